What follows belongs to an exercise in optimizing a design on an open flow for small area; a production flow would make more cautious choices. Function was checked by simulation only, so behaviour that the tests miss may differ from the original. The runs stand in the order in which they began. Some may have run side by side, so a run need not build on the results above it, and the first need not be the original design. The series may have gaps, and a smaller design here may also do less where the tests do not look. Power is estimated from default activity; no workload was simulated.

`flow/run.sh`:
```
#!/bin/bash
# synth_recipe.tcl (not shown) runs the flow's synth.tcl, then flattens the netlist and writes it again
# the make line also repeats each setting of config.mk as NAME=value (left out here)
make -C /OpenROAD-flow-scripts/flow DESIGN_CONFIG=/design/flow/config.mk WORK_HOME=/design/flow/orfs CLKGATE_MAP_FILE= SYNTH_SCRIPT=/design/flow/synth_recipe.tcl finish
```
`flow/config.mk`:
```
export PLATFORM = sky130hd
export DESIGN_NAME = ls_solver
export DESIGN_NICKNAME = ls_solver
export VERILOG_FILES = /design/flow/design.v
export SDC_FILE = /design/flow/constraint.sdc
export NUM_CORES = 4
export LEC_CHECK = 0
export CAP_MARGIN = 20
export CELL_PAD_IN_SITES_DETAIL_PLACEMENT = 2
export CELL_PAD_IN_SITES_GLOBAL_PLACEMENT = 4
export CORE_MARGIN = 2
export CORE_UTILIZATION = 15
export PLACE_DENSITY = 0.3
export SLEW_MARGIN = 20
```
`flow/constraint.sdc`:
```
create_clock -name core_clock -period 12.0 [get_ports {clk}]
set_input_delay 2.4000 -clock core_clock [delete_from_list [all_inputs] [get_ports {clk}]]
set_output_delay 2.4000 -clock core_clock [all_outputs]
set_load 0.01 [all_outputs]
```
`flow/design.v`:
```
module ls_solver (
    input  wire         clk,
    input  wire         rst,             
    input  wire         start,
    input  wire [11:0]  start_first,     
    input  wire [11:0]  start_count,     
    input  wire [15:0]  start_max_run,   
    input  wire         abort,
    input  wire         clear,           
    output wire [11:0]  node_addr,
    input  wire [255:0] nodes,           
    input  wire         win_en,
    input  wire         win_we,
    input  wire [3:0]   win_addr,
    input  wire [7:0]   win_wdata,
    output reg  [7:0]   win_rdata,
    output reg          busy,
    output reg          done,
    output reg          fault,
    output reg          aborted,
    output reg  [7:0]   fcode,
    output reg  [15:0]  last_clocks,
    output reg  [31:0]  fault_count,
    output reg  [3:0]   err,             
    input  wire [3:0]   err_clr          
);
    localparam BITS = 128;
    localparam OP_NOP  = 6'h00;
    localparam OP_AND  = 6'h01;
    localparam OP_OR   = 6'h02;
    localparam OP_XOR  = 6'h03;
    localparam OP_MOV  = 6'h04;
    localparam OP_SET  = 6'h05;
    localparam OP_RST  = 6'h06;
    localparam OP_SR   = 6'h07;
    localparam OP_RS   = 6'h08;
    localparam OP_EDGE = 6'h09;
    localparam FC_BADOP    = 8'h01;
    localparam FC_ADDR     = 8'h02;
    localparam FC_OVERTIME = 8'h05;
    reg [BITS-1:0] bf;
    wire [BITS-1:0] bfv = {bf[BITS-1:1], 1'b0};    
    reg [11:0] cur_addr;      
    reg [11:0] remaining;     
    reg [15:0] clocks;        
    reg [15:0] max_run;
    assign node_addr = cur_addr;
    reg [BITS-1:0] bf_eval;   
    reg            node_fault;
    reg [7:0]      node_fcode;
    integer k;
    reg [63:0] n;
    reg [5:0]  op;
    reg        ia, ib, ir;
    reg [17:0] fa, fb, fd;
    reg        av, bv, dv, oldb, r;
    reg        use_b, use_ad;
    always @* begin
        bf_eval    = bfv;
        node_fault = 1'b0;
        node_fcode = 8'h00;
        for (k = 0; k < 4; k = k + 1) begin
            n  = nodes[64*k +: 64];
            op = n[63:58];
            ia = n[57];
            ib = n[56];
            ir = n[55];
            fa = n[53:36];
            fb = n[35:18];
            fd = n[17:0];
            use_ad = (op != OP_NOP);
            use_b  = !(op == OP_NOP || op == OP_MOV || op == OP_SET || op == OP_RST);
            av   = (fa < BITS) ? bfv[fa[6:0]] ^ ia : 1'b0;
            oldb = (fb < BITS) ? bfv[fb[6:0]] : 1'b0;
            bv   = oldb ^ ib;
            dv   = (fd < BITS) ? bfv[fd[6:0]] : 1'b0;
            if (!node_fault) begin
                if (op > OP_EDGE) begin
                    node_fault = 1'b1;
                    node_fcode = FC_BADOP;
                end else if (use_ad && (fa >= BITS || fd >= BITS || (use_b && fb >= BITS))) begin
                    node_fault = 1'b1;
                    node_fcode = FC_ADDR;
                end
            end
            case (op)
                OP_AND:  r = (av & bv) ^ ir;
                OP_OR:   r = (av | bv) ^ ir;
                OP_XOR:  r = av ^ bv ^ ir;
                OP_MOV:  r = av ^ ir;
                OP_SET:  r = dv | av;
                OP_RST:  r = dv & ~av;
                OP_SR:   r = av | (dv & ~bv);
                OP_RS:   r = ~bv & (av | dv);
                OP_EDGE: r = av & ~oldb;
                default: r = 1'b0;
            endcase
            if (op == OP_EDGE && fb < BITS)
                bf_eval[fb[6:0]] = av;
            if (op >= OP_AND && op <= OP_EDGE && fd < BITS)
                bf_eval[fd[6:0]] = r;
        end
        bf_eval[0] = 1'b0;    
    end
    wire start_bad   = start && (start_count == 12'd0);
    wire start_busy  = start && !start_bad && busy;
    wire start_ok    = start && !start_bad && !busy;
    wire overtime    = (clocks + 16'd1) > max_run;
    wire end_fault   = busy && (node_fault || overtime);
    wire end_done    = busy && !end_fault && (remaining == 12'd1);
    wire end_abort   = busy && abort && !end_fault && !end_done;
    wire run_ends    = end_fault || end_done || end_abort;
    wire win_busy    = (win_en || clear) && busy;
    always @(posedge clk) begin
        if (rst) begin
            busy        <= 1'b0;
            done        <= 1'b0;
            fault       <= 1'b0;
            aborted     <= 1'b0;
            fcode       <= 8'h00;
            last_clocks <= 16'h0000;
            fault_count <= 32'h0000_0000;
            err         <= 4'h0;
            cur_addr    <= 12'h000;
            remaining   <= 12'h000;
            clocks      <= 16'h0000;
            max_run     <= 16'h0000;
        end else begin
            err <= (err & ~err_clr)
                 | {start_bad, abort && (!busy || end_fault || end_done), start_busy, win_busy};
            if (start_ok) begin
                busy      <= 1'b1;
                done      <= 1'b0;
                cur_addr  <= start_first;
                remaining <= start_count;
                clocks    <= 16'h0000;
                max_run   <= start_max_run;
            end else if (busy) begin
                cur_addr  <= cur_addr + 12'd1;
                remaining <= remaining - 12'd1;
                clocks    <= clocks + 16'd1;
                if (run_ends) begin
                    busy    <= 1'b0;
                    done    <= end_done;
                    fault   <= end_fault;
                    aborted <= end_abort;
                end
                if (end_done)
                    last_clocks <= clocks + 16'd1;
                if (end_fault) begin
                    fcode <= node_fault ? node_fcode : FC_OVERTIME;
                    if (fault_count != 32'hFFFF_FFFF)
                        fault_count <= fault_count + 32'd1;
                end
            end
        end
    end
    always @(posedge clk) begin
        if (busy) begin
            if (!end_fault)
                bf <= bf_eval;
        end else if (clear) begin
            bf <= {BITS{1'b0}};
        end else if (win_en && win_we) begin
            bf[{win_addr, 3'b000} +: 8] <= (win_addr == 4'd0) ? {win_wdata[7:1], 1'b0}
                                                             : win_wdata;
        end
    end
    always @(posedge clk) begin
        if (win_en && !win_we)
            win_rdata <= busy ? 8'h00 : bfv[{win_addr, 3'b000} +: 8];
    end
endmodule
```
==> results of run 1 <==
worst max-delay path by stage:
| stage | startpoint | to | slack, ns | depth (start not counted) |
|---|---|---|---|---|
| 4_1_cts | nodes[164] | bf[41] | 2.01 | 24 |
| 6_report | nodes[164] | bf[41] | 1.70 | 24 |
| 2_1_floorplan | nodes[160] | bf[100] | 2.02 | 8 |
| 5_1_grt | nodes[164] | bf[41] | 1.69 | 24 |
| 3_5_place_dp | nodes[164] | bf[41] | 1.35 | 24 |
| 3_3_place_gp | nodes[164] | bf[41] | 1.38 | 24 |
cell families after synthesis:
logic type / after synthesis
other: 1
DFF: 250
buffers and inverters: 804
AOI/OAI and AO/OA: 2241
adders and majority gates: 62
xor gates and xnor gates: 102
muxes: 643
and+or+nand+nor: 2468
routing by layer:
layer	track usage (%)	wire length, microns	share of wire [%]
met5	0	240	0.038
met4	22.5	45000	7.2
met3	7.92	49300	7.9
met1	47.2	266000	42
met2	53.9	265000	42
report_power, final:
group | switching [uW] | internal [uW]
clock | 582 | 698
combinational | 2640 | 1040
sequential | 180 | 1010
total | 3400 | 2740
worst min-delay path, stage by stage (launching register included):
cell and delay, ns:
dfxtp_1 0.31, nand2_1 0.05, a21oi_1 0.05
final cells by class:
| type | count | area, sq um |
|---|---|---|
| well taps | 4346 | 5440 |
| repair buffers | 958 | 8130 |
| inverters | 104 | 390 |
| multi-input cells | 5521 | 40200 |
| clock buffers | 59 | 1160 |
| clock inverters | 13 | 134 |
| flip-flops and latches | 250 | 6360 |
| fillers | 38000 | 265000 |
| diodes | 89 | 223 |
registers in the layout, summed over array words and instances, names as in the netlist:
signal	count
aborted	1
bf	127
busy	1
clocks	16
cur_addr	12
done	1
err	4
fault	1
fault_count	32
fcode	3
last_clocks	16
max_run	16
remaining	12
win_rdata	8
metrics by stage:
stage	cell area (sq um)	setup WS, ns	utilization (%)	total power, uW	instances
final	62000	1.70	19.0	6150	11300
after global routing	61800	1.69	18.9	6150	11300
after CTS	61800	2.01	18.9	6040	11300
after detailed placement	60500	1.35	18.5	4730	11200
after global placement	60400	1.38	18.5	4710	11200
after floorplan	49300	2.02	-	2530	6575
synthesized netlist by cell type (30+ instances only):
master     count  share of area [%]
nor4_1        64               0.81
o221ai_1      94                1.7
nand2b_1      80                1.0
mux4_2       348                 16
buf_1         50               0.38
a2111oi_0     32               0.57
inv_1         96               0.73
or3_1         38               0.48
a22o_1        32               0.57
mux2_2        30               0.69
a31oi_1      135                1.7
xnor2_1       43               0.76
o211ai_1     130                2.0
a21oi_1      424                4.3
buf_2         78               0.79
and3_1        87                1.1
xor2_1        59                1.0
o22ai_1      148                1.9
o22a_1        33               0.59
a32oi_1       87                1.5
nand4_1       53               0.67
mux2i_1      261                5.3
nand3_1      245                2.5
nor2_1       711                5.4
clkbuf_1     540                4.1
nor3_1       164                1.7
ha_1          62                1.6
a22oi_1      144                2.2
a211oi_1     121                1.8
and2_1        74               0.94
nand2_1      759                5.8
nor2b_1       87                1.1
o31ai_1       46               0.70
o21ai_0      311                3.2
a221oi_1      66                1.2
dfxtp_1      115                4.7
a221o_1       40               0.81
edfxtp_1     135                8.2
==> results.cfg, run 1 <==
[sta]
worst_pin_slew_ns = 1.33
rsz0062_at_grt = no
clock_skew_ns = 0.0807
tns_ns = 0
fmax_ghz = 0.0971
fin_crit_ns = 10.30
drv_slew = 0
whs_ns = 0.458
setup_viol = 0
hold_viol = 0
slew_headroom_pct = 10.9
finalCritPeriodShare_pct = 85.8

[detailed_routing]
first_pass_iters = 6
drtIter0Drc = 8606
ant_nets = 0
postRouteWirelength_microns = 626000
detail_route.wl_per_cell_microns = 55.2
drc = 0
via_count = 69300
via_per_inst = 6.11

[floorplanning]
die_w_microns = 577
core_sq_um = 327000
initial_core_util_pct = 15.1
die_area_sq_um = 333000
die_h_microns = 577
pin_count = 403
num_rows = 210

[layout]
fin_nets = 7256
drive_above_1_share_pct = 17.3
final_common_cell = nand2_1
syn2layout_area_growth_pct = 25.9
final_cell_mix = nand2_1, nor2_1, buf_4

[placed_design]
port_buffers = 393
place.gp.congestion = 0.977
dp_hpwl_microns = 479000

[global_route]
grt_pass1_vias = 68400
grt_antenna_before_repair = 141
grt_overflow = 0
grt_pass1_wl_microns = 783000
grt_use_total_pct = 36.2
grt_max_degree = 84

[critical_path]
path_class = primary input to flip-flop
startpoint_type = primary input
reg2reg_slack_ns = 3.45
r2r_end = bf[41]
worstPathRequired_ns = 12.39
cp_top_family = compound AO/OA/AOI/OAI gates
endpoint_kind = flip-flop
slowest_delay_ns = 1.07
crit_buf_inv = 6
crit_arrival_ns = 10.68
rr_worst_depth = 23
timing.rr.start = bf[54]
cp_max_fo = 14
cp_common_cell = buf_4
path_cells = clkdlybuf4s50_1 -> buf_4 -> mux4_2 -> a22oi_1 -> a21oi_1 -> or4_1 -> or3_1 -> nand3_1 -> inv_1 -> ha_1 -> and2_1 -> or4bb_1 -> o221a_2 -> xnor2_1 -> a2bb2oi_1 -> nand3_1 -> a2111oi_4 -> buf_4 -> nor3_2 -> buf_4 -> a221oi_1 -> a21boi_0 -> o21ai_0 -> buf_4
crit_slowest_cell = clkdlybuf4s50_1

[hold_path]
worstHoldPathCells = 2
worstHoldEndpoint = max_run[15]
hp-start = max_run[15]
worstHoldPathType = flip-flop to flip-flop

[synthesis]
synth_compound_area_share_pct = 31.9
synth_comb_area_leader = compound AO/OA/AOI/OAI gates
netlist_instances = 6571
synth-seq-area-share_pct = 12.9
syn_avg_cell_area_sq_um = 7.50
async_flop_share_pct = 0
synth-main-ff-cell = edfxtp_1
synth-seq-cells = 250
synth_edf_count = 135
synth-adder-area-share_pct = 1.57
ys_warn_count = 1
yosysUniqueCellTypes = 105
synth_xor_xnor_area_share_pct = 1.81
synth-simple-area-share_pct = 23.1
syn_area_sq_um = 49300
muxShareOfSynthArea_pct = 22.0

[cts]
cts_buffer_depth = 3
holdBufCountCts = 0
cts_setup_buffers = 0
path_clk_slew_ns = 0.06
clk_latency_ns = 0.70
cts_tree = built
htreeDepth = 2
cts_root_buf = clkbuf_16
numCtsBuffers = 40
cts.sinks = 250
cts_resized = 0

[run]
drv_cap = 0

[outcome]
status = timing/DRC/antenna clean

[pwr]
power_density_nw_per_um2 = 99.1
power.leakage_uw = 0.0194
worst_ir_drop_vdd_v = 0.0000646
==> run 2, diff against run 1 <==
==> flow/design.v (replaced) <==
module ls_solver (
    input  wire         clk,
    input  wire         rst,             
    input  wire         start,
    input  wire [11:0]  start_first,     
    input  wire [11:0]  start_count,     
    input  wire [15:0]  start_max_run,   
    input  wire         abort,
    input  wire         clear,           
    output wire [11:0]  node_addr,
    input  wire [255:0] nodes,           
    input  wire         win_en,
    input  wire         win_we,
    input  wire [3:0]   win_addr,
    input  wire [7:0]   win_wdata,
    output reg  [7:0]   win_rdata,
    output reg          busy,
    output reg          done,
    output reg          fault,
    output reg          aborted,
    output wire [7:0]   fcode,
    output wire [15:0]  last_clocks,
    output reg  [31:0]  fault_count,
    output reg  [3:0]   err,             
    input  wire [3:0]   err_clr          
);
    localparam OP_NOP  = 6'h00;
    localparam OP_AND  = 6'h01;
    localparam OP_OR   = 6'h02;
    localparam OP_XOR  = 6'h03;
    localparam OP_MOV  = 6'h04;
    localparam OP_SET  = 6'h05;
    localparam OP_RST  = 6'h06;
    localparam OP_SR   = 6'h07;
    localparam OP_RS   = 6'h08;
    localparam OP_EDGE = 6'h09;
    reg  [127:1] bf;
    wire [127:0] bfv = {bf, 1'b0};
    reg [11:0] cur_addr;      
    reg [11:0] rem;           
    reg        ot;            
    reg [11:0] cnt;           
    reg [11:0] last_q;
    reg [1:0]  fc;            
    assign node_addr   = cur_addr;
    assign last_clocks = {4'h0, last_q};
    assign fcode       = {5'h00, fc[1] & fc[0], fc[1] & ~fc[0], fc[0]};
    wire [5:0]  op  [0:3];
    wire        ia  [0:3];
    wire        ib  [0:3];
    wire        ir  [0:3];
    wire [17:0] fa  [0:3];
    wire [17:0] fb  [0:3];
    wire [17:0] fd  [0:3];
    wire [6:0]  adr_a [0:3];
    wire [6:0]  adr_b [0:3];
    wire [6:0]  adr_d [0:3];
    genvar g;
    generate
        for (g = 0; g < 4; g = g + 1) begin : fld
            assign op[g] = nodes[64*g+58 +: 6];
            assign ia[g] = nodes[64*g+57];
            assign ib[g] = nodes[64*g+56];
            assign ir[g] = nodes[64*g+55];
            assign fa[g] = nodes[64*g+36 +: 18];
            assign fb[g] = nodes[64*g+18 +: 18];
            assign fd[g] = nodes[64*g    +: 18];
            assign adr_a[g] = busy ? fa[g][6:0] : {win_addr, 3'(4 + g)};
            assign adr_b[g] = busy ? fb[g][6:0] : {win_addr, 3'(g)};
            assign adr_d[g] = busy ? fd[g][6:0] : {win_addr, 3'(4 + g)};
        end
    endgenerate
    function automatic [7:0] dec3(input [2:0] x);
        dec3 = 8'd1 << x;
    endfunction
    function automatic [15:0] dec4(input [3:0] x);
        dec4 = 16'd1 << x;
    endfunction
    function automatic rd(input [127:0] v, input [6:0] x);
        reg [7:0]  lo;
        reg [15:0] hi;
        reg        acc, grp;
        integer    h, l;
        begin
            lo  = dec3(x[2:0]);
            hi  = dec4(x[6:3]);
            acc = 1'b0;
            for (h = 0; h < 16; h = h + 1) begin
                grp = 1'b0;
                for (l = 0; l < 8; l = l + 1)
                    grp = grp | (lo[l] & v[8*h + l]);
                acc = acc | (hi[h] & grp);
            end
            rd = acc;
        end
    endfunction
    wire [3:0] ra, rb;        
    generate
        for (g = 0; g < 4; g = g + 1) begin : rdp
            assign ra[g] = rd(bfv, adr_a[g]);
            assign rb[g] = rd(bfv, adr_b[g]);
        end
    endgenerate
    reg [3:0] nf_op, nf_ad;           
    reg [3:0] act_b, act_d;           
    reg [3:0] wr_d;                   
    reg [3:0] val_b, val_d;           
    reg       av, bv;
    integer   k;
    always @* begin
        for (k = 0; k < 4; k = k + 1) begin
            av = ra[k] ^ ia[k];
            bv = rb[k] ^ ib[k];
            nf_op[k] = (op[k] > OP_EDGE);
            nf_ad[k] = (op[k] != OP_NOP) && (op[k] <= OP_EDGE) &&
                       ((|fa[k][17:7]) || (|fd[k][17:7]) ||
                        (!(op[k] == OP_MOV || op[k] == OP_SET || op[k] == OP_RST) && (|fb[k][17:7])));
            act_b[k] = (op[k] == OP_EDGE);
            act_d[k] = (op[k] != OP_NOP) && (op[k] <= OP_EDGE);
            val_b[k] = av;
            case (op[k])
                OP_AND:  begin wr_d[k] = 1'b1;     val_d[k] = (av & bv) ^ ir[k]; end
                OP_OR:   begin wr_d[k] = 1'b1;     val_d[k] = (av | bv) ^ ir[k]; end
                OP_XOR:  begin wr_d[k] = 1'b1;     val_d[k] = av ^ bv ^ ir[k];   end
                OP_MOV:  begin wr_d[k] = 1'b1;     val_d[k] = av ^ ir[k];        end
                OP_SET:  begin wr_d[k] = av;       val_d[k] = 1'b1;              end
                OP_RST:  begin wr_d[k] = av;       val_d[k] = 1'b0;              end
                OP_SR:   begin wr_d[k] = av | bv;  val_d[k] = av;                end
                OP_RS:   begin wr_d[k] = av | bv;  val_d[k] = ~bv;               end
                OP_EDGE: begin wr_d[k] = 1'b1;     val_d[k] = av & ~rb[k];       end
                default: begin wr_d[k] = 1'b0;     val_d[k] = 1'b0;              end
            endcase
        end
    end
    wire [3:0] nf = nf_op | nf_ad;
    wire       node_fault = |nf;
    wire [1:0] node_fc = nf[0] ? {nf_ad[0], nf_op[0]} :
                         nf[1] ? {nf_ad[1], nf_op[1]} :
                         nf[2] ? {nf_ad[2], nf_op[2]} :
                                 {nf_ad[3], nf_op[3]};
    wire start_bad   = start && (start_count == 12'd0);
    wire start_busy  = start && !start_bad && busy;
    wire start_ok    = start && !start_bad && !busy;
    wire last        = (rem == 12'd0);
    wire end_fault   = busy && (node_fault || (last && ot));
    wire end_done    = busy && !node_fault && last && !ot;
    wire end_abort   = busy && abort && !end_fault && !end_done;
    wire run_ends    = end_fault || end_done || end_abort;
    wire win_busy    = (win_en || clear) && busy;
    wire        st_ot  = ({4'h0, start_count} > start_max_run);
    wire [11:0] st_rem = st_ot ? start_max_run[11:0] : start_count - 12'd1;
    always @(posedge clk) begin
        if (rst) begin
            busy        <= 1'b0;
            done        <= 1'b0;
            fault       <= 1'b0;
            aborted     <= 1'b0;
            fc          <= 2'b00;
            last_q      <= 12'h000;
            fault_count <= 32'h0000_0000;
            err         <= 4'h0;
        end else begin
            err <= (err & ~err_clr)
                 | {start_bad, abort && (!busy || end_fault || end_done), start_busy, win_busy};
            if (start_ok) begin
                busy <= 1'b1;
                done <= 1'b0;
            end else if (busy) begin
                if (run_ends) begin
                    busy    <= 1'b0;
                    done    <= end_done;
                    fault   <= end_fault;
                    aborted <= end_abort;
                end
                if (end_done)
                    last_q <= cnt;
                if (end_fault) begin
                    fc <= node_fault ? node_fc : 2'b11;
                    if (fault_count != 32'hFFFF_FFFF)
                        fault_count <= fault_count + 32'd1;
                end
            end
        end
    end
    always @(posedge clk) begin
        if (start_ok) begin
            cur_addr <= start_first;
            rem      <= st_rem;
            ot       <= st_ot;
            cnt      <= start_count;
        end else begin
            cur_addr <= cur_addr + 12'd1;
            rem      <= rem - 12'd1;
        end
    end
    wire [6:0] wadr [0:7];
    wire [7:0] wact, wval;
    generate
        for (g = 0; g < 4; g = g + 1) begin : wp
            assign wadr[2*g]     = adr_b[g];
            assign wadr[2*g + 1] = adr_d[g];
            assign wact[2*g]     = act_b[g];
            assign wact[2*g + 1] = act_d[g];
        end
    endgenerate
    reg  [7:0] wsup;
    integer    w, u;
    always @* begin
        for (w = 0; w < 8; w = w + 1) begin
            wsup[w] = 1'b0;
            for (u = w + 1; u < 8; u = u + 1)
                if (wact[u] && wadr[u] == wadr[w])
                    wsup[w] = 1'b1;
        end
    end
    wire       bwe = busy && !end_fault;
    wire       iwe = !busy && win_en && win_we && !clear;
    wire       clr = !busy && clear;
    wire [7:0] wen, wv;
    generate
        for (g = 0; g < 4; g = g + 1) begin : we
            assign wen[2*g]     = busy ? (bwe && act_b[g] && !wsup[2*g]) : iwe;
            assign wen[2*g + 1] = busy ? (bwe && wr_d[g] && !wsup[2*g + 1]) : iwe;
            assign wv[2*g]      = busy ? val_b[g] : win_wdata[g];
            assign wv[2*g + 1]  = busy ? val_d[g] : win_wdata[4 + g];
        end
    endgenerate
    reg [15:0] hs [0:7];
    reg [15:0] hc [0:7];
    reg [7:0]  lo [0:7];
    always @* begin
        for (w = 0; w < 8; w = w + 1) begin
            hs[w] = wen[w] &&  wv[w] ? dec4(wadr[w][6:3]) : 16'h0000;
            hc[w] = wen[w] && !wv[w] ? dec4(wadr[w][6:3]) : 16'h0000;
            lo[w] = dec3(wadr[w][2:0]);
        end
    end
    reg [127:1] bset, bclr;
    integer     i;
    always @* begin
        for (i = 1; i < 128; i = i + 1) begin
            bset[i] = 1'b0;
            bclr[i] = 1'b0;
            for (w = 0; w < 8; w = w + 1) begin
                bset[i] = bset[i] | (hs[w][i >> 3] & lo[w][i & 7]);
                bclr[i] = bclr[i] | (hc[w][i >> 3] & lo[w][i & 7]);
            end
        end
    end
    always @(posedge clk)
        bf <= bset | (bf & ~bclr & ~{127{clr}});
    always @(posedge clk) begin
        if (win_en && !win_we)
            win_rdata <= busy ? 8'h00 : {ra, rb};
    end
endmodule
==> flow/flow/run.sh (new file) <==
#!/bin/bash
# Standard layout, except that synthesis maps the logic with an area-only ABC
# script (flow/area.abc) instead of ORFS's abc_area/abc_speed script. Registers,
# flattening and renaming are exactly those of synth_recipe.tcl.
set -euo pipefail
here=$(pwd)
{
  printf 'proc abc {args} {\n'
  printf '  set i [lsearch -exact $args -script]\n'
  printf '  if {$i >= 0} { lset args [expr {$i + 1}] {%s} }\n' "$here/flow/area.abc"
  printf '  yosys abc {*}$args\n'
  printf '}\n'
  cat synth_recipe.tcl
} > own_synth.tcl
bash standard.sh SYNTH_SCRIPT="$here/own_synth.tcl" finish > flow.log 2>&1
==> flow/flow/area.abc (new file) <==
strash
dch
map -a
topo
==> flow/standard.sh (new file) <==
#!/bin/bash
# synth_recipe.tcl (not shown) runs the flow's synth.tcl, then flattens the netlist and writes it again
# the make line also repeats each setting of config.mk as NAME=value (left out here)
make -C /OpenROAD-flow-scripts/flow DESIGN_CONFIG=/design/flow/config.mk WORK_HOME=/design/flow/orfs CLKGATE_MAP_FILE= SYNTH_SCRIPT=/design/flow/synth_recipe.tcl "${@:-finish}"
==> flow/config.mk (replaced) <==
export PLATFORM = sky130hd
export DESIGN_NAME = ls_solver
export DESIGN_NICKNAME = ls_solver
export VERILOG_FILES = /design/flow/design.v
export SDC_FILE = /design/flow/constraint.sdc
export NUM_CORES = 4
export LEC_CHECK = 0
export ABC_AREA = 1
export CAP_MARGIN = 20
export CORE_MARGIN = 2
export CORE_UTILIZATION = 45
export PLACE_DENSITY = 0.65
export SLEW_MARGIN = 20
removed: flow/run.sh
==> results.cfg, run 2 <==
[synthesis]
syn_area_sq_um = 31000
syn_avg_cell_area_sq_um = 6.25
synth-main-ff-cell = dfxtp_1
synth_top_cell_by_area = dfxtp_1
async_flop_share_pct = 0
ys_warn_count = 4
synth_area_leaders = dfxtp_1, o22ai_1, a221oi_1
synth.most_common_cell = nor2_1
synth_top_area_share_pct = 13.2
synth_edf_count = 21
yosysUniqueCellTypes = 45
netlist_instances = 4958
synthTopCellsByCount = nor2_1, clkinv_1, nand2_1
synth-seq-cells = 226
synth-seq-area-share_pct = 15.3

[cts]
cts_buffer_depth = 3
cts_resized = 0
cts.sinks = 226
holdBufCountCts = 0
htreeDepth = 1
cts_root_buf = clkbuf_16
numCtsBuffers = 31
cts_setup_buffers = 0

[placed_design]
port_buffers = 389
dp_slack_ns = 1.48
dp.cells = 6510
dp_hpwl_microns = 194000
place.gp.congestion = 1.33

[floorplanning]
die_w_microns = 267
pin_count = 403
initial_core_util_pct = 45.3
num_rows = 96
die_h_microns = 267

[outcome]
stop_stage = global routing
status = did not finish
error = [ERROR GRT-0116] Global routing finished with congestion. Check the congestion regions in the DRC Viewer.

[global_route]
grt_pass1_vias = 57900
grt_overflow = 392
grt_pass1_wl_microns = 454000
grt_use_total_pct = 86.3
grt_max_degree = 128
## run 2: kinds of logic after synthesis
logic type | after synthesis | share of synthesized area, %
AO/OA/AOI/OAI | 2100 | 48.5
XOR/XNOR | 39 | 1.10
adder cells (fa/ha/maj) | 24 | 0.968
buffers and inverters | 723 | 8.87
flip-flops | 226 | 15.3
other | 1 | 0.0121
AND/OR/NAND/NOR | 1845 | 25.3
## run 2: how the worst min path moves through the flow
stage                         start   endpoint  slack (ns)  cells past startpoint
after detailed placement  last_q[8]  last_q[8]        0.46                      2
after floorplan              rem[0]     rem[0]        0.44                      1
after CTS                    err[0]     err[0]        0.47                      2
after global placement       err[0]     err[0]        0.45                      2
## run 2: layer usage
layer,GRT overflow,track usage (%)
met2,113,95.6
met5,14,59.8
met1,56,88.5
met4,122,79.5
met3,87,78.4
## run 2: power by group through the flow
stage	sequential, uW	combinational [uW]	clock, uW
2_1_floorplan	851	465	0
3_3_place_gp	856	1110	0
3_5_place_dp	858	1110	0
4_1_cts	842	1110	966
## run 2: through the flow
stage / cell area, sq um / hold slack, ns / util (%)
after detailed placement: 38400 / 0.460 / 56.0
after floorplan: 31000 / 0.440 / -
after global placement: 38300 / 0.451 / 56.0
after CTS: 39400 / 0.475 / 57.5
==> run 3, diff against run 2 <==
--- a/flow/design.v
+++ b/flow/design.v
@@ -35,6 +35,6 @@
     localparam OP_RS   = 6'h08;
     localparam OP_EDGE = 6'h09;
-    reg  [127:1] bf;
-    wire [127:0] bfv = {bf, 1'b0};
+    reg  [127:1] bf_n;                              
+    wire [127:0] bfv = {~bf_n, 1'b0};
     reg [11:0] cur_addr;      
     reg [11:0] rem;           
@@ -142,5 +142,5 @@
     wire start_busy  = start && !start_bad && busy;
     wire start_ok    = start && !start_bad && !busy;
-    wire last        = (rem == 12'd0);
+    wire last        = (rem[11:1] == 11'd0) && (rem[0] == !ot);
     wire end_fault   = busy && (node_fault || (last && ot));
     wire end_done    = busy && !node_fault && last && !ot;
@@ -148,6 +148,31 @@
     wire run_ends    = end_fault || end_done || end_abort;
     wire win_busy    = (win_en || clear) && busy;
-    wire        st_ot  = ({4'h0, start_count} > start_max_run);
-    wire [11:0] st_rem = st_ot ? start_max_run[11:0] : start_count - 12'd1;
+    reg         st_ot;
+    reg  [11:0] addr_inc, rem_dec;
+    reg  [31:0] fcnt_inc;
+    reg         cy;
+    integer     j;
+    always @* begin
+        st_ot = 1'b0;                        
+        for (j = 0; j < 16; j = j + 1)
+            st_ot = (j < 12 ? (start_count[j % 12] & ~start_max_run[j]) : 1'b0) |
+                    (~((j < 12 ? start_count[j % 12] : 1'b0) ^ start_max_run[j]) & st_ot);
+        cy = 1'b1;
+        for (j = 0; j < 12; j = j + 1) begin
+            addr_inc[j] = cur_addr[j] ^ cy;
+            cy = cy & cur_addr[j];
+        end
+        cy = 1'b1;
+        for (j = 0; j < 12; j = j + 1) begin
+            rem_dec[j] = rem[j] ^ cy;
+            cy = cy & ~rem[j];
+        end
+        cy = ~&fault_count;                  
+        for (j = 0; j < 32; j = j + 1) begin
+            fcnt_inc[j] = fault_count[j] ^ cy;
+            cy = cy & fault_count[j];
+        end
+    end
+    wire [11:0] st_rem = st_ot ? start_max_run[11:0] : start_count;
     always @(posedge clk) begin
         if (rst) begin
@@ -177,6 +202,5 @@
                 if (end_fault) begin
                     fc <= node_fault ? node_fc : 2'b11;
-                    if (fault_count != 32'hFFFF_FFFF)
-                        fault_count <= fault_count + 32'd1;
+                    fault_count <= fcnt_inc;
                 end
             end
@@ -190,6 +214,6 @@
             cnt      <= start_count;
         end else begin
-            cur_addr <= cur_addr + 12'd1;
-            rem      <= rem - 12'd1;
+            cur_addr <= addr_inc;
+            rem      <= rem_dec;
         end
     end
@@ -226,12 +250,12 @@
         end
     endgenerate
-    reg [15:0] hs [0:7];
-    reg [15:0] hc [0:7];
-    reg [7:0]  lo [0:7];
+    reg [15:0] hw [0:7];
+    reg [7:0]  ls [0:7];
+    reg [7:0]  lc [0:7];
     always @* begin
         for (w = 0; w < 8; w = w + 1) begin
-            hs[w] = wen[w] &&  wv[w] ? dec4(wadr[w][6:3]) : 16'h0000;
-            hc[w] = wen[w] && !wv[w] ? dec4(wadr[w][6:3]) : 16'h0000;
-            lo[w] = dec3(wadr[w][2:0]);
+            hw[w] = wen[w] ? dec4(wadr[w][6:3]) : 16'h0000;
+            ls[w] =  wv[w] ? dec3(wadr[w][2:0]) : 8'h00;
+            lc[w] = !wv[w] ? dec3(wadr[w][2:0]) : 8'h00;
         end
     end
@@ -243,11 +267,11 @@
             bclr[i] = 1'b0;
             for (w = 0; w < 8; w = w + 1) begin
-                bset[i] = bset[i] | (hs[w][i >> 3] & lo[w][i & 7]);
-                bclr[i] = bclr[i] | (hc[w][i >> 3] & lo[w][i & 7]);
+                bset[i] = bset[i] | (hw[w][i >> 3] & ls[w][i & 7]);
+                bclr[i] = bclr[i] | (hw[w][i >> 3] & lc[w][i & 7]);
             end
         end
     end
     always @(posedge clk)
-        bf <= bset | (bf & ~bclr & ~{127{clr}});
+        bf_n <= ~(bset | (~bf_n & ~bclr & ~{127{clr}}));
     always @(posedge clk) begin
         if (win_en && !win_we)
==> flow/flow/run.sh (replaced) <==
#!/bin/bash
# Standard layout with two changes:
#  - synthesis maps the logic with an area-only ABC script (flow/area.abc, three rounds of map -a)
#    instead of ORFS's abc_area/abc_speed script; registers, flattening and
#    renaming are exactly those of synth_recipe.tcl;
#  - every input and output port still gets a buffer, but a buf_1.
set -euo pipefail
here=$(pwd)
{
  printf 'proc abc {args} {\n'
  printf '  set i [lsearch -exact $args -script]\n'
  printf '  if {$i >= 0} { lset args [expr {$i + 1}] {%s} }\n' "$here/flow/area.abc"
  printf '  yosys abc {*}$args\n'
  printf '}\n'
  cat synth_recipe.tcl
} > own_synth.tcl
bash standard.sh SYNTH_SCRIPT="$here/own_synth.tcl" \
  BUFFER_PORTS_ARGS="-buffer_cell sky130_fd_sc_hd__buf_1" finish > flow.log 2>&1
==> flow/flow/area.abc (replaced) <==
strash
dch
map -a
topo
strash
dch
map -a
topo
strash
dch
map -a
topo
--- a/flow/config.mk
+++ b/flow/config.mk
@@ -6,8 +6,9 @@
 export NUM_CORES = 4
 export LEC_CHECK = 0
-export ABC_AREA = 1
 export CAP_MARGIN = 20
+export CELL_PAD_IN_SITES_DETAIL_PLACEMENT = 2
+export CELL_PAD_IN_SITES_GLOBAL_PLACEMENT = 4
 export CORE_MARGIN = 2
-export CORE_UTILIZATION = 45
-export PLACE_DENSITY = 0.65
+export CORE_UTILIZATION = 20
+export PLACE_DENSITY = 0.35
 export SLEW_MARGIN = 20
==> results.cfg, run 3 <==
[placed_design]
port_buffers = 389
dp.cells = 7293
dp_hpwl_microns = 292000
place.gp.congestion = 1.13

[global_route]
grt_max_degree = 53
grt_use_total_pct = 50.7
grt_pass1_vias = 52700
grt_antenna_before_repair = 62
grt_overflow = 0
grt_pass1_wl_microns = 507000

[cts]
numCtsBuffers = 40
clk_latency_ns = 0.69
cts_resized = 0
path_clk_slew_ns = 0.07
cts_buffer_depth = 3
cts.sinks = 226
cts_tree = built
cts_setup_buffers = 0
htreeDepth = 2
holdBufCountCts = 0
cts_root_buf = clkbuf_16

[layout]
regArea_sq_um = 4740
multi_input_area_sq_um = 22300
largest_register = bf_n
fillCellCount = 17800
syn2layout_area_growth_pct = 31.2
drive_above_1_share_pct = 11.1
top_regs = bf_n: 127 flops, fault_count: 32 flops
final_cell_count_no_fill = 7434
largest_reg_flops = 127
final_common_cell = o22ai_1
fin_nets = 5812
fin_util_pct = 26.3
final_cell_mix = o22ai_1, clkinv_1, nor2_1

[synthesis]
synth_top_cell_by_area = o22ai_1
ys_warn_count = 4
syn_avg_cell_area_sq_um = 6.43
synth-seq-cells = 226
synth-main-ff-cell = dfxtp_1
synth.most_common_cell = o22ai_1
synthTopCellsByCount = o22ai_1, clkinv_1, nor2_1
synth-seq-area-share_pct = 16.2
syn_area_sq_um = 29100
netlist_instances = 4530
synth_top_area_share_pct = 23.9
synth_edf_count = 21
yosysUniqueCellTypes = 47
synth_area_leaders = o22ai_1, dfxtp_1, clkinv_1
async_flop_share_pct = 0

[hold_path]
hp-start = fc[1]
worstHoldEndpoint = fc[1]
worstHoldPathCells = 2
worstHoldPathType = flip-flop to flip-flop

[floorplanning]
core_sq_um = 145000
die_w_microns = 386
pin_count = 403
initial_core_util_pct = 20.1
die_h_microns = 386
die_area_sq_um = 149000
num_rows = 140

[sta]
rsz0062_at_grt = no
worst_pin_slew_ns = 1.46
setup_viol = 0
clock_skew_ns = 0.0671
finalCritPeriodShare_pct = 89.3
slew_headroom_pct = -0.0441
fin_crit_ns = 10.72
fmax_ghz = 0.0933
drv_slew = 1
hold_viol = 0
tns_ns = 0

[pwr]
combinationalPowerShare_pct = 36.8
power_uw = 3460
p_seq_share_pct = 25.4
clkPwrFrac_pct = 37.8
power_density_nw_per_um2 = 90.4
p_sw_uw = 1640
swShare_pct = 47.6
internal-power_uw = 1810
power.leakage_uw = 0.0108
worst_ir_drop_vdd_v = 0.0000888

[detailed_routing]
via_count = 56100
detail_route.wl_per_cell_microns = 53.0
first_pass_iters = 10
drtIter0Drc = 9170
via_per_inst = 7.54
ant_nets = 0
drc = 0
postRouteWirelength_microns = 394000

[outcome]
status = finished with violations
failed_checks = capacitance limit, slew limit

[critical_path]
timing.rr.start = busy
cp_max_fo = 16
startpoint_type = primary input
r2r_end = bf_n[116]
endpoint_kind = flip-flop
reg2reg_slack_ns = 2.22
crit_arrival_ns = 11.16
rr_worst_depth = 26
worstPathRequired_ns = 12.44
path_class = primary input to flip-flop

[run]
drv_cap = 1
==> run 3: cell types whose count changed after synthesis, sizes merged, moves of 51 or more <==
cell | previous run | this run
nor2 | 719 | 515
a2111oi | 23 | 95
o22ai | 581 | 1112
o2111ai | 179 | 34
o311ai | 52 | 1
nand2 | 648 | 389
a221oi | 337 | 120
o41ai | 60 | 115
a21oi | 227 | 167
nor3 | 163 | 221
clkinv | 713 | 612
==> run 3: kinds of logic after synthesis <==
kind of cell | after synthesis | share of synthesized area [%]
buffers and inverters | 622 | 8.14
XOR/XNOR | 12 | 0.361
flip-flops | 226 | 16.2
adder cells (fa/ha/maj) | 70 | 3.00
AND/OR/NAND/NOR | 1371 | 20.5
other | 1 | 0.0129
AO/OA/AOI/OAI | 2228 | 51.7
==> run 3: how the worst max path moves through the flow <==
stage               cells after the start        from   endpoint
floorplan                              23        busy   bf_n[27]
global placement                       24  nodes[146]  bf_n[116]
detailed placement                     24  nodes[146]  bf_n[116]
CTS                                    24  nodes[146]  bf_n[116]
global route                           24  nodes[146]  bf_n[116]
finish                                 24  nodes[146]  bf_n[116]
==> run 3: final cells by class <==
class	instances	share of cell area [%]
Antenna cell	62	0.406
Clock buffer	49	2.84
Clock inverter	25	0.697
Inverter	612	6.02
Multi-Input combinational cell	3690	58.2
Sequential cell	226	12.4
Tap cell	1917	6.27
Timing Repair Buffer	853	13.2
==> run 3: power groups by stage <==
stage	clock network [uW]	logic, uW	registers, uW
after floorplan	0	438	881
after global placement	0	1150	887
after detailed placement	0	1160	889
after CTS	1310	1160	872
after global routing	1330	1250	880
final	1310	1270	876
==> run 3: layer usage <==
metal	vias to the layer above	part of all wire, %	track usage, %
met5	-	0.37	6.21
met3	1978	14	27.4
met4	59	10	41.7
met1	27900	37	57.3
met2	5661	38	68.8
li1	20500	-	-
==> run 3: stage by stage <==
| step | cell area (sq um) | hold slack [ns] | setup slack, ns |
|---|---|---|---|
| after CTS | 37900 | 0.469 | 1.80 |
| after global placement | 36600 | 0.450 | 1.26 |
| after detailed placement | 36600 | 0.460 | 1.16 |
| final | 38200 | 0.463 | 1.28 |
| after global routing | 38100 | 0.489 | 1.42 |
| after floorplan | 29200 | 0.435 | 4.06 |
==> run 3: critical path: stages <==
cell	delay, ns
buf_1	0.40
clkinv_1	0.44
nor2_1	0.75
nor3_1	0.20
clkinv_1	0.44
o22ai_1	0.16
o41ai_1	0.77
nand3_1	0.33
nor2_1	0.22
nand3_1	0.26
xor2_1	0.25
ha_1	0.31
nand2_1	0.06
o21ai_0	0.07
a22oi_1	0.18
o21ai_0	0.13
xnor2_1	0.22
o221ai_1	0.13
o21ai_1	0.65
clkinv_1	0.60
nand2_1	0.71
buf_4	0.44
o22ai_1	0.11
nor4_1	0.86
==> run 4, diff against run 3 <==
==> flow/run.sh (new file) <==
#!/bin/bash
# synth_recipe.tcl (not shown) runs the flow's synth.tcl, then flattens the netlist and writes it again
# the make line also repeats each setting of config.mk as NAME=value (left out here)
make -C /OpenROAD-flow-scripts/flow DESIGN_CONFIG=/design/flow/config.mk WORK_HOME=/design/flow/orfs CLKGATE_MAP_FILE= SYNTH_SCRIPT=/design/flow/synth_recipe.tcl finish
--- a/flow/config.mk
+++ b/flow/config.mk
@@ -6,4 +6,5 @@
 export NUM_CORES = 4
 export LEC_CHECK = 0
+export ABC_AREA = 1
 export CAP_MARGIN = 20
 export CELL_PAD_IN_SITES_DETAIL_PLACEMENT = 2
removed: flow/flow/run.sh
removed: flow/flow/area.abc
removed: flow/standard.sh
==> results.cfg, run 4 <==
[sta]
rsz0062_at_grt = no
fmax_ghz = 0.101
setup_viol = 0
finalCritPeriodShare_pct = 82.7
clock_skew_ns = 0.0566
slew_headroom_pct = 9.74
tns_ns = 0
setup_ws_ns = 2.07
hold_viol = 0
drv_slew = 0
fin_crit_ns = 9.93
worst_pin_slew_ns = 1.34

[detailed_routing]
via_per_inst = 5.95
postRouteWirelength_microns = 460000
via_count = 68700
drtIter0Drc = 8321
first_pass_iters = 5
ant_nets = 0
detail_route.wl_per_cell_microns = 39.8
drc = 0

[pwr]
p_sw_uw = 1840
swShare_pct = 50.0
power_uw = 3690
power.leakage_uw = 0.0236
internal-power_uw = 1840
combinationalPowerShare_pct = 42.7
worst_ir_drop_vdd_v = 0.0000889
power_density_nw_per_um2 = 71.9
clkPwrFrac_pct = 34.2
p_seq_share_pct = 23.2

[layout]
largest_reg_flops = 127
drive_above_1_share_pct = 7.52
final_common_cell = nand2_1
fillCellCount = 26600
top_regs = bf_n: 127 flops, fault_count: 32 flops
largest_register = bf_n
post-route-cell-area_sq_um = 51300
fin_nets = 9073
syn2layout_area_growth_pct = 22.3
final_cell_mix = nand2_1, nor2_1, nand3_1

[synthesis]
syn_area_sq_um = 42000
async_flop_share_pct = 0
synth_edf_count = 21
synth-seq-area-share_pct = 11.3
yosysUniqueCellTypes = 57
ys_warn_count = 4
synthTopCellsByCount = nand2_1, nor2_1, nand3_1
syn_avg_cell_area_sq_um = 4.95
synth_top_cell_by_area = nand2_1
synth-seq-cells = 226
synth-main-ff-cell = dfxtp_1
netlist_instances = 8480
synth_top_area_share_pct = 24.8
synth_area_leaders = nand2_1, nand3_1, nor2_1
synth.most_common_cell = nand2_1

[floorplanning]
pin_count = 403
die_area_sq_um = 213000
die_h_microns = 462
initial_core_util_pct = 20.1
die_w_microns = 462
core_sq_um = 209000
num_rows = 168

[cts]
numCtsBuffers = 37
holdBufCountCts = 0
cts_setup_buffers = 0
htreeDepth = 2
cts.sinks = 226
clk_latency_ns = 0.67
cts_buffer_depth = 3
path_clk_slew_ns = 0.06
cts_root_buf = clkbuf_16
cts_tree = built
cts_resized = 0

[critical_path]
cp_top_family = simple AND/OR/NAND/NOR gates
endpoint_kind = flip-flop
slowest_delay_ns = 0.75
crit_arrival_ns = 10.37
cp_max_fo = 11
crit_buf_inv = 5
startpoint_type = primary input
path_class = primary input to flip-flop
reg2reg_slack_ns = 3.27
crit_slowest_cell = clkdlybuf4s50_1
cp_common_cell = nand2_1
worstPathRequired_ns = 12.44

[placed_design]
place.gp.congestion = 1.02
port_buffers = 389
dp_hpwl_microns = 349000
place_area_sq_um = 49900
dp_slack_ns = 1.95

[global_route]
grt_antenna_before_repair = 39
grt_pass1_vias = 67600
grt_pass1_wl_microns = 610000
grt_use_total_pct = 41.7
grt_overflow = 0
grt_max_degree = 71

[run]
drv_cap = 0

[hold_path]
worstHoldPathType = flip-flop to flip-flop

[outcome]
status = timing/DRC/antenna clean
==> run 4: per-layer routing <==
| metal | vias to the layer above | GRT usage, % | part of all wire (%) |
|---|---|---|---|
| li1 | 28600 | - | - |
| met1 | 35400 | 53.0 | 41 |
| met2 | 3770 | 61.6 | 42 |
| met3 | 991 | 11.5 | 9.8 |
| met4 | 24 | 26.3 | 7.5 |
| met5 | - | 0 | 0.042 |
==> run 4: cell type report <==
type	instances	area (sq um)	share of cell area, %
diodes	22	55.1	0.107
clock buffers	47	1050	2.04
clock inverters	20	251	0.490
inverters	518	1950	3.80
multi-input cells	7147	33000	64.4
flip-flops and latches	226	4740	9.24
well taps	2805	3510	6.84
repair buffers	754	6710	13.1
==> run 4: power groups by stage <==
stage                     clock network (uW)  registers, uW  logic, uW
after floorplan                            0            841        629
after global placement                     0            866       1490
after detailed placement                   0            867       1510
after CTS                               1280            850       1510
after global routing                    1300            855       1590
final                                   1260            854       1570
==> run 4: stage by stage <==
step / util [%] / hold WS [ns] / cells
after detailed placement: 23.9 / 0.456 / 11500
after CTS: 24.5 / 0.466 / 11500
after floorplan: - / 0.472 / 8488
final: 24.6 / 0.464 / 11500
after global placement: 23.9 / 0.450 / 11400
after global routing: 24.5 / 0.488 / 11500
==> run 4: path summary, 6_finish.rpt <==
check / start / to / cells after the start
setup reg to reg: busy / bf_n[76] / 32
setup / recovery: nodes[21] / bf_n[76] / 29
hold / removal: last_q[3] / last_q[3] / 2
hold reg to reg: last_q[3] / last_q[3] / 2
==> run 4: cell families (layout without fill, tap and decap cells) <==
kind of cell               after synthesis  after routing  synth area share [%]
DFF                                    226            226                  11.3
adders and majority gates               70             70                  2.09
and+or+nand+nor                       6297           6297                  64.7
buffers and inverters                 1115           1339                  11.2
AOI/OAI and AO/OA                      766            766                  10.6
xor gates and xnor gates                 5              5                 0.104
other                                    1             31               0.00894
==> run 4: worst min-delay path, stage by stage, from the launching register on <==
cell	delay, ns
dfxtp_1	0.31
nand2_1	0.06
a21oi_1	0.05
==> run 5, diff against run 4 <==
==> flow/flow/run.sh (new file) <==
#!/bin/bash
# Standard layout with two changes:
#  - synthesis maps the logic with an area-only ABC script (flow/area.abc, three rounds of map -a)
#    instead of ORFS's abc_area/abc_speed script; registers, flattening and
#    renaming are exactly those of synth_recipe.tcl;
#  - every input and output port still gets a buffer, but a buf_1.
set -euo pipefail
here=$(pwd)
{
  printf 'proc abc {args} {\n'
  printf '  set i [lsearch -exact $args -script]\n'
  printf '  if {$i >= 0} { lset args [expr {$i + 1}] {%s} }\n' "$here/flow/area.abc"
  printf '  yosys abc {*}$args\n'
  printf '}\n'
  cat synth_recipe.tcl
} > own_synth.tcl
bash standard.sh SYNTH_SCRIPT="$here/own_synth.tcl" \
  BUFFER_PORTS_ARGS="-buffer_cell sky130_fd_sc_hd__buf_1" finish > flow.log 2>&1
==> flow/flow/area.abc (new file) <==
strash
dch
map -a
topo
strash
dch
map -a
topo
strash
dch
map -a
topo
==> flow/standard.sh (new file) <==
#!/bin/bash
# synth_recipe.tcl (not shown) runs the flow's synth.tcl, then flattens the netlist and writes it again
# the make line also repeats each setting of config.mk as NAME=value (left out here)
make -C /OpenROAD-flow-scripts/flow DESIGN_CONFIG=/design/flow/config.mk WORK_HOME=/design/flow/orfs CLKGATE_MAP_FILE= SYNTH_SCRIPT=/design/flow/synth_recipe.tcl "${@:-finish}"
--- a/flow/config.mk
+++ b/flow/config.mk
@@ -6,10 +6,11 @@
 export NUM_CORES = 4
 export LEC_CHECK = 0
-export ABC_AREA = 1
-export CAP_MARGIN = 20
+export CAP_MARGIN = 35
 export CELL_PAD_IN_SITES_DETAIL_PLACEMENT = 2
 export CELL_PAD_IN_SITES_GLOBAL_PLACEMENT = 4
 export CORE_MARGIN = 2
 export CORE_UTILIZATION = 20
+export GPL_TIMING_DRIVEN = 0
 export PLACE_DENSITY = 0.35
-export SLEW_MARGIN = 20
+export SETUP_SLACK_MARGIN = 1.0
+export SLEW_MARGIN = 35
removed: flow/run.sh
==> results.cfg, run 5 <==
[layout]
fin_nets = 5416
final_common_cell = o22ai_1
final_cell_mix = o22ai_1, clkinv_1, nor2_1
largest_register = bf_n
fillCellCount = 17600
fin_util_pct = 25.2
top_regs = bf_n: 127 flops, fault_count: 32 flops
largest_reg_flops = 127
drive_above_1_share_pct = 8.37
final_cell_count_no_fill = 7013
syn2layout_area_growth_pct = 25.6

[detailed_routing]
via_per_inst = 7.49
first_pass_iters = 8
via_count = 52500
drtIter0Drc = 8179
detail_route.wl_per_cell_microns = 52.5
ant_nets = 0
drc = 0
postRouteWirelength_microns = 368000

[synthesis]
async_flop_share_pct = 0
synthTopCellsByCount = o22ai_1, clkinv_1, nor2_1
synth-main-ff-cell = dfxtp_1
synth-seq-cells = 226
synth_area_leaders = o22ai_1, dfxtp_1, clkinv_1
syn_area_sq_um = 29100
netlist_instances = 4530
synth_edf_count = 21
ys_warn_count = 4
synth_top_area_share_pct = 23.9
synth_top_cell_by_area = o22ai_1
synth.most_common_cell = o22ai_1
synth-seq-area-share_pct = 16.2
yosysUniqueCellTypes = 47
syn_avg_cell_area_sq_um = 6.43

[sta]
finalCritPeriodShare_pct = 94.5
drv_slew = 0
slew_headroom_pct = 20.6
whs_ns = 0.473
setup_ws_ns = 0.665
clock_skew_ns = 0.0788
hold_viol = 0
worst_pin_slew_ns = 1.18
fmax_ghz = 0.0882
fin_crit_ns = 11.34
rsz0062_at_grt = yes
tns_ns = 0
setup_viol = 0

[placed_design]
place.gp.congestion = 1.12
dp_hpwl_microns = 264000
dp.cells = 6897
port_buffers = 389
dp_slack_ns = -0.0750

[floorplanning]
pin_count = 403
die_h_microns = 386
die_w_microns = 386
die_area_sq_um = 149000
num_rows = 140
initial_core_util_pct = 20.1
core_sq_um = 145000

[global_route]
grt_antenna_before_repair = 46
grt_pass1_wl_microns = 479000
grt_overflow = 0
grt_use_total_pct = 47.4
grt_max_degree = 67
grt_pass1_vias = 50100

[cts]
numCtsBuffers = 39
cts_tree = built
cts_root_buf = clkbuf_16
path_clk_slew_ns = 0.06
cts_buffer_depth = 3
cts.sinks = 226
clk_latency_ns = 0.69
htreeDepth = 2

[critical_path]
worstPathRequired_ns = 12.41
path_class = primary input to flip-flop
cp_max_fo = 18
endpoint_kind = flip-flop
crit_arrival_ns = 11.75
startpoint_type = primary input

[pwr]
power.leakage_uw = 0.00939
power_density_nw_per_um2 = 91.0
worst_ir_drop_vdd_v = 0.0000911

[run]
drv_cap = 0

[hold_path]
worstHoldPathType = flip-flop to flip-flop

[outcome]
status = timing/DRC/antenna clean
[run 5: what timing repair did]
action                                  CTS  global route
gates resized for setup                   5             9
endpoints found under the setup margin   24            24
pin swaps                                 0             0
setup buffers                             0             0
hold buffers                              0             0
[run 5: layout make-up]
| cell class | instances | area (sq um) | share of cell area [%] |
|---|---|---|---|
| multi-input combinational | 3690 | 23000 | 62.9 |
| buffer | 10 | 75.1 | 0.205 |
| antenna | 41 | 103 | 0.280 |
| sequential | 226 | 4750 | 13.0 |
| inverter | 612 | 2410 | 6.57 |
| tap | 1917 | 2400 | 6.55 |
| timing repair buffer | 448 | 2590 | 7.08 |
| clock buffer | 58 | 1170 | 3.19 |
| clock inverter | 11 | 105 | 0.287 |
[run 5: cells by family after synthesis]
family / after synthesis / synth area share, %
compound gates: 2228 / 51.7
simple gates: 1371 / 20.5
buf+inv: 622 / 8.14
flops: 226 / 16.2
fa+ha+maj: 70 / 3.00
xor+xnor: 12 / 0.361
other cells: 1 / 0.0129
[run 5: worst paths after layout]
kind	startpoint	end	slack, ns	depth (start not counted)
min reg2reg	fc[1]	fc[1]	0.47	2
max reg2reg	busy	bf_n[97]	1.02	28
max	nodes[83]	bf_n[97]	0.66	26
min	fc[1]	fc[1]	0.47	2
[run 5: critical path, stage by stage]
cell,delay [ns]
buf_1,0.40
clkinv_1,0.61
nor2_2,0.64
nor3_1,0.15
clkinv_2,0.41
o22ai_1,0.15
o41ai_1,1.01
nand3_1,0.28
nor2_1,0.22
nand3_1,0.41
xor2_1,0.36
clkinv_1,0.15
ha_1,0.22
clkinv_1,0.06
o21ai_0,0.09
nand3_1,0.08
a31oi_1,0.14
nor4_1,0.40
o21ai_0,0.23
nor2_1,0.86
nand2_1,0.86
clkinv_1,0.43
a21oi_1,0.11
o21ai_0,0.09
a221oi_1,0.08
nor4_1,0.79
[run 5: stage by stage]
| stage | power [uW] | area (sq um) |
|---|---|---|
| after detailed placement | 2010 | 35000 |
| after CTS | 3230 | 36300 |
| final | 3330 | 36600 |
| after global routing | 3350 | 36500 |
| after floorplan | 1320 | 29200 |
| after global placement | 1930 | 33000 |
[run 5: where the power goes]
| group | internal, uW | leakage [uW] | switching (uW) |
|---|---|---|---|
| registers | 810 | 0.00187 | 120 |
| clock network | 694 | 0.000632 | 544 |
| logic | 239 | 0.00688 | 925 |
[run 5: routing by layer]
layer	vias up	GRT usage [%]	part of all wire, %
met5	-	3.77	0.28
met4	31	33.3	8.8
met3	1470	24.1	14
met2	4836	65.1	39
met1	26600	56.1	38
li1	19700	-	-
==> run 6, diff against run 5 <==
--- a/flow/config.mk
+++ b/flow/config.mk
@@ -6,11 +6,12 @@
 export NUM_CORES = 4
 export LEC_CHECK = 0
-export CAP_MARGIN = 35
+export CAP_MARGIN = 25
 export CELL_PAD_IN_SITES_DETAIL_PLACEMENT = 2
 export CELL_PAD_IN_SITES_GLOBAL_PLACEMENT = 4
 export CORE_MARGIN = 2
 export CORE_UTILIZATION = 20
+export CTS_BUF_LIST = sky130_fd_sc_hd__clkbuf_8
 export GPL_TIMING_DRIVEN = 0
 export PLACE_DENSITY = 0.35
-export SETUP_SLACK_MARGIN = 1.0
-export SLEW_MARGIN = 35
+export SETUP_SLACK_MARGIN = 0.7
+export SLEW_MARGIN = 25
==> results.cfg, run 6 <==
[sta]
hold_viol = 0
fmax_ghz = 0.0864
rsz0062_at_grt = yes
worst_pin_slew_ns = 1.29
fin_crit_ns = 11.57
drv_slew = 0
finalCritPeriodShare_pct = 96.4
clock_skew_ns = 0.116
tns_ns = 0
slew_headroom_pct = 13.7
setup_viol = 0

[synthesis]
synth-main-ff-cell = dfxtp_1
synth_top_area_share_pct = 23.9
async_flop_share_pct = 0
syn_avg_cell_area_sq_um = 6.43
netlist_instances = 4530
synth_top_cell_by_area = o22ai_1
yosysUniqueCellTypes = 47
synth-seq-area-share_pct = 16.2
ys_warn_count = 4
syn_area_sq_um = 29100
synth_edf_count = 21
synth.most_common_cell = o22ai_1
synth_area_leaders = o22ai_1, dfxtp_1, clkinv_1
synthTopCellsByCount = o22ai_1, clkinv_1, nor2_1
synth-seq-cells = 226

[placed_design]
dp_hpwl_microns = 266000
port_buffers = 389
dp.cells = 6903
place.gp.congestion = 1.12
place_area_sq_um = 34700

[detailed_routing]
via_count = 52800
drtIter0Drc = 8305
via_per_inst = 7.49
drc = 0
ant_nets = 0
postRouteWirelength_microns = 368000
first_pass_iters = 9
detail_route.wl_per_cell_microns = 52.3

[global_route]
grt_max_degree = 67
grt_pass1_wl_microns = 480000
grt_antenna_before_repair = 36
grt_overflow = 0
grt_use_total_pct = 47.4
grt_pass1_vias = 50300

[critical_path]
timing.rr.start = busy
endpoint_kind = flip-flop
slowest_delay_ns = 1.02
cp_max_fo = 17
reg2reg_slack_ns = 0.95
worstPathRequired_ns = 12.64
crit_slowest_cell = o41ai_1
r2r_end = bf_n[96]
cp_top_family = compound AO/OA/AOI/OAI gates
rr_worst_depth = 28
cp_common_cell = clkinv_1
path_class = primary input to flip-flop
crit_arrival_ns = 12.22
crit_buf_inv = 6
startpoint_type = primary input

[floorplanning]
initial_core_util_pct = 20.1
die_w_microns = 386
core_sq_um = 145000
pin_count = 403
die_area_sq_um = 149000
die_h_microns = 386
num_rows = 140

[run]
drv_cap = 0

[layout]
drive_above_1_share_pct = 6.89
final_common_cell = o22ai_1
fin_util_pct = 24.9
fin_nets = 5439
final_cell_count_no_fill = 7046
largest_reg_flops = 127
post-route-cell-area_sq_um = 36100
top_regs = bf_n: 127 flops, fault_count: 32 flops
final_cell_mix = o22ai_1, clkinv_1, nor2_1
syn2layout_area_growth_pct = 24.0
largest_register = bf_n

[pwr]
worst_ir_drop_vdd_v = 0.0000720
power_density_nw_per_um2 = 90.7
power_uw = 3280
power.leakage_uw = 0.00934

[cts]
htreeDepth = 2
cts_root_buf = clkbuf_8
cts_buffer_depth = 3
cts_tree = built
clk_latency_ns = 0.89
cts.sinks = 226
numCtsBuffers = 57
path_clk_slew_ns = 0.06

[hold_path]
worstHoldEndpoint = fault
worstHoldPathCells = 2
worstHoldPathType = flip-flop to flip-flop
hp-start = fault

[outcome]
status = timing/DRC/antenna clean
-- run 6: cell count changes in the layout (fill, tap and decap cells not counted), sizes merged --
cell and change:
clkinv +4, clkinvlp -3, inv +18, bufinv +4, buf +5, clkbuf +13, diode -8
-- run 6: through the flow --
stage	setup slack [ns]	hold slack, ns
floorplan	4.06	0.435
global placement	-7.36	0.451
detailed placement	-0.875	0.461
CTS	0.842	0.470
global route	0.654	0.496
finish	0.427	0.464
-- run 6: cell families after synthesis --
| family | count (synthesis) | synth area share (%) |
|---|---|---|
| buf+inv | 622 | 8.14 |
| other cells | 1 | 0.0129 |
| fa+ha+maj | 70 | 3.00 |
| flops | 226 | 16.2 |
| simple gates | 1371 | 20.5 |
| compound gates | 2228 | 51.7 |
| xor+xnor | 12 | 0.361 |
-- run 6: worst max path at each step --
stage / from / endpoint / depth (start not counted)
2_1_floorplan: busy / bf_n[27] / 23
3_3_place_gp: busy / bf_n[71] / 21
3_5_place_dp: nodes[191] / bf_n[71] / 27
4_1_cts: nodes[191] / bf_n[71] / 27
5_1_grt: nodes[191] / bf_n[71] / 27
6_report: nodes[20] / bf_n[96] / 26
-- run 6: layer usage --
| layer | part of all wire (%) | global-route usage (%) |
|---|---|---|
| met5 | 0.39 | 2.89 |
| met4 | 8.6 | 33.2 |
| met3 | 14 | 23.1 |
| met2 | 39 | 65.4 |
| met1 | 38 | 56.7 |
-- run 6: cell type report --
class                      instances  area [sq um]
buffer                            10          75.1
fill                           17700        109000
sequential                       226          4740
tap                             1917          2400
multi-input combinational       3690         22700
clock buffer                      71           977
inverter                         612          2340
antenna                           33          82.6
timing repair buffer             453          2570
clock inverter                    34           293
-- run 6: worst reg2reg max path, delay by kind of cell, from the launching register on --
kind                     cells  cell delay (ns)
buffers and inverters        7             2.66
flip-flops                   1             0.61
XOR/XNOR                     1             0.27
adder cells (fa/ha/maj)      1             0.22
AO/OA/AOI/OAI                9             2.68
AND/OR/NAND/NOR             10             4.42
-- run 6: repair_timing --
item / 4_1_cts / 5_1_grt
endpoints found under the setup margin: 8 / 18
setup buffers: 0 / 0
hold buffers: 0 / 0
gates resized for setup: 3 / 5
-- run 6: power breakdown --
part / leakage (uW) / switching [uW] / internal [uW] / total (uW)
registers: 0.00188 / 119 / 810 / 929
logic: 0.00673 / 916 / 238 / 1150
clock network: 0.000727 / 553 / 641 / 1190
==> run 7, diff against run 6 <==
--- a/flow/config.mk
+++ b/flow/config.mk
@@ -6,5 +6,5 @@
 export NUM_CORES = 4
 export LEC_CHECK = 0
-export CAP_MARGIN = 25
+export CAP_MARGIN = 35
 export CELL_PAD_IN_SITES_DETAIL_PLACEMENT = 2
 export CELL_PAD_IN_SITES_GLOBAL_PLACEMENT = 4
@@ -14,4 +14,4 @@
 export GPL_TIMING_DRIVEN = 0
 export PLACE_DENSITY = 0.35
-export SETUP_SLACK_MARGIN = 0.7
-export SLEW_MARGIN = 25
+export SETUP_SLACK_MARGIN = 1.0
+export SLEW_MARGIN = 35
==> results.cfg, run 7 <==
[layout]
largest_register = bf_n
regArea_sq_um = 4740
syn2layout_area_growth_pct = 25.6
top_regs = bf_n: 127 flops, fault_count: 32 flops
post-route-cell-area_sq_um = 36600
final_common_cell = o22ai_1
fillCellCount = 17600
final_cell_mix = o22ai_1, clkinv_1, nor2_1
fin_util_pct = 25.2
fin_nets = 5433
drive_above_1_share_pct = 8.66
largest_reg_flops = 127
final_cell_count_no_fill = 7052
multi_input_area_sq_um = 23000

[critical_path]
crit_arrival_ns = 11.95
endpoint_kind = flip-flop
startpoint_type = primary input
path_class = primary input to flip-flop
cp_max_fo = 17
worstPathRequired_ns = 12.61

[floorplanning]
num_rows = 140
initial_core_util_pct = 20.1
die_area_sq_um = 149000
pin_count = 403
core_sq_um = 145000
die_w_microns = 386
die_h_microns = 386

[global_route]
grt_pass1_vias = 50300
grt_overflow = 0
grt_antenna_before_repair = 47
grt_use_total_pct = 47.3
grt_pass1_wl_microns = 479000
grt_max_degree = 67

[detailed_routing]
drc = 0
first_pass_iters = 9
detail_route.wl_per_cell_microns = 52.2
drtIter0Drc = 8458
ant_nets = 0
via_per_inst = 7.52
via_count = 53000
postRouteWirelength_microns = 368000

[sta]
fmax_ghz = 0.0881
whs_ns = 0.469
setup_viol = 0
finalCritPeriodShare_pct = 94.5
slew_headroom_pct = 20.6
fin_crit_ns = 11.34
hold_viol = 0
rsz0062_at_grt = yes
clock_skew_ns = 0.127
worst_pin_slew_ns = 1.18
tns_ns = 0
drv_slew = 0

[pwr]
clkPwrFrac_pct = 36.6
power_density_nw_per_um2 = 90.3
p_sw_uw = 1610
combinationalPowerShare_pct = 35.2
p_seq_share_pct = 28.1
swShare_pct = 48.6
internal-power_uw = 1700
power.leakage_uw = 0.00949
worst_ir_drop_vdd_v = 0.0000721

[hold_path]
worstHoldPathType = flip-flop to flip-flop

[placed_design]
port_buffers = 389
dp_hpwl_microns = 264000
place_area_sq_um = 35000
dp.cells = 6897
place.gp.congestion = 1.12

[outcome]
status = timing/DRC/antenna clean

[synthesis]
synth_top_area_share_pct = 23.9
syn_avg_cell_area_sq_um = 6.43
synthTopCellsByCount = o22ai_1, clkinv_1, nor2_1
synth_edf_count = 21
synth-seq-cells = 226
ys_warn_count = 4
synth.most_common_cell = o22ai_1
syn_area_sq_um = 29100
yosysUniqueCellTypes = 47
synth-seq-area-share_pct = 16.2
synth_top_cell_by_area = o22ai_1
netlist_instances = 4530
async_flop_share_pct = 0
synth-main-ff-cell = dfxtp_1
synth_area_leaders = o22ai_1, dfxtp_1, clkinv_1

[cts]
cts_root_buf = clkbuf_8
cts_resized = 3
clk_latency_ns = 0.90
path_clk_slew_ns = 0.06
cts_buffer_depth = 3
numCtsBuffers = 58
cts_setup_buffers = 0
cts_tree = built
holdBufCountCts = 0
htreeDepth = 2
cts.sinks = 226

[run]
drv_cap = 0
run 7: cell counts after synthesis:
No cell type changed its count.
run 7: layout make-up:
class / instances / area share [%]
repair buffers: 446 / 7.05
clock buffers: 79 / 2.97
inverters: 612 / 6.54
clock inverters: 30 / 0.605
diodes: 42 / 0.287
plain buffers: 10 / 0.205
flip-flops and latches: 226 / 13.0
well taps: 1917 / 6.55
multi-input cells: 3690 / 62.8
run 7: worst max-delay path, stage by stage:
cell and delay (ns):
buf_1 0.18, nor2_1 0.65, clkinv_1 0.57, nor3_1 0.86, clkinv_1 0.94, o22ai_1 0.44
nor4_2 0.19, o31ai_1 0.24, nor3_1 0.11, nand3_1 0.34, xor2_1 0.27, clkinv_1 0.15
ha_1 0.22, clkinv_1 0.06, nand3_1 0.07, a21oi_1 0.18, a211o_2 0.13, xnor2_1 0.12
o211ai_1 0.12, o21ai_2 0.09, buf_6 0.21, clkinv_1 0.39, nand2_2 0.96, clkinv_1 1.12
a2111oi_0 0.84
run 7: metal layers:
metal | part of all wire, % | routed length (microns) | global-route usage (%) | vias to the layer above
met4 | 8.8 | 32300 | 33.4 | 30
met1 | 38 | 141000 | 56.1 | 26800
met3 | 14 | 51100 | 24.1 | 1505
met2 | 39 | 143000 | 65.0 | 4960
met5 | 0.23 | 830 | 2.40 | -
li1 | - | - | - | 19700
run 7: final timing paths:
| check | from | end | slack, ns | cells after the start |
|---|---|---|---|---|
| min | fc[1] | fc[1] | 0.47 | 2 |
| min reg2reg | fc[1] | fc[1] | 0.47 | 2 |
| max reg2reg | busy | bf_n[114] | 0.74 | 27 |
| max | nodes[82] | bf_n[114] | 0.66 | 25 |
run 7: power by group through the flow:
stage	Sequential (uW)	Clock (uW)	Combinational (uW)
finish	930	1210	1160
global route	926	1240	1160
CTS	916	1200	1080
detailed placement	932	0	1070
global placement	935	0	998
floorplan	881	0	438
run 7: per-stage QoR:
step	power (uW)	worst slack, ns
2_1_floorplan	1320	4.06
3_3_place_gp	1930	-7.36
3_5_place_dp	2010	-0.0750
4_1_cts	3200	0.995
5_1_grt	3320	0.929
6_report	3300	0.656
run 7: cell families (layout without fill, tap and decap cells):
group,after synthesis,in the layout,share of synthesized area [%]
simple gates,1371,1371,20.5
buf+inv,622,1177,8.14
xor+xnor,12,12,0.361
other cells,1,51,0.0129
flops,226,226,16.2
compound gates,2228,2228,51.7
fa+ha+maj,70,70,3.00
==> run 8, diff against run 7 <==
==> flow/config.mk (replaced) <==
export PLATFORM = sky130hd
export DESIGN_NAME = ls_solver
export DESIGN_NICKNAME = ls_solver
export VERILOG_FILES = /design/flow/design.v
export SDC_FILE = /design/flow/constraint.sdc
export NUM_CORES = 4
export LEC_CHECK = 0
export CAP_MARGIN = 25
export CELL_PAD_IN_SITES_DETAIL_PLACEMENT = 2
export CELL_PAD_IN_SITES_GLOBAL_PLACEMENT = 4
export CORE_MARGIN = 2
export CORE_UTILIZATION = 20
export CTS_BUF_LIST = sky130_fd_sc_hd__clkbuf_4
export GPL_TIMING_DRIVEN = 0
export PLACE_DENSITY = 0.35
export SETUP_SLACK_MARGIN = 0.7
export SLEW_MARGIN = 25
==> results.cfg, run 8 <==
[critical_path]
endpoint_kind = flip-flop
timing.rr.start = busy
worstPathRequired_ns = 12.88
crit_slowest_cell = o41ai_1
crit_arrival_ns = 12.23
slowest_delay_ns = 1.00
cp-startpoint = nodes[20]
cp_max_fo = 17
rr_worst_depth = 28
cp_top_family = compound AO/OA/AOI/OAI gates
path_class = primary input to flip-flop
path_depth = 26
crit_buf_inv = 6
cp_common_cell = clkinv_1
startpoint_type = primary input

[detailed_routing]
via_per_inst = 7.47
postRouteWirelength_microns = 368000
drtIter0Drc = 8381
drc = 0
via_count = 53200
first_pass_iters = 10
ant_nets = 0
detail_route.wl_per_cell_microns = 51.7

[cts]
clk_latency_ns = 1.19
path_clk_slew_ns = 0.06
cts_root_buf = clkbuf_4
cts_tree = built
cts.sinks = 226
htreeDepth = 3
cts_buffer_depth = 3
holdBufCountCts = 0
numCtsBuffers = 86

[synthesis]
synth-main-ff-cell = dfxtp_1
synth_area_leaders = o22ai_1, dfxtp_1, clkinv_1
netlist_instances = 4530
syn_area_sq_um = 29100
synth_top_area_share_pct = 23.9
synth-seq-cells = 226
ys_warn_count = 4
syn_avg_cell_area_sq_um = 6.43
async_flop_share_pct = 0
yosysUniqueCellTypes = 47
synth_top_cell_by_area = o22ai_1
synth.most_common_cell = o22ai_1
synth_edf_count = 21
synthTopCellsByCount = o22ai_1, clkinv_1, nor2_1
synth-seq-area-share_pct = 16.2

[global_route]
grt_pass1_vias = 50500
grt_antenna_before_repair = 43
grt_use_total_pct = 47.5
grt_pass1_wl_microns = 480000
grt_max_degree = 67
grt_overflow = 0

[pwr]
combinationalPowerShare_pct = 36.8
worst_ir_drop_vdd_v = 0.0000542
p_sw_uw = 1590
clkPwrFrac_pct = 33.5
swShare_pct = 50.6
power_density_nw_per_um2 = 86.8
internal-power_uw = 1540
power.leakage_uw = 0.00927
p_seq_share_pct = 29.7

[layout]
syn2layout_area_growth_pct = 23.7
final_cell_count_no_fill = 7117
largest_register = bf_n
top_regs = bf_n: 127 flops, fault_count: 32 flops
post-route-cell-area_sq_um = 36100
fin_util_pct = 24.8
final_cell_mix = o22ai_1, clkinv_1, nor2_1
fin_nets = 5470
largest_reg_flops = 127
drive_above_1_share_pct = 7.86
final_common_cell = o22ai_1

[sta]
whs_ns = 0.464
fmax_ghz = 0.0880
setup_viol = 0
drv_slew = 0
clock_skew_ns = 0.128
hold_viol = 0
worst_pin_slew_ns = 1.31
rsz0062_at_grt = no
finalCritPeriodShare_pct = 94.7
setup_ws_ns = 0.641
fin_crit_ns = 11.36
slew_headroom_pct = 12.6

[floorplanning]
pin_count = 403
die_w_microns = 386
die_h_microns = 386
initial_core_util_pct = 20.1
num_rows = 140
core_sq_um = 145000
die_area_sq_um = 149000

[hold_path]
worstHoldPathType = flip-flop to flip-flop
worstHoldPathCells = 2
hp-start = fault

[outcome]
status = timing/DRC/antenna clean

[placed_design]
dp_slack_ns = -0.875
dp_hpwl_microns = 266000
place.gp.congestion = 1.12
dp.cells = 6903
port_buffers = 389
place_area_sq_um = 34700

[run]
drv_cap = 0
-- run 8: cell counts after synthesis --
No cell type changed its count.
-- run 8: area by class of cell --
type	instances	area, sq um
diodes	59	148
plain buffers	10	75.1
clock buffers	132	991
clock inverters	16	93.8
fillers	17700	109000
inverters	612	2340
multi-input cells	3690	22700
flip-flops and latches	226	4740
well taps	1917	2400
repair buffers	455	2620
-- run 8: path summary, 6_finish.rpt --
| kind | slack [ns] | end |
|---|---|---|
| min reg2reg | 0.46 | fault |
| min | 0.46 | fault |
| max | 0.64 | bf_n[96] |
| max reg2reg | 1.04 | bf_n[96] |
-- run 8: worst reg2reg max path, delay by kind of cell, from the launching register on --
kind            cells  cell delay [ns]
simple gates       10             4.38
buf+inv             7             2.66
compound gates      9             2.62
flops               1             0.61
xor+xnor            1             0.27
fa+ha+maj           1             0.22
-- run 8: what timing repair did --
item                                   in CTS  in global routing
resized for setup                           2                  3
endpoints found under the hold margin       0                  0
setup endpoints to repair                   2                 10
setup buffers                               0                  0
-- run 8: metrics by stage --
stage	TNS, ns	power, uW
finish	0	3130
global route	0	3160
detailed placement	-3.72	2000
global placement	-767.64	1930
floorplan	0	1320
CTS	0	3040
-- run 8: logic make-up after synthesis --
group | Yosys count | synth area share [%]
xor+xnor | 12 | 0.361
compound gates | 2228 | 51.7
fa+ha+maj | 70 | 3.00
buf+inv | 622 | 8.14
other cells | 1 | 0.0129
flops | 226 | 16.2
simple gates | 1371 | 20.5
-- run 8: power groups by stage --
stage | combinational, uW | sequential (uW) | clock (uW)
2_1_floorplan | 438 | 881 | 0
3_3_place_gp | 998 | 935 | 0
3_5_place_dp | 1070 | 931 | 0
4_1_cts | 1070 | 915 | 1050
5_1_grt | 1150 | 925 | 1080
6_report | 1150 | 928 | 1050
-- run 8: layer usage --
metal / wire [microns] / share of wire (%) / vias up / track usage (%)
met5: 402 / 0.11 / - / 2.57
met1: 140000 / 38 / 26700 / 56.1
li1: - / - / 19800 / -
met4: 32500 / 8.8 / 22 / 34.0
met3: 50300 / 14 / 1525 / 23.6
met2: 145000 / 39 / 5096 / 65.7

-- re-timing with driven ports --
The results above use ideal ports. As a check the final layouts listed here were re-extracted and re-timed, cells and wires unchanged. Step 1 assumes that a clkbuf_16 drives the clock port and a buf_2 every other input. Step 2 adds t to the input delays and takes it off the output delays; t is the mean of the earliest and latest rising clock arrival at the registers after step 1. Input paths then give back, and output paths get back, about the clock's delay inside the block. Three values: ideal ports, drivers, drivers and shift; two values: the first two.
| run | t (ns) | setup slack, ns | worst register clock-pin slew, ns | worst data-port slew with drivers (ns) |
|---|---|---|---|---|
| run 1 | 0.748 | 1.705 / 1.771 / 1.023 | 0.09 / 0.09 | 0.21 |
| run 3 | 0.734 | 1.279 / 1.339 / 0.605 | 0.07 / 0.07 | 0.10 |
| run 4 | 0.726 | 2.075 / 2.106 / 1.381 | 0.09 / 0.09 | 0.16 |
| run 5 | 0.737 | 0.665 / 0.728 / -0.009 | 0.07 / 0.07 | 0.11 |
| run 6 | 0.921 | 0.427 / 0.481 / -0.440 | 0.08 / 0.08 | 0.10 |
| run 7 | 0.924 | 0.656 / 0.723 / -0.202 | 0.08 / 0.08 | 0.11 |
| run 8 | 1.213 | 0.641 / 0.692 / -0.521 | 0.09 / 0.09 | 0.10 |
With both steps, setup timing fails in run 5, run 6, run 7 and run 8, where it was met with ideal ports. For run 8, which loses most, drivers alone change the setup slack by +0.051 ns; drivers and shift together by -1.162 ns.
